What follows belongs to an exercise in optimizing a design on an open flow for small area; a production flow would make more cautious choices.
The RTL was checked by simulation tests, not by an equivalence proof against the original design.
The runs stand in the order in which they began. Some may have run side by side, so a run need not build on the results above it, and the first need not be the original design.
The series may have gaps, and a smaller design here may also do less where the tests do not look.
Power figures rest on the tool's default switching activity, not on a simulated workload.

===== run.sh =====
#!/bin/bash
# synth_recipe.tcl (not shown) runs the flow's synth.tcl, then flattens the netlist and writes it again
# the make line also repeats each setting of config.mk as NAME=value (left out here)
make -C /OpenROAD-flow-scripts/flow DESIGN_CONFIG=/design/flow/config.mk WORK_HOME=/design/flow/orfs CLKGATE_MAP_FILE= SYNTH_SCRIPT=/design/flow/synth_recipe.tcl finish

===== config.mk =====
export PLATFORM = sky130hd
export DESIGN_NAME = pwm3
export DESIGN_NICKNAME = pwm3
export VERILOG_FILES = /design/flow/design.v
export SDC_FILE = /design/flow/constraint.sdc
export NUM_CORES = 4
export LEC_CHECK = 0
export CAP_MARGIN = 20
export CORE_MARGIN = 2
export CORE_UTILIZATION = 40
export PLACE_DENSITY = 0.6
export SLEW_MARGIN = 20

===== constraint.sdc =====
create_clock -name core_clock -period 50.0 [get_ports {clk}]
set_input_delay 10.0000 -clock core_clock [delete_from_list [all_inputs] [get_ports {clk}]]
set_output_delay 10.0000 -clock core_clock [all_outputs]
set_load 0.01 [all_outputs]

===== design.v =====
module pwm_dither (
    input  wire        clk,
    input  wire [14:0] half,       
    input  wire [3:0]  dither,     
    input  wire [15:0] lfsr,
    output reg  [15:0] half_next   
);
    reg  [12:0] range;             
    wire [18:0] h_x_d   = half * dither;
    wire [18:0] r_full  = h_x_d / 19'd100;
    wire [15:0] span    = {2'b0, range, 1'b0} + 16'd1;   
    wire [15:0] d_full  = lfsr % span;
    always @(posedge clk) begin
        range     <= r_full[12:0];
        half_next <= {1'b0, half} + d_full - {3'b0, range};
    end
endmodule
module pwm_leg (
    input  wire        clk,
    input  wire        clr,        
    input  wire [15:0] count,
    input  wire [15:0] thr,
    input  wire [10:0] dead,
    output reg         gate_h,
    output reg         gate_l
);
    wire        up = (count >= thr);
    reg         last_up;
    reg  [11:0] run_len;           
    wire        same  = (run_len != 12'd0) && (up == last_up);
    wire [11:0] len_n = !same ? 12'd1 : (run_len == 12'hFFF) ? run_len : run_len + 12'd1;
    wire        on    = (len_n > {1'b0, dead});
    always @(posedge clk) begin
        if (clr) begin
            last_up <= 1'b0;
            run_len <= 12'd0;
            gate_h  <= 1'b0;
            gate_l  <= 1'b0;
        end else begin
            last_up <= up;
            run_len <= len_n;
            gate_h  <= on && up;
            gate_l  <= on && !up;
        end
    end
endmodule
module pwm3 (
    input  wire        clk,
    input  wire        rst,         
    input  wire        out_en,
    input  wire [3:0]  port_id,     
    input  wire [14:0] half,        
    input  wire [3:0]  dither,      
    input  wire [10:0] dead,        
    input  wire [15:0] duty_u,
    input  wire [15:0] duty_v,
    input  wire [15:0] duty_w,
    input  wire        trip_n,
    output wire        at_valley,
    output wire        at_peak,
    output wire [5:0]  gates,       
    output reg         hw_trip
);
    reg  [15:0] count;
    reg         down;              
    reg  [15:0] hp;                
    reg  [15:0] lfsr;
    reg  [15:0] thr_u, thr_v, thr_w;
    reg  [15:0] du, dv, dw;        
    reg  [4:0]  trip_cnt;
    wire        run  = out_en && !rst;
    assign at_valley = run && !down && (count == 16'd0);
    assign at_peak   = run && down && (count == hp);
    wire        ext  = at_valley || at_peak;
    wire        next_is_peak   = !down && (count == hp - 16'd1);
    wire        next_is_valley = down && (count == 16'd1);
    wire [15:0] hp_draw;
    pwm_dither u_dither (.clk(clk), .half(half), .dither(dither), .lfsr(lfsr), .half_next(hp_draw));
    wire [15:0] hp_next = next_is_valley ? hp_draw : hp;
    wire [32:0] pu = {17'd0, hp_next} * (33'h10000 - {17'd0, du});
    wire [32:0] pv = {17'd0, hp_next} * (33'h10000 - {17'd0, dv});
    wire [32:0] pw = {17'd0, hp_next} * (33'h10000 - {17'd0, dw});
    wire [15:0] lfsr_step = {lfsr[0] ^ lfsr[2] ^ lfsr[3] ^ lfsr[5], lfsr[15:1]};
    always @(posedge clk) begin
        if (!run) begin
            count <= 16'd0;
            down  <= 1'b0;
            hp    <= {1'b0, half};
            lfsr  <= 16'hACE1 ^ {12'd0, port_id};
            thr_u <= {1'b0, half};
            thr_v <= {1'b0, half};
            thr_w <= {1'b0, half};
            du    <= 16'd0;
            dv    <= 16'd0;
            dw    <= 16'd0;
        end else begin
            if (ext) begin
                du <= duty_u;
                dv <= duty_v;
                dw <= duty_w;
            end
            if (next_is_peak || next_is_valley) begin
                thr_u <= pu[31:16];
                thr_v <= pv[31:16];
                thr_w <= pw[31:16];
            end
            if (next_is_valley) begin
                hp   <= hp_draw;
                lfsr <= lfsr_step;
            end
            if (!down) begin
                if (count == hp - 16'd1) down <= 1'b1;
                count <= count + 16'd1;
            end else begin
                if (count == 16'd1) down <= 1'b0;
                count <= count - 16'd1;
            end
        end
    end
    always @(posedge clk) begin
        if (!run) begin
            trip_cnt <= 5'd0;
            hw_trip  <= 1'b0;
        end else begin
            trip_cnt <= trip_n ? 5'd0 : (trip_cnt == 5'd25 ? trip_cnt : trip_cnt + 5'd1);
            if (!trip_n && trip_cnt == 5'd24)
                hw_trip <= 1'b1;
        end
    end
    wire clr = !run || hw_trip;
    pwm_leg u_leg_u (.clk(clk), .clr(clr), .count(count), .thr(thr_u), .dead(dead),
                     .gate_h(gates[0]), .gate_l(gates[1]));
    pwm_leg u_leg_v (.clk(clk), .clr(clr), .count(count), .thr(thr_v), .dead(dead),
                     .gate_h(gates[2]), .gate_l(gates[3]));
    pwm_leg u_leg_w (.clk(clk), .clr(clr), .count(count), .thr(thr_w), .dead(dead),
                     .gate_h(gates[4]), .gate_l(gates[5]));
endmodule

==> out/qor.yml, run 1 <==
clock_network:
  ctsLongestPathBuffers: 3
  cts_tree: "built"
  cts_root_buf: "clkbuf_16"
  cts.sink_count: 225
  cts_made_buffers: 35
  hold_buffers: 0
  clkTransAtPathRegs_ns: 0.06
  h-tree-depth: 2
  cts_setup_buffers: 0
  ctsResizeCount: 0
  clock_latency_ns: 0.57
floorplan:
  core_um2: 118400
  initial_utilization: 0.4045
  die_area_um2: 122500
  ios: 95
  fp.dieW_um: 350
  rows: 126
  die_y_um: 350
synthesis:
  yosys-top-cells-area: "fa_1 28%, ha_1 15%, inv_1 7.8%, dfxtp_1 7.1%, nand2_1 5.8%"
  synthFlopType: "dfxtp_1"
  synth_cell_types: 108
  syn_inst: 5785
  yosys_warnings: 3
  synth-async-reset-ratio: 0
  netlist_area_um2: 47890
  synth_top_area_frac: 0.2755
  yosysSeqAreaShare: 0.1058
  synth_area_per_cell_um2: 8.278
  synth_top_area_cell: "fa_1"
  ys_seq_elements: 225
  synth_nets: 7118
  synth_edf_count: 56
global_route:
  grt_pass1_wl_mm: 213.5
  overflow: 0
  antenna_found_initial: 10
  grt_use_total: 0.2211
  grt_pass1_vias: 38980
  grt_max_degree: 62
detailed_routing:
  drc: 0
  routedWlPerCell_um: 18.02
  wl_mm: 133.3
  vias: 38770
  drtIter0Drc: 2534
  detail-route-antenna-nets: 0
  avgViaCountPerCell: 5.241
  drt_first_pass_iters: 6
timing:
  max_clock_freq_ghz: 0.02347
  final-hold-violation-count: 0
  slew_violations: 0
  rsz0062_at_grt: "no"
  min_period_ns: 42.60
  maxSlewHeadroom: 0.2649
  setup_violations: 0
  period_share: 0.8520
  tns_ns: 0
  finClkSkew_ns: 0.03157
  worst_slew_pin_slew_ns: 1.095
critical_path:
  crit_type: "flop to flop"
  cp_max_fo: 29
  worstPathArrival_ns: 43.07
  crit_top_cell: "o21a_1"
  rrSetupSlack_ns: 7.40
  worstSetupEndpointType: "flop"
  slowest_delay_ns: 0.92
  worstPathRequired_ns: 50.47
  crit_slowest_cell: "or4_1"
  cp-start-kind: "flop"
finish:
  drive_above_1_share: 0.04951
  most-common-layout-cells: "993 x inv_1, 741 x nand2_1, 659 x fa_1"
  design_area_um2: 51860
  fin_nets: 7105
  multiInputGateArea_um2: 38400
  regArea_um2: 5065
  fin_cells: 7398
  nFillCells: 11710
  final_common_cell: "inv_1"
  area_growth_pct: 8.298
placement:
  place.gp.congestion: 0.8885
  dp_cells: 7335
  hpwl_mm: 103.1
  placed_area_um2: 50720
  port-buffer-count: 94
job:
  max_cap_violations: 0
worst_hold_path:
  min-delay-path-class: "flop to flop"
outcome:
  status: "no timing/DRC/antenna violations"
area by class of cell:
type                    instances  share of cell area
repair buffers                173             0.02958
clock buffers                  43             0.01807
well taps                    1600             0.03860
clock inverters                19            0.003474
inverters                     997             0.07219
diodes                          1          0.00004825
flip-flops and latches        225             0.09766
multi-input cells            4340              0.7404
metal layers:
metal  track usage  vias to the layer above  share of wire
li1              -                    18510              -
met1        0.3014                    18940           0.44
met2        0.3621                     1116           0.46
met3       0.03514                      203          0.070
met4       0.06149                        8          0.029
met5             0                        -        0.00040
worst max-delay path, delay by kind of cell (launching register included):
| kind | cells | cell delay [ns] |
|---|---|---|
| adder cells (fa/ha/maj) | 18 | 5.80 |
| multiplexers | 7 | 2.95 |
| AO/OA/AOI/OAI | 115 | 22.40 |
| flip-flops | 1 | 0.35 |
| buffers and inverters | 5 | 0.72 |
| AND/OR/NAND/NOR | 36 | 8.41 |
| XOR/XNOR | 8 | 1.81 |
synth_stat cells (10+ instances only):
cell and number:
or2_2 28, or4_1 11, edfxtp_1 56, fa_1 659
buf_4 10, nand4_1 37, nor3_1 135, nand3_1 52
o21ai_0 171, o22ai_1 13, nand2_1 746, dfxtp_1 169
o21a_1 67, inv_1 994, or3_1 25, buf_2 10
clkbuf_1 184, a31oi_1 13, o21ai_1 14, nor4_1 36
o31ai_1 26, a211o_1 10, o211ai_1 14, buf_1 15
a21o_1 50, nor2b_1 61, a21oi_1 225, xor2_1 111
a211oi_1 17, xnor2_1 220, nor2_1 547, mux2_2 43
and2_1 65, nor3b_1 13, nand2b_1 48, o21bai_1 49
ha_1 588, mux2i_1 69, and3_1 20
kinds of logic after synthesis:
logic type,count (synthesis),synth area share
fa+ha+maj,1247,0.4291
simple gates,1868,0.1747
mux,114,0.02506
flops,225,0.1058
xor+xnor,333,0.06169
compound gates,778,0.1065
buf+inv,1220,0.09717
final timing paths:
kind | startpoint | to | cells after the start
min | thr_w[15]$_SDFFE_PN0P_ | thr_w[15]$_SDFFE_PN0P_ | 2
max reg2reg | u_dither.range[12]$_DFF_P_ | u_dither.half_next[15]$_DFF_P_ | 189
max | u_dither.range[12]$_DFF_P_ | u_dither.half_next[15]$_DFF_P_ | 189
min reg2reg | thr_w[15]$_SDFFE_PN0P_ | thr_w[15]$_SDFFE_PN0P_ | 2
per-stage QoR:
| step | hold WS, ns | util | worst slack, ns |
|---|---|---|---|
| floorplan | 0.4582 | - | 11.99 |
| global placement | 0.4710 | 0.4283 | 9.085 |
| detailed placement | 0.4818 | 0.4284 | 7.914 |
| CTS | 0.4910 | 0.4378 | 7.776 |
| global route | 0.5145 | 0.4380 | 3.909 |
| finish | 0.4944 | 0.4380 | 7.399 |
Power of run 1 is not shown: default switching activity piles up to over one toggle a cycle in this logic, so the estimate is an artifact.
==> run 2: changes to the inputs <==
==> design.v (replaced) <==
module pwm_dither (
    input  wire        clk,
    input  wire        run,
    input  wire [14:0] half,       
    input  wire [3:0]  dither,     
    input  wire [3:0]  port_id,
    input  wire [5:0]  k,          
    input  wire        down,       
    input  wire        step,       
    output wire [15:0] hp_next     
);
    reg  [15:0] lfsr;
    reg  [12:0] range;             
    reg  [6:0]  rem;               
    reg  [13:0] r;                 
    reg         first;             
    wire [3:0]  idx = ~k[3:0];     
    wire [15:0] h16 = {1'b0, half};
    wire        hb  = h16[idx];
    wire        lb  = lfsr[idx];
    wire [7:0]  t     = {rem, 1'b0} + (hb ? {4'd0, dither} : 8'd0);
    wire        ge200 = (t >= 8'd200);
    wire        ge100 = (t >= 8'd100);
    wire [7:0]  t_red = ge200 ? t - 8'd200 : (ge100 ? t - 8'd100 : t);
    wire [14:0] t2    = {r, lb};
    wire [15:0] diff  = {1'b0, t2} - {2'b0, range, 1'b1};
    wire [13:0] r_stp = diff[15] ? t2[13:0] : diff[13:0];
    wire        r_en  = !down && (first ? (k[5:4] == 2'b01) : (k[5:4] == 2'b00));
    wire [13:0] r_d   = (!run || down) ? 14'd0 : (r_en ? r_stp : r);
    assign hp_next = h16 + {2'd0, r_d} - {3'd0, range};
    always @(posedge clk) begin
        r <= r_d;
        if (!run) begin
            lfsr  <= 16'hACE1 ^ {12'd0, port_id};
            range <= 13'd0;
            rem   <= 7'd0;
            first <= 1'b1;
        end else begin
            if (step)
                lfsr <= {lfsr[0] ^ lfsr[2] ^ lfsr[3] ^ lfsr[5], lfsr[15:1]};
            if (first && !down && k[5:4] == 2'b00) begin
                range <= {range[11:0] + {11'd0, ge200}, ge100 && !ge200};
                rem   <= t_red[6:0];
            end
            if (down)
                first <= 1'b0;
        end
    end
endmodule
module pwm_leg (
    input  wire        clk,
    input  wire        run,
    input  wire        ext,        
    input  wire        win,        
    input  wire        ld,         
    input  wire        fresh,      
    input  wire [15:0] count,
    input  wire [15:0] hp,         
    input  wire [15:0] duty,
    input  wire [10:0] dead,
    output wire        gate_h,
    output wire        gate_l
);
    reg  [15:0] d;                 
    reg  [15:0] acc;
    reg  [15:0] thr;
    wire [16:0] sum = {1'b0, acc} + (d[0] ? 17'd0 : {1'b0, hp});
    always @(posedge clk) begin
        d   <= ext ? duty : {1'b0, d[15:1]};
        acc <= ext ? hp : (win ? sum[16:1] : acc);
        if (!run)
            thr <= 16'hFFFF;
        else if (ld)
            thr <= acc;
    end
    wire        up = (count >= thr);
    reg         last_up;
    reg  [10:0] q;
    wire        qz   = (q == 11'd0);
    wire        same = !fresh && (up == last_up);
    always @(posedge clk) begin
        last_up <= up;
        q       <= !same ? dead : (qz ? q : q - 11'd1);
    end
    assign gate_h = !fresh && qz && last_up;
    assign gate_l = !fresh && qz && !last_up;
endmodule
module pwm3 (
    input  wire        clk,
    input  wire        rst,         
    input  wire        out_en,
    input  wire [3:0]  port_id,     
    input  wire [14:0] half,        
    input  wire [3:0]  dither,      
    input  wire [10:0] dead,        
    input  wire [15:0] duty_u,
    input  wire [15:0] duty_v,
    input  wire [15:0] duty_w,
    input  wire        trip_n,
    output wire        at_valley,
    output wire        at_peak,
    output wire [5:0]  gates,       
    output reg         hw_trip
);
    wire        run = out_en && !rst;
    reg  [15:0] count;             
    reg         down;              
    reg         ext;               
    reg  [15:0] hp;                
    reg  [5:0]  k;                 
    reg  [4:0]  trip_cnt;
    reg         fresh;             
    assign at_valley = run && ext && !down;
    assign at_peak   = run && ext && down;
    wire [15:0] count_inc = count + 16'd1;
    wire        last = down ? (count == 16'd1) : (count_inc == hp);
    wire [15:0] hp_next;
    pwm_dither u_dither (
        .clk(clk), .run(run), .half(half), .dither(dither), .port_id(port_id),
        .k(k), .down(down), .step(last && down), .hp_next(hp_next)
    );
    always @(posedge clk) begin
        if (!run) begin
            count <= 16'd0;
            down  <= 1'b0;
            ext   <= 1'b1;
            hp    <= {1'b0, half};
            k     <= 6'd0;
        end else begin
            count <= down ? count - 16'd1 : count_inc;
            ext   <= last;
            if (last) down <= !down;
            if (last && !down) hp <= hp_next;
            k     <= last ? 6'd0 : (k[5] ? k : k + 6'd1);
        end
    end
    always @(posedge clk) begin
        if (!run) begin
            trip_cnt <= 5'd0;
            hw_trip  <= 1'b0;
        end else begin
            trip_cnt <= trip_n ? 5'd0 : trip_cnt + 5'd1;
            if (!trip_n && trip_cnt == 5'd24)
                hw_trip <= 1'b1;
        end
        fresh <= !run || hw_trip;
    end
    wire win = (k[5:4] == 2'b00 && k[3:0] != 4'd0) || k == 6'd16;
    wire ld  = run && last;
    pwm_leg u_leg_u (.clk(clk), .run(run), .ext(ext), .win(win), .ld(ld), .fresh(fresh),
                     .count(count), .hp(hp), .duty(duty_u), .dead(dead),
                     .gate_h(gates[0]), .gate_l(gates[1]));
    pwm_leg u_leg_v (.clk(clk), .run(run), .ext(ext), .win(win), .ld(ld), .fresh(fresh),
                     .count(count), .hp(hp), .duty(duty_v), .dead(dead),
                     .gate_h(gates[2]), .gate_l(gates[3]));
    pwm_leg u_leg_w (.clk(clk), .run(run), .ext(ext), .win(win), .ld(ld), .fresh(fresh),
                     .count(count), .hp(hp), .duty(duty_w), .dead(dead),
                     .gate_h(gates[4]), .gate_l(gates[5]));
endmodule
==> run 2 against run 1 <==
Highest routed layer is now met4. Via count shrank 61%. Synthesized cell count decreased by 64%. Critical path depth decreased by 185. Die area fell by 60%. Routed wire length fell by 64%. Hold slack got worse by 0.059 ns. Still clean. Utilization grew 1.9 points. Final cell count shrank 63%. Global-route usage decreased by 2.5 points. Maximum frequency is 94% higher. Sequential cell count is 53 higher.
==> out/qor.yml, run 2 <==
timing:
  period_share: 0.4386  # was 0.8520
  worst_slew_pin_slew_ns: 0.9530  # was 1.095 ns
  rsz0062_at_grt: "no"  # unchanged
  maxSlewHeadroom: 0.3634  # was 0.2649
  final-hold-violation-count: 0  # unchanged
  tns_ns: 0  # unchanged
  max_clock_freq_ghz: 0.04560  # was 0.02347 GHz
  finClkSkew_ns: 0.03004  # was 0.03157 ns
  setup_violations: 0  # unchanged
  min_period_ns: 21.93  # was 42.60 ns
  slew_violations: 0  # unchanged
floorplan:
  core_um2: 46460  # was 118400 µm²
  rows: 79  # was 126
  fp.dieW_um: 220.5  # was 350 µm
  die_y_um: 220.5  # was 350 µm
  initial_utilization: 0.4037  # was 0.4045
  ios: 95  # unchanged
  die_area_um2: 48630  # was 122500 µm²
critical_path:
  slowest_delay_ns: 0.63  # was 0.92 ns
  reg2reg_to: "hp[14]$_DFFE_PP_"  # was u_dither.half_next[15]$_DFF_P_
  crit_slowest_cell: "nor2b_2"  # was or4_1
  r2r_start: "k[3]$_SDFFE_PP0N_"  # was u_dither.range[12]$_DFF_P_
  cp-start-kind: "primary input"  # was flop
  crit_top_cell: "clkdlybuf4s50_1"  # was o21a_1
  crit_family: "buffers and inverters"  # was compound AO/OA/AOI/OAI gates
  rrSetupSlack_ns: 43.51  # was 7.40 ns
  worstPathRequired_ns: 40.00  # was 50.47 ns
  path_buf_inv: 2  # was 5
  worstSetupEndpointType: "output port"  # was flop
  cp_max_fo: 15  # was 29
  crit_chain: "clkdlybuf4s50_1 > nor2b_2 > and3_1 > clkdlybuf4s50_1"
  r2r_cells: 20  # was 189
  worstPathArrival_ns: 11.93  # was 43.07 ns
  crit_type: "primary input to output port"  # was flop to flop
synthesis:
  synth_edf_count: 107  # was 56
  synth_top_area_frac: 0.1825  # was 0.2755
  yosysSeqAreaShare: 0.3539  # was 0.1058
  synth_area_per_cell_um2: 9.016  # was 8.278 µm²
  syn_inst: 2080  # was 5785
  synth_top_area_cell: "dfxtp_1"  # was fa_1
  netlist_area_um2: 18750  # was 47890 µm²
  yosys-top-cells-area: "dfxtp_1 18%, edfxtp_1 17%, ha_1 9.5%, nand2_1 3.8%, xor2_1 3.6%"  # was fa_1 28%, ha_1 15%, inv_1 7.8%, dfxtp_1 7.1%, nand2_1 5.8%
  ys_top_cells_by_count: "188 x nand2_1, 171 x dfxtp_1, 143 x ha_1, 131 x inv_1, 117 x a21oi_1"  # was 994 x inv_1, 746 x nand2_1, 659 x fa_1, 588 x ha_1, 547 x nor2_1
  synth.most_common_cell: "nand2_1"  # was inv_1
  synth_cell_types: 83  # was 108
  synth_nets: 2327  # was 7118
  synthFlopType: "dfxtp_1"  # unchanged
  synth-async-reset-ratio: 0  # unchanged
  yosys_warnings: 3  # unchanged
  ys_seq_elements: 278  # was 225
clock_network:
  cts_made_buffers: 35  # unchanged
  h-tree-depth: 2  # unchanged
  cts_root_buf: "clkbuf_16"  # unchanged
  hold_buffers: 0  # unchanged
  clkTransAtPathRegs_ns: 0.06  # about the same
  cts.sink_count: 278  # was 225
  cts_setup_buffers: 0  # unchanged
  ctsResizeCount: 0  # unchanged
  cts_tree: "built"  # unchanged
  clock_latency_ns: 0.56  # was 0.57 ns
  ctsLongestPathBuffers: 3  # unchanged
finish:
  final_common_cell: "nand2_1"  # was inv_1
  most-common-layout-cells: "188 x nand2_1, 170 x dfxtp_1, 143 x ha_1"  # was 993 x inv_1, 741 x nand2_1, 659 x fa_1
  design_area_um2: 21240  # was 51860 µm²
  fin_nets: 2362  # was 7105
  area_growth_pct: 13.25  # was 8.298%
  drive_above_1_share: 0.07567  # was 0.04951
  nFillCells: 4496  # was 11710
worst_hold_path:
  min-delay-path-class: "flop to flop"  # unchanged
  hold_start: "u_leg_u.d[3]$_DFF_P_"  # was thr_w[15]$_SDFFE_PN0P_
  min_to: "u_leg_u.d[2]$_DFF_P_"  # was thr_w[15]$_SDFFE_PN0P_
  whs_path_depth: 1  # was 2
detailed_routing:
  drt_first_pass_iters: 5  # was 6
  detail-route-antenna-nets: 0  # unchanged
  routedWlPerCell_um: 17.41  # was 18.02 µm
  avgViaCountPerCell: 5.515  # was 5.241
  vias: 15160  # was 38770
  wl_mm: 47.86  # was 133.3 mm
  drtIter0Drc: 813  # was 2534
  drc: 0  # unchanged
power:
  p_total_mw: 0.6290
  power.density_nw_per_um2: 29.62
  ir_worst_vdd_mv: 0.02836
  p_leak_nw: 8.987
global_route:
  grt_max_degree: 63  # was 62
  overflow: 0  # unchanged
  grt_pass1_vias: 14830  # was 38980
  grt_pass1_wl_mm: 76.45  # was 213.5 mm
  grt_use_total: 0.1964  # was 0.2211
  antenna_found_initial: 0  # was 10
placement:
  place.gp.congestion: 0.8572  # was 0.8885
  hpwl_mm: 34.13  # was 103.1 mm
  placed_area_um2: 20100  # was 50720 µm²
  port-buffer-count: 94  # unchanged
job:
  max_cap_violations: 0  # unchanged
outcome:
  status: "no timing/DRC/antenna violations"  # unchanged
## run 2: where the power goes
part           switching [mW]  internal [mW]  total, mW
Sequential             0.0146          0.254      0.269
Combinational          0.0588         0.0517      0.111
Clock                   0.104          0.146      0.250
## run 2: metrics by stage
step | cells | utilization | setup slack [ns] | hold WS [ns]
finish | 2749 | 0.4572 | 28.07 | 0.4350
global route | 2748 | 0.4571 | 27.95 | 0.4587
CTS | 2748 | 0.4571 | 28.04 | 0.4338
detailed placement | 2685 | 0.4327 | 28.05 | 0.4412
global placement | 2685 | 0.4327 | 28.04 | 0.4372
floorplan | 2080 | - | 29.20 | 0.4340
## run 2: cell families after synthesis
kind of cell	count (synthesis)	synth area share
AO/OA/AOI/OAI	472	0.1702
XOR/XNOR	155	0.07239
adder cells (fa/ha/maj)	161	0.1146
buffers and inverters	244	0.05391
flip-flops	278	0.3539
multiplexers	81	0.05091
AND/OR/NAND/NOR	689	0.1841
## run 2: worst max-delay path by stage
stage          startpoint      end  slack (ns)  cells past startpoint
2_1_floorplan      out_en  at_peak       29.20                      4
3_3_place_gp       out_en  at_peak       28.04                      4
3_5_place_dp       out_en  at_peak       28.05                      4
4_1_cts            out_en  at_peak       28.04                      4
5_1_grt            out_en  at_peak       27.95                      4
6_report           out_en  at_peak       28.07                      4
## run 2: area by class of cell
type                    count  area (µm²)  area share
multi-input cells        1558       11140      0.5246
clock buffers              46       989.7     0.04660
diodes                      1       2.502   0.0001178
inverters                 131       491.7     0.02315
well taps                 607       759.5     0.03576
repair buffers            111        1069     0.05031
flip-flops and latches    278        6640      0.3127
clock inverters            17       143.9    0.006775
## run 2: per-layer routing
metal,GRT usage,vias to the layer above,wire length [µm]
li1,-,7536,-
met1,0.2511,7238,21520
met2,0.3348,309,22990
met3,0.03313,77,2000
met4,0.06822,0,1358
met5,0,-,0
==> run 3: changes to the inputs <==
==> design.v (replaced) <==
module pwm_dither (
    input  wire        clk,
    input  wire        run,
    input  wire [14:0] half,       
    input  wire [3:0]  dither,     
    input  wire [3:0]  port_id,
    input  wire [15:0] count,      
    input  wire [3:0]  cm1,        
    input  wire        down,       
    input  wire        ext,        
    input  wire        win,        
    input  wire        step,       
    output reg         first,      
    output wire        hbit        
);
    reg  [15:0] lfsr;
    reg  [12:0] range;             
    reg  [6:0]  rem;               
    reg  [13:0] r;                 
    reg         ca, cb;            
    wire [3:0]  idx = ~(down ? cm1 : count[3:0]);
    wire [15:0] h16 = {1'b0, half};
    wire [15:0] r16 = {3'b000, range};
    wire        hb  = h16[idx];
    wire        rb  = r16[idx];
    wire        lb  = lfsr[idx];
    wire        lo  = (count[15:4] == 12'd0);
    wire        hi  = (count[15:4] == 12'd1);
    wire [7:0]  t     = {rem, 1'b0} + (hb ? {4'd0, dither} : 8'd0);
    wire        ge200 = (t >= 8'd200);
    wire        ge100 = (t >= 8'd100);
    wire [7:0]  t_red = ge200 ? t - 8'd200 : (ge100 ? t - 8'd100 : t);
    wire [11:0] r_inc = range[11:0] + {11'd0, ge200};
    wire [14:0] t2 = {r, lb};
    wire [14:0] sb = {1'b1, ~range, 1'b0};
    wire [15:0] bw;
    wire [14:0] df;
    assign bw[0] = 1'b1;
    genvar i;
    generate
        for (i = 0; i < 15; i = i + 1) begin : g_sub
            assign df[i]   = t2[i] ^ sb[i] ^ bw[i];
            assign bw[i+1] = (t2[i] & sb[i]) | (bw[i] & (t2[i] ^ sb[i]));
        end
    endgenerate
    wire [13:0] r_stp = bw[15] ? df[13:0] : t2[13:0];
    wire        r_en  = first ? hi : lo;
    wire        s1  = hb ^ r[0] ^ ca;
    wire        ca1 = (hb & r[0]) | (ca & (hb ^ r[0]));
    assign      hbit = s1 ^ ~rb ^ cb;
    wire        cb1 = (s1 & ~rb) | (cb & (s1 ^ ~rb));
    always @(posedge clk) begin
        if (!run)
            r <= 14'd0;
        else if (down ? win : r_en)
            r <= down ? {1'b0, r[13:1]} : r_stp;
        if (ext) begin
            ca <= 1'b0;
            cb <= 1'b1;
        end else if (win) begin
            ca <= ca1;
            cb <= cb1;
        end
        if (!run) begin
            lfsr  <= 16'hACE1 ^ {12'd0, port_id};
            range <= 13'd0;
            rem   <= 7'd0;
            first <= 1'b1;
        end else begin
            if (step)
                lfsr <= {lfsr[0] ^ lfsr[2] ^ lfsr[3] ^ lfsr[5], lfsr[15:1]};
            if (first && lo) begin
                range <= {r_inc, ge100 && !ge200};
                rem   <= t_red[6:0];
            end
            if (down)
                first <= 1'b0;
        end
    end
endmodule
module pwm_leg (
    input  wire        clk,
    input  wire        ext,        
    input  wire        down,       
    input  wire        first,      
    input  wire        win,        
    input  wire        hb,         
    input  wire        ld,         
    input  wire        fresh,      
    input  wire [15:0] count,
    input  wire [15:0] duty,
    input  wire [10:0] dead,
    output wire        gate_h,
    output wire        gate_l
);
    reg  [15:0] d;
    reg  [15:0] acc;
    reg  [15:0] thr;
    wire [15:0] opd = ~d & {16{hb}};
    wire [16:0] cy;
    wire [15:0] sm;
    assign cy[0] = hb;
    genvar i;
    generate
        for (i = 0; i < 16; i = i + 1) begin : g_add
            assign sm[i]   = acc[i] ^ opd[i] ^ cy[i];
            assign cy[i+1] = (acc[i] & opd[i]) | (cy[i] & (acc[i] ^ opd[i]));
        end
    endgenerate
    wire [15:0] acc_d = ext ? 16'd0 : (win ? {cy[16], sm[15:1]} : acc);
    always @(posedge clk) begin
        if (ext)
            d <= duty;
        acc <= acc_d;
        if (ld)
            thr <= acc_d;
    end
    wire        eq = (count == thr);
    reg         eq_r;
    reg         last_up;
    wire        up = down ? (ext || (last_up && !eq_r))
                          : (!first && (eq || (last_up && !ext)));
    reg  [10:0] q;
    wire        qz   = (q == 11'd0);
    wire        same = !fresh && (up == last_up);
    always @(posedge clk) begin
        eq_r    <= eq;
        last_up <= up;
        q       <= !same ? dead : (qz ? q : q - 11'd1);
    end
    assign gate_h = !fresh && qz && last_up;
    assign gate_l = !fresh && qz && !last_up;
endmodule
module pwm3 (
    input  wire        clk,
    input  wire        rst,         
    input  wire        out_en,
    input  wire [3:0]  port_id,     
    input  wire [14:0] half,        
    input  wire [3:0]  dither,      
    input  wire [10:0] dead,        
    input  wire [15:0] duty_u,
    input  wire [15:0] duty_v,
    input  wire [15:0] duty_w,
    input  wire        trip_n,
    output wire        at_valley,
    output wire        at_peak,
    output wire [5:0]  gates,       
    output reg         hw_trip
);
    wire        run = out_en && !rst;
    reg  [15:0] count;             
    reg         down;              
    reg         ext;               
    reg  [15:0] hp;                
    reg  [4:0]  trip_cnt;
    reg         fresh;             
    assign at_valley = run && ext && !down;
    assign at_peak   = run && ext && down;
    wire [16:0] tog;
    wire [15:0] count_n;
    assign tog[0] = 1'b1;
    genvar i;
    generate
        for (i = 0; i < 16; i = i + 1) begin : g_cnt
            assign count_n[i] = count[i] ^ tog[i];
            assign tog[i+1]   = tog[i] & (count[i] ^ down);
        end
    endgenerate
    wire [15:0] cm1 = count - 16'd1;
    wire        win = (count != 16'd0) && (cm1[15:4] == 12'd0);
    wire        last = down ? (count == 16'd1) : (!win && count_n == hp);
    wire        first;             
    wire        hbit;              
    pwm_dither u_dither (
        .clk(clk), .run(run), .half(half), .dither(dither), .port_id(port_id),
        .count(count), .cm1(cm1[3:0]), .down(down), .ext(ext), .win(win),
        .step(last && down), .first(first), .hbit(hbit)
    );
    wire        hb = down ? hbit : hp[0];
    always @(posedge clk) begin
        if (!run) begin
            count <= 16'd0;
            down  <= 1'b0;
            ext   <= 1'b1;
            hp    <= {1'b0, half};
        end else begin
            count <= count_n;
            ext   <= last;
            if (last) down <= !down;
            if (win) hp <= {hb, hp[15:1]};
        end
    end
    always @(posedge clk) begin
        if (!run) begin
            trip_cnt <= 5'd0;
            hw_trip  <= 1'b0;
        end else begin
            trip_cnt <= trip_n ? 5'd0 : trip_cnt + 5'd1;
            if (!trip_n && trip_cnt == 5'd24)
                hw_trip <= 1'b1;
        end
        fresh <= !run || hw_trip;
    end
    wire ld  = run && last;
    pwm_leg u_leg_u (.clk(clk), .ext(ext), .down(down), .first(first), .win(win), .hb(hb),
                     .ld(ld), .fresh(fresh), .count(count), .duty(duty_u), .dead(dead),
                     .gate_h(gates[0]), .gate_l(gates[1]));
    pwm_leg u_leg_v (.clk(clk), .ext(ext), .down(down), .first(first), .win(win), .hb(hb),
                     .ld(ld), .fresh(fresh), .count(count), .duty(duty_v), .dead(dead),
                     .gate_h(gates[2]), .gate_l(gates[3]));
    pwm_leg u_leg_w (.clk(clk), .ext(ext), .down(down), .first(first), .win(win), .hb(hb),
                     .ld(ld), .fresh(fresh), .count(count), .duty(duty_w), .dead(dead),
                     .gate_h(gates[4]), .gate_l(gates[5]));
endmodule
==> run 3 against run 2 <==
Still clean on timing, DRC and antenna. Via count decreased by 33%. Die area decreased by 20%. Sequential share of layout area increased by 9.7 points. First-iteration DRC count decreased by 38%. Critical path type unchanged. Critical endpoint is now at_valley.
==> out/qor.yml, run 3 <==
floorplan:
  die_area_um2: 38950  # was 48630 µm²
  die_y_um: 197.3  # was 220.5 µm
  core_um2: 36700  # was 46460 µm²
  ios: 95  # unchanged
  rows: 70  # was 79
  fp.dieW_um: 197.3  # was 220.5 µm
  initial_utilization: 0.4075  # was 0.4037
critical_path:
  crit_path_end: "at_valley"  # was at_peak
  r2r_cells: 34  # was 20
  worstPathRequired_ns: 40.00  # about the same
  crit_cells: 4  # unchanged
  worstSetupEndpointType: "output port"  # unchanged
  worstPathArrival_ns: 11.58  # was 11.93 ns
  crit_type: "primary input to output port"  # unchanged
  slowest_delay_ns: 0.58  # was 0.63 ns
  path_buf_inv: 2  # unchanged
  cp_max_fo: 8  # was 15
  startpoint: "rst"  # was out_en
  cp-start-kind: "primary input"  # unchanged
  rrSetupSlack_ns: 37.71  # was 43.51 ns
  reg2reg_to: "u_leg_v.thr[14]$_DFFE_PP_"  # was hp[14]$_DFFE_PP_
  crit_chain: "clkdlybuf4s50_1 > nand2b_2 > nor3_1 > clkdlybuf4s50_1"  # was clkdlybuf4s50_1 > nor2b_2 > and3_1 > clkdlybuf4s50_1
  r2r_start: "count[1]$_SDFF_PN0_"  # was k[3]$_SDFFE_PP0N_
  crit_slowest_cell: "clkdlybuf4s50_1"  # was nor2b_2
  crit_family: "buffers and inverters"  # unchanged
  crit_top_cell: "clkdlybuf4s50_1"  # unchanged
timing:
  setup_violations: 0  # unchanged
  max_clock_freq_ghz: 0.04634  # was 0.04560 GHz
  slew_violations: 0  # unchanged
  min_period_ns: 21.58  # was 21.93 ns
  period_share: 0.4316  # was 0.4386
  finClkSkew_ns: 0.01946  # was 0.03004 ns
  rsz0062_at_grt: "no"  # unchanged
  setup_ws_ns: 28.42  # was 28.07 ns
  tns_ns: 0  # unchanged
  maxSlewHeadroom: 0.3144  # was 0.3634
  final-hold-violation-count: 0  # unchanged
  worst_slew_pin_slew_ns: 1.027  # was 0.9530 ns
power:
  p_switching_mw: 0.1211  # was 0.1774 mW
  intPower_mw: 0.4163  # was 0.4515 mW
  pwr-share-comb: 0.081  # was 0.176
  p_seq_frac: 0.473  # was 0.427
  power.density_nw_per_um2: 31.01  # was 29.62 nW/µm²
  p_leak_nw: 6.057  # was 8.987 nW
  p_clk_frac: 0.445  # was 0.397
  ir_worst_vdd_mv: 0.02746  # was 0.02836 mV
  netSwitchingFraction: 0.2254  # was 0.2821
synthesis:
  synth_cell_types: 70  # was 83
  synth_edf_count: 155  # was 107
  yosys_warnings: 3  # unchanged
  yosys-top-cells-area: "edfxtp_1 31%, dfxtp_1 16%, fa_1 8.2%, xnor2_1 4.7%, nor2_1 4.7%"  # was dfxtp_1 18%, edfxtp_1 17%, ha_1 9.5%, nand2_1 3.8%, xor2_1 3.6%
  synth_top_area_frac: 0.3113  # was 0.1825
  yosysSeqAreaShare: 0.4746  # was 0.3539
  synth.most_common_cell: "nor2_1"  # was nand2_1
  synth-async-reset-ratio: 0  # unchanged
  synth_area_per_cell_um2: 10.49  # was 9.016 µm²
  syn_inst: 1426  # was 2080
  netlist_area_um2: 14950  # was 18750 µm²
  synth_nets: 1593  # was 2327
  ys_seq_elements: 277  # was 278
  ys_top_cells_by_count: "186 x nor2_1, 155 x edfxtp_1, 122 x dfxtp_1, 115 x nand2_1, 86 x a21oi_1"  # was 188 x nand2_1, 171 x dfxtp_1, 143 x ha_1, 131 x inv_1, 117 x a21oi_1
  synthFlopType: "edfxtp_1"  # was dfxtp_1
  synth_top_area_cell: "edfxtp_1"  # was dfxtp_1
finish:
  design_area_um2: 17330  # was 21240 µm²
  most-common-layout-cells: "185 x nor2_1, 155 x edfxtp_1, 120 x dfxtp_1"  # was 188 x nand2_1, 170 x dfxtp_1, 143 x ha_1
  drive_above_1_share: 0.1042  # was 0.07567
  n_antenna_cell: 0  # was 1
  multiInputGateArea_um2: 7203  # was 11140 µm²
  area_growth_pct: 15.91  # was 13.25%
  regArea_um2: 7102  # was 6640 µm²
  final_common_cell: "nor2_1"  # was nand2_1
  fin_nets: 1649  # was 2362
  nFillCells: 3358  # was 4496
  fin_cells: 1975  # was 2749
placement:
  port-buffer-count: 94  # unchanged
  hpwl_mm: 21.51  # was 34.13 mm
  place.gp.congestion: 0.8516  # was 0.8572
  placed_area_um2: 16230  # was 20100 µm²
  place_ws_ns: 28.43  # was 28.05 ns
  dp_cells: 1914  # was 2685
global_route:
  antenna_found_initial: 0  # unchanged
  overflow: 0  # unchanged
  grt_pass1_wl_mm: 51.18  # was 76.45 mm
  grt_pass1_vias: 10050  # was 14830
  grt_use_total: 0.1632  # was 0.1964
  grt_max_degree: 97  # was 63
detailed_routing:
  met2_length_mm: 14.88  # was 22.99 mm
  drt_first_pass_iters: 5  # unchanged
  vias: 10110  # was 15160
  drtIter0Drc: 504  # was 813
  drc: 0  # unchanged
  route.met3.wl_mm: 1.166  # was 2.000 mm
  detail-route-antenna-nets: 0  # unchanged
  routedWlPerCell_um: 15.74  # was 17.41 µm
  avgViaCountPerCell: 5.118  # was 5.515
  wl_mm: 31.09  # was 47.86 mm
  highest_layer: "met4"  # unchanged
  wl_met1_mm: 14.47  # was 21.52 mm
clock_network:
  cts.sink_count: 277  # was 278
  h-tree-depth: 2  # unchanged
  ctsResizeCount: 0  # unchanged
  hold_buffers: 0  # unchanged
  cts_root_buf: "clkbuf_16"  # unchanged
  clock_latency_ns: 0.51  # was 0.56 ns
  cts_setup_buffers: 0  # unchanged
  cts_made_buffers: 34  # was 35
  cts_tree: "built"  # unchanged
  clkTransAtPathRegs_ns: 0.06  # about the same
  ctsLongestPathBuffers: 3  # unchanged
worst_hold_path:
  min-delay-path-class: "flop to flop"  # unchanged
outcome:
  status: "no timing/DRC/antenna violations"  # unchanged
job:
  max_cap_violations: 0  # unchanged
==> run 3: per-layer routing <==
layer | vias up | track usage
met5 | - | 0
met4 | 0 | 0.04511
met3 | 42 | 0.02612
met2 | 170 | 0.2760
met1 | 4855 | 0.2174
li1 | 5042 | -
==> run 3: layout make-up <==
type	instances	area share
clock buffers	53	0.05905
clock inverters	8	0.004115
inverters	81	0.01754
multi-input cells	981	0.4156
flip-flops and latches	277	0.4098
well taps	468	0.03379
repair buffers	107	0.06014
==> run 3: cell families (layout without fill, tap and decap cells) <==
| group | Yosys count | count (layout) | share of synthesized area |
|---|---|---|---|
| simple gates | 493 | 493 | 0.1574 |
| flops | 277 | 277 | 0.4746 |
| compound gates | 208 | 208 | 0.08878 |
| buf+inv | 168 | 249 | 0.04619 |
| xor+xnor | 137 | 137 | 0.08175 |
| fa+ha+maj | 81 | 81 | 0.09840 |
| mux | 62 | 62 | 0.05288 |
==> run 3: how the worst min path moves through the flow <==
stage | startpoint | slack [ns] | end | cells past startpoint
2_1_floorplan | u_dither.lfsr[9]$_SDFFE_PN0P_ | 0.44 | u_dither.lfsr[8]$_SDFFE_PN0P_ | 2
3_3_place_gp | u_dither.lfsr[9]$_SDFFE_PN0P_ | 0.45 | u_dither.lfsr[8]$_SDFFE_PN0P_ | 2
3_5_place_dp | u_dither.lfsr[9]$_SDFFE_PN0P_ | 0.47 | u_dither.lfsr[9]$_SDFFE_PN0P_ | 2
4_1_cts | u_dither.lfsr[9]$_SDFFE_PN0P_ | 0.48 | u_dither.lfsr[8]$_SDFFE_PN0P_ | 2
5_1_grt | u_dither.lfsr[9]$_SDFFE_PN0P_ | 0.51 | u_dither.lfsr[9]$_SDFFE_PN0P_ | 2
6_report | hw_trip$_SDFFE_PN0P_ | 0.48 | fresh$_DFF_P_ | 1
==> run 3: power by group through the flow <==
stage / combinational (mW) / clock, mW / sequential, mW
after detailed placement: 0.0442 / 0 / 0.259
after global routing: 0.0495 / 0.255 / 0.255
after floorplan: 0.0295 / 0 / 0.257
final: 0.0438 / 0.239 / 0.254
after CTS: 0.0445 / 0.246 / 0.254
after global placement: 0.0435 / 0 / 0.259
==> run 3: per-stage QoR <==
step | utilization | hold WS (ns) | total power, mW
2_1_floorplan | - | 0.4421 | 0.2870
5_1_grt | 0.4723 | 0.5076 | 0.5601
4_1_cts | 0.4722 | 0.4799 | 0.5450
6_report | 0.4723 | 0.4790 | 0.5374
3_5_place_dp | 0.4423 | 0.4749 | 0.3033
3_3_place_gp | 0.4423 | 0.4545 | 0.3023
==> run 4: changes to the inputs <==
--- a/config.mk
+++ b/config.mk
@@ -7,6 +7,7 @@
 export LEC_CHECK = 0
 export CAP_MARGIN = 20
 export CORE_MARGIN = 2
-export CORE_UTILIZATION = 40
-export PLACE_DENSITY = 0.6
+export CORE_UTILIZATION = 60
+export CTS_BUF_LIST = sky130_fd_sc_hd__clkbuf_2
+export PLACE_DENSITY = 0.7
 export SLEW_MARGIN = 20
==> run 4 against run 3 <==
Utilization is 22 points higher. Combinational power is 2% lower. Sequential share of layout area is 1.3 points higher. Critical path type unchanged. Cell area is 3.1% lower. Highest routed layer unchanged. Synthesized cell count stayed put. Sequential power hardly changed. Final cell count is 3.4% lower. Non-clock buffer count stayed put. Hold slack hardly changed. Via count is 3.7% higher.
==> out/qor.yml, run 4 <==
timing:
  setup_violations: 0  # unchanged
  finClkSkew_ns: 0.08430  # was 0.01946 ns
  slew_violations: 0  # unchanged
  final-hold-violation-count: 0  # unchanged
  maxSlewHeadroom: 0.2918  # was 0.3144
  rsz0062_at_grt: "no"  # unchanged
  period_share: 0.4370  # was 0.4316
  hold_slack_ns: 0.4793  # was 0.4790 ns
  setup_ws_ns: 28.15  # was 28.42 ns
  max_clock_freq_ghz: 0.04577  # was 0.04634 GHz
  tns_ns: 0  # unchanged
  worst_slew_pin_slew_ns: 1.061  # was 1.027 ns
  min_period_ns: 21.85  # was 21.58 ns
floorplan:
  initial_utilization: 0.6131  # was 0.4075
  die_y_um: 161.9  # was 197.3 µm
  fp.dieW_um: 161.9  # was 197.3 µm
  core_um2: 24390  # was 36700 µm²
  ios: 95  # unchanged
  die_area_um2: 26200  # was 38950 µm²
  rows: 57  # was 70
job:
  max_cap_violations: 0  # unchanged
global_route:
  grtUsageMet2: 0.4029  # was 0.2760
  gr-max-usage-layer: "met2"  # unchanged
  grt_max_degree: 94  # was 97
  globalRouteMet1Util: 0.3037  # was 0.2174
  met3_usage: 0.04162  # was 0.02612
  overflow: 0  # unchanged
  grt_pass1_vias: 10550  # was 10050
  grt_pass1_wl_mm: 50.29  # was 51.18 mm
  grt_use_total: 0.2365  # was 0.1632
  antenna_found_initial: 1  # was 0
critical_path:
  r2r_cells: 34  # unchanged
  reg2reg_to: "u_leg_w.thr[14]$_DFFE_PP_"  # was u_leg_v.thr[14]$_DFFE_PP_
  cp-start-kind: "primary input"  # unchanged
  rrSetupSlack_ns: 37.86  # was 37.71 ns
  r2r_start: "count[1]$_SDFF_PN0_"  # unchanged
  worstSetupEndpointType: "output port"  # unchanged
  worstPathArrival_ns: 11.85  # was 11.58 ns
  cp_max_fo: 29  # was 8
  crit_type: "primary input to output port"  # unchanged
  worstPathRequired_ns: 40.00  # about the same
clock_network:
  cts_setup_buffers: 0  # unchanged
  cts_made_buffers: 74  # was 34
  clock_latency_ns: 0.84  # was 0.51 ns
  cts.sink_count: 277  # unchanged
  ctsResizeCount: 0  # unchanged
  hold_buffers: 0  # unchanged
  clkTransAtPathRegs_ns: 0.11  # was 0.06 ns
  h-tree-depth: 3  # was 2
  cts_tree: "built"  # unchanged
  ctsLongestPathBuffers: 3  # unchanged
  cts_root_buf: "clkbuf_2"  # was clkbuf_16
detailed_routing:
  routedWlPerCell_um: 15.78  # was 15.74 µm
  drt_first_pass_iters: 5  # unchanged
  drc: 0  # unchanged
  wl_mm: 30.12  # was 31.09 mm
  drtIter0Drc: 597  # was 504
  vias: 10480  # was 10110
  avgViaCountPerCell: 5.493  # was 5.118
  detail-route-antenna-nets: 0  # unchanged
synthesis:
  ys_top_cells_by_count: "186 x nor2_1, 155 x edfxtp_1, 122 x dfxtp_1, 115 x nand2_1, 86 x a21oi_1"  # unchanged
  ys_seq_elements: 277  # unchanged
  synth_top_area_cell: "edfxtp_1"  # unchanged
  yosys-top-cells-area: "edfxtp_1 31%, dfxtp_1 16%, fa_1 8.2%, xnor2_1 4.7%, nor2_1 4.7%"  # unchanged
  syn_inst: 1426  # unchanged
  synthFlopType: "edfxtp_1"  # unchanged
  synth_area_per_cell_um2: 10.49  # unchanged
  synth_top_area_frac: 0.3113  # unchanged
  yosysSeqAreaShare: 0.4746  # unchanged
  synth-async-reset-ratio: 0  # unchanged
  synth.most_common_cell: "nor2_1"  # unchanged
  netlist_area_um2: 14950  # unchanged
  synth_nets: 1593  # unchanged
  synth_cell_types: 70  # unchanged
  synth_edf_count: 155  # unchanged
  yosys_warnings: 3  # unchanged
worst_hold_path:
  hold_start: "u_dither.lfsr[9]$_SDFFE_PN0P_"  # was hw_trip$_SDFFE_PN0P_
  min-delay-path-class: "flop to flop"  # unchanged
  whs_path_depth: 2  # was 1
  min_to: "u_dither.lfsr[8]$_SDFFE_PN0P_"  # was fresh$_DFF_P_
finish:
  fin_nets: 1689  # was 1649
  area_growth_pct: 12.35  # was 15.91%
  fin_cells: 1908  # was 1975
  design_area_um2: 16800  # was 17330 µm²
  most-common-layout-cells: "185 x nor2_1, 155 x edfxtp_1, 120 x dfxtp_1"  # unchanged
  drive_above_1_share: 0.1447  # was 0.1042
  final_common_cell: "nor2_1"  # unchanged
  nFillCells: 1948  # was 3358
  finish.utilization: 0.6888  # was 0.4723
power:
  p_switching_mw: 0.1213  # was 0.1211 mW
  ir_worst_vdd_mv: 0.02295  # was 0.02746 mV
  p_total_mw: 0.4675  # was 0.5374 mW
  p_seq_frac: 0.544  # was 0.473
  pwr-share-comb: 0.092  # was 0.081
  netSwitchingFraction: 0.2594  # was 0.2254
  intPower_mw: 0.3462  # was 0.4163 mW
  power.density_nw_per_um2: 27.83  # was 31.01 nW/µm²
  p_clk_frac: 0.364  # was 0.445
  p_leak_nw: 6.061  # was 6.057 nW
placement:
  port-buffer-count: 94  # unchanged
  hpwl_mm: 20.61  # was 21.51 mm
  dp_cells: 1770  # was 1914
  placed_area_um2: 16050  # was 16230 µm²
  place.gp.congestion: 0.8806  # was 0.8516
  place_ws_ns: 28.17  # was 28.43 ns
outcome:
  status: "no timing/DRC/antenna violations"  # unchanged
[run 4: critical path, cell delays in order]
cell and delay, ns:
clkdlybuf4s50_1 0.42, nand2b_2 0.52, nor3_1 0.31, clkdlybuf4s50_1 0.58
[run 4: area by class of cell]
cell class,count,area (µm²),area share
clock inverters,23,181.4,0.01080
clock buffers,114,570.5,0.03396
flip-flops and latches,277,7102,0.4227
well taps,324,405.4,0.02413
diodes,1,2.502,0.0001490
multi-input cells,981,7196,0.4283
repair buffers,107,1039,0.06182
inverters,81,304.0,0.01810
[run 4: layer usage]
metal  vias up  part of all wire  wire length (µm)
met3        58             0.042              1266
met1      5023              0.43             13100
met4         0             0.023               688
li1       5170                 -                 -
met2       229              0.50             15060
met5         -                 0                 0
[run 4: worst max-delay path by stage]
stage	from	end	slack [ns]
2_1_floorplan	rst	at_peak	29.22
3_3_place_gp	rst	at_valley	28.20
3_5_place_dp	rst	at_peak	28.17
4_1_cts	rst	at_peak	28.17
5_1_grt	rst	at_peak	28.03
6_report	rst	at_peak	28.15
[run 4: cells by family (layout without fill, tap and decap cells)]
group                      count (synthesis)  in the layout  synth area share
DFF                                      277            277            0.4746
xor gates and xnor gates                 137            137           0.08175
muxes                                     62             62           0.05288
AOI/OAI and AO/OA                        208            208           0.08878
other                                      0              1                 0
and+or+nand+nor                          493            493            0.1574
adders and majority gates                 81             81           0.09840
buffers and inverters                    168            325           0.04619
[run 4: power groups by stage]
| stage | sequential (mW) | clock [mW] | combinational [mW] |
|---|---|---|---|
| 6_report | 0.254 | 0.170 | 0.0429 |
| 5_1_grt | 0.255 | 0.189 | 0.0483 |
| 4_1_cts | 0.254 | 0.176 | 0.0433 |
| 3_3_place_gp | 0.259 | 0 | 0.0422 |
| 2_1_floorplan | 0.257 | 0 | 0.0295 |
| 3_5_place_dp | 0.260 | 0 | 0.0430 |
==> run 5: changes to the inputs <==
--- a/design.v
+++ b/design.v
@@ -15,7 +15,6 @@
 );
     reg  [15:0] lfsr;
     reg  [12:0] range;             
-    reg  [6:0]  rem;               
     reg  [13:0] r;                 
     reg         ca, cb;            
     wire [3:0]  idx = ~(down ? cm1 : count[3:0]);
@@ -26,7 +25,7 @@
     wire        lb  = lfsr[idx];
     wire        lo  = (count[15:4] == 12'd0);
     wire        hi  = (count[15:4] == 12'd1);
-    wire [7:0]  t     = {rem, 1'b0} + (hb ? {4'd0, dither} : 8'd0);
+    wire [7:0]  t     = {r[6:0], 1'b0} + (hb ? {4'd0, dither} : 8'd0);
     wire        ge200 = (t >= 8'd200);
     wire        ge100 = (t >= 8'd100);
     wire [7:0]  t_red = ge200 ? t - 8'd200 : (ge100 ? t - 8'd100 : t);
@@ -52,8 +51,9 @@
     always @(posedge clk) begin
         if (!run)
             r <= 14'd0;
-        else if (down ? win : r_en)
-            r <= down ? {1'b0, r[13:1]} : r_stp;
+        else if (down ? win : (r_en || (first && lo)))
+            r <= down ? {1'b0, r[13:1]} :
+                 (r_en ? r_stp : {7'd0, t_red[6:0] & {7{count[3:0] != 4'd15}}});
         if (ext) begin
             ca <= 1'b0;
             cb <= 1'b1;
@@ -64,14 +64,12 @@
         if (!run) begin
             lfsr  <= 16'hACE1 ^ {12'd0, port_id};
             range <= 13'd0;
-            rem   <= 7'd0;
             first <= 1'b1;
         end else begin
             if (step)
                 lfsr <= {lfsr[0] ^ lfsr[2] ^ lfsr[3] ^ lfsr[5], lfsr[15:1]};
             if (first && lo) begin
                 range <= {r_inc, ge100 && !ge200};
-                rem   <= t_red[6:0];
             end
             if (down)
                 first <= 1'b0;
@@ -167,14 +165,15 @@
             assign tog[i+1]   = tog[i] & (count[i] ^ down);
         end
     endgenerate
-    wire [15:0] cm1 = count - 16'd1;
-    wire        win = (count != 16'd0) && (cm1[15:4] == 12'd0);
+    wire [3:0]  cm1 = count[3:0] - 4'd1;
+    wire        win = (count[15:5] == 11'd0) &&
+                      (count[4] ? (count[3:0] == 4'd0) : (count[3:0] != 4'd0));
     wire        last = down ? (count == 16'd1) : (!win && count_n == hp);
     wire        first;             
     wire        hbit;              
     pwm_dither u_dither (
         .clk(clk), .run(run), .half(half), .dither(dither), .port_id(port_id),
-        .count(count), .cm1(cm1[3:0]), .down(down), .ext(ext), .win(win),
+        .count(count), .cm1(cm1), .down(down), .ext(ext), .win(win),
         .step(last && down), .first(first), .hbit(hbit)
     );
     wire        hb = down ? hbit : hp[0];
--- a/config.mk
+++ b/config.mk
@@ -5,9 +5,12 @@
 export SDC_FILE = /design/flow/constraint.sdc
 export NUM_CORES = 4
 export LEC_CHECK = 0
+export ABC_AREA = 1
 export CAP_MARGIN = 20
 export CORE_MARGIN = 2
 export CORE_UTILIZATION = 60
-export CTS_BUF_LIST = sky130_fd_sc_hd__clkbuf_2
+export CTS_BUF_LIST = sky130_fd_sc_hd__clkbuf_16
+export CTS_CLUSTER_DIAMETER = 80
+export CTS_CLUSTER_SIZE = 20
 export PLACE_DENSITY = 0.7
 export SLEW_MARGIN = 20
==> run 5 against run 4 <==
Sequential share of layout area grew 1.2 points. Die area shrank 3.5%. Routed wire length grew 1.4%. Combinational power grew 25%. Largest power group unchanged. Highest routed layer unchanged.
==> out/qor.yml, run 5 <==
finish:
  multiInputGateArea_um2: 6471  # was 7196 µm²
  regArea_um2: 6960  # was 7102 µm²
  most-common-layout-cells: "249 x nand2_1, 182 x inv_1, 156 x nor2_1"  # was 185 x nor2_1, 155 x edfxtp_1, 120 x dfxtp_1
  n_antenna_cell: 0  # was 1
  fin_cells: 1922  # was 1908
  fin_nets: 1761  # was 1689
  nFillCells: 1974  # was 1948
  final_common_cell: "nand2_1"  # was nor2_1
  area_growth_pct: 11.04  # was 12.35%
  drive_above_1_share: 0.06675  # was 0.1447
clock_network:
  h-tree-depth: 1  # was 3
  hold_buffers: 0  # unchanged
  cts_made_buffers: 17  # was 74
  cts.sink_count: 270  # was 277
  clkTransAtPathRegs_ns: 0.08  # was 0.11 ns
  cts_tree: "built"  # unchanged
  cts_setup_buffers: 0  # unchanged
  ctsLongestPathBuffers: 3  # unchanged
  clock_latency_ns: 0.51  # was 0.84 ns
  ctsResizeCount: 0  # unchanged
  cts_root_buf: "clkbuf_16"  # was clkbuf_2
detailed_routing:
  routedWlPerCell_um: 15.89  # was 15.78 µm
  wl_mm: 30.54  # was 30.12 mm
  detail-route-antenna-nets: 0  # unchanged
  drt_first_pass_iters: 5  # unchanged
  avgViaCountPerCell: 5.411  # was 5.493
  vias: 10400  # was 10480
  drc: 0  # unchanged
  drtIter0Drc: 711  # was 597
worst_hold_path:
  hold_start: "trip_cnt[0]$_SDFF_PP0_"  # was u_dither.lfsr[9]$_SDFFE_PN0P_
  whs_path_depth: 1  # was 2
  min_to: "trip_cnt[0]$_SDFF_PP0_"  # was u_dither.lfsr[8]$_SDFFE_PN0P_
  min-delay-path-class: "flop to flop"  # unchanged
placement:
  place.gp.congestion: 0.8409  # was 0.8806
  port-buffer-count: 94  # unchanged
  dp_cells: 1893  # was 1770
  hpwl_mm: 21.82  # was 20.61 mm
synthesis:
  synth_comb_area_leader: "simple AND/OR/NAND/NOR gates"  # unchanged
  synthSimpleGateAreaFrac: 0.1824  # was 0.1574
  yosys.area_share.adder: 0.1029  # was 0.09840
  ys_seq_elements: 270  # was 277
  synth_area_per_cell_um2: 9.342  # was 10.49 µm²
  ys_top_cells_by_count: "250 x nand2_1, 174 x inv_1, 157 x nor2_1, 155 x edfxtp_1, 115 x dfxtp_1"  # was 186 x nor2_1, 155 x edfxtp_1, 122 x dfxtp_1, 115 x nand2_1, 86 x a21oi_1
  synth-async-reset-ratio: 0  # unchanged
  netlist_area_um2: 14420  # was 14950 µm²
  synth_nets: 1712  # was 1593
  synth.most_common_cell: "nand2_1"  # was nor2_1
  synth_compound_area_frac: 0.09837  # was 0.08878
  yosys_warnings: 3  # unchanged
  syn_inst: 1544  # was 1426
  yosysSeqAreaShare: 0.4823  # was 0.4746
  yosys-top-cells-area: "edfxtp_1 32%, dfxtp_1 16%, fa_1 8.5%, nand2_1 6.5%, inv_1 4.5%"  # was edfxtp_1 31%, dfxtp_1 16%, fa_1 8.2%, xnor2_1 4.7%, nor2_1 4.7%
  synth_top_area_cell: "edfxtp_1"  # unchanged
  synth_xor_area_frac: 0.06428  # was 0.08175
  synth_edf_count: 155  # unchanged
  synth_top_area_frac: 0.3227  # was 0.3113
  synthFlopType: "edfxtp_1"  # unchanged
  synth_cell_types: 49  # was 70
  synthMuxAreaShare: 0  # was 0.05288
critical_path:
  r2r_start: "count[1]$_SDFF_PN0_"  # unchanged
  worstPathArrival_ns: 11.80  # was 11.85 ns
  worstPathRequired_ns: 40.00  # about the same
  rrSetupSlack_ns: 38.26  # was 37.86 ns
  worstSetupEndpointType: "output port"  # unchanged
  reg2reg_to: "u_leg_u.thr[14]$_DFFE_PP_"  # was u_leg_w.thr[14]$_DFFE_PP_
  r2r_cells: 37  # was 34
  crit_type: "primary input to output port"  # unchanged
  cp-start-kind: "primary input"  # unchanged
  cp_max_fo: 35  # was 29
power:
  power.density_nw_per_um2: 27.71  # was 27.83 nW/µm²
  ir_worst_vdd_mv: 0.02404  # was 0.02295 mV
  p_leak_nw: 6.074  # was 6.061 nW
floorplan:
  die_area_um2: 25300  # was 26200 µm²
  die_y_um: 159.0  # was 161.9 µm
  initial_utilization: 0.6127  # was 0.6131
  rows: 56  # was 57
  core_um2: 23540  # was 24390 µm²
  fp.dieW_um: 159.0  # was 161.9 µm
  ios: 95  # unchanged
global_route:
  grt_max_degree: 76  # was 94
  grt_pass1_wl_mm: 50.00  # was 50.29 mm
  grt_pass1_vias: 10140  # was 10550
  grt_use_total: 0.2432  # was 0.2365
  overflow: 0  # unchanged
  antenna_found_initial: 0  # was 1
timing:
  worst_slew_pin_slew_ns: 0.8723  # was 1.061 ns
  min_period_ns: 21.80  # was 21.85 ns
  tns_ns: 0  # unchanged
  setup_violations: 0  # unchanged
  maxSlewHeadroom: 0.4163  # was 0.2918
  period_share: 0.4359  # was 0.4370
  slew_violations: 0  # unchanged
  max_clock_freq_ghz: 0.04588  # was 0.04577 GHz
  rsz0062_at_grt: "no"  # unchanged
  finClkSkew_ns: 0.02068  # was 0.08430 ns
  final-hold-violation-count: 0  # unchanged
job:
  max_cap_violations: 0  # unchanged
outcome:
  status: "no timing/DRC/antenna violations"  # unchanged
-- run 5: changes by cell type in the layout (fill, tap and decap cells not counted), moves of 41 or more --
cell / change
nand2_1: +134
clkbuf_2: -114
inv_1: +102
nand3_1: +52
o21ai_0: +61
xnor2_1: -41
-- run 5: through the flow --
| step | power (mW) | area, µm² | setup slack (ns) | util | hold WS [ns] |
|---|---|---|---|---|---|
| after global placement | 0.3068 | 15510 | 28.24 | 0.6589 | 0.4553 |
| after global routing | 0.4631 | 16020 | 28.08 | 0.6803 | 0.5079 |
| after detailed placement | 0.3085 | 15510 | 28.21 | 0.6589 | 0.4610 |
| after CTS | 0.4469 | 16020 | 28.21 | 0.6803 | 0.4766 |
| after floorplan | 0.2901 | 14420 | 28.91 | - | 0.4297 |
| final | 0.4438 | 16020 | 28.20 | 0.6803 | 0.4771 |
-- run 5: power by group --
group	internal (mW)	switching, mW	leakage, nW
logic	0.0224	0.0313	3.29
clock network	0.0677	0.0726	0.281
registers	0.245	0.00511	2.50
total	0.335	0.109	6.07
-- run 5: logic make-up (layout without fill, tap and decap cells) --
kind of cell,Yosys count,count (layout)
xor gates and xnor gates,105,105
AOI/OAI and AO/OA,241,241
DFF,270,270
adders and majority gates,82,82
buffers and inverters,253,312
and+or+nand+nor,593,593
-- run 5: cell type report --
class | instances | share of cell area
sequential | 270 | 0.4346
multi-input combinational | 1021 | 0.4040
timing repair buffer | 102 | 0.06250
inverter | 181 | 0.04250
clock buffer | 17 | 0.02656
tap | 319 | 0.02492
clock inverter | 12 | 0.004921
-- run 5: layer usage --
metal | vias to the layer above | GRT usage | wire, µm
li1 | 5173 | - | -
met1 | 4908 | 0.3166 | 13230
met2 | 271 | 0.4324 | 15050
met3 | 48 | 0.02813 | 1460
met4 | 0 | 0.06777 | 802
met5 | - | 0 | 0
-- run 5: worst max-delay path by stage --
stage | startpoint | to | depth (start not counted)
after floorplan | out_en | at_peak | 6
after global placement | out_en | at_peak | 7
after detailed placement | out_en | at_peak | 7
after CTS | out_en | at_peak | 7
after global routing | out_en | at_valley | 7
final | out_en | at_peak | 7
-- run 5: worst max-delay path: stages --
cell and delay (ns):
clkdlybuf4s50_1 0.45, inv_1 0.04, nor2_2 0.06, buf_4 0.33
clkinv_1 0.17, nor3_1 0.17, clkdlybuf4s50_1 0.57
==> run 6: changes to the inputs <==
--- a/config.mk
+++ b/config.mk
@@ -9,8 +9,8 @@
 export CAP_MARGIN = 20
 export CORE_MARGIN = 2
 export CORE_UTILIZATION = 60
-export CTS_BUF_LIST = sky130_fd_sc_hd__clkbuf_16
-export CTS_CLUSTER_DIAMETER = 80
-export CTS_CLUSTER_SIZE = 20
+export CTS_BUF_LIST = sky130_fd_sc_hd__clkbuf_8
+export CTS_CLUSTER_DIAMETER = 60
+export CTS_CLUSTER_SIZE = 14
 export PLACE_DENSITY = 0.7
 export SLEW_MARGIN = 20
==> run 6 against run 5 <==
Still clean on timing, DRC and antenna. Combinational power about the same. Via count is essentially flat. Clock power shrank 11%. Critical path depth stayed put. Total power decreased by 3.6%. Cell area decreased by 0.37%. First-iteration DRC count up 0.28%. Register-to-register slack better by 0.03 ns. Routed wire length decreased by 0.29%. Utilization shrank 0.26 points. Largest cell class unchanged. Largest power group unchanged.
==> out/qor.yml, run 6 <==
outcome:
  status: "no timing/DRC/antenna violations"  # unchanged
timing:
  period_share: 0.4359  # about the same
  min_period_ns: 21.79  # was 21.80 ns
  final-hold-violation-count: 0  # unchanged
  tns_ns: 0  # unchanged
  maxSlewHeadroom: 0.4087  # was 0.4163
  setup_ws_ns: 28.21  # was 28.20 ns
  setup_violations: 0  # unchanged
  slew_violations: 0  # unchanged
  finClkSkew_ns: 0.02726  # was 0.02068 ns
  rsz0062_at_grt: "no"  # unchanged
  max_clock_freq_ghz: 0.04588  # about the same
  worst_slew_pin_slew_ns: 0.8838  # was 0.8723 ns
synthesis:
  synth_top_area_frac: 0.3227  # unchanged
  netlist_area_um2: 14420  # unchanged
  yosys-top-cells-area: "edfxtp_1 32%, dfxtp_1 16%, fa_1 8.5%, nand2_1 6.5%, inv_1 4.5%"  # unchanged
  ys_seq_elements: 270  # unchanged
  yosys_warnings: 3  # unchanged
  synthFlopType: "edfxtp_1"  # unchanged
  synth_cell_types: 49  # unchanged
  synth_nets: 1712  # unchanged
  syn_inst: 1544  # unchanged
  synth_area_per_cell_um2: 9.342  # unchanged
  yosysSeqAreaShare: 0.4823  # unchanged
  synth-async-reset-ratio: 0  # unchanged
  ys_top_cells_by_count: "250 x nand2_1, 174 x inv_1, 157 x nor2_1, 155 x edfxtp_1, 115 x dfxtp_1"  # unchanged
  synth_edf_count: 155  # unchanged
  synth.most_common_cell: "nand2_1"  # unchanged
  synth_top_area_cell: "edfxtp_1"  # unchanged
clock_network:
  cts_root_buf: "clkbuf_8"  # was clkbuf_16
  h-tree-depth: 1  # unchanged
  ctsLongestPathBuffers: 3  # unchanged
  cts_setup_buffers: 0  # unchanged
  hold_buffers: 0  # unchanged
  cts_made_buffers: 24  # was 17
  cts_tree: "built"  # unchanged
  clock_latency_ns: 0.57  # was 0.51 ns
  clkTransAtPathRegs_ns: 0.08  # about the same
  cts.sink_count: 270  # unchanged
  ctsResizeCount: 0  # unchanged
job:
  max_cap_violations: 0  # unchanged
detailed_routing:
  wl_mm: 30.45  # was 30.54 mm
  avgViaCountPerCell: 5.366  # was 5.411
  drtIter0Drc: 713  # was 711
  vias: 10390  # was 10400
  routedWlPerCell_um: 15.72  # was 15.89 µm
  drc: 0  # unchanged
  detail-route-antenna-nets: 0  # unchanged
  drt_first_pass_iters: 5  # unchanged
finish:
  drive_above_1_share: 0.07169  # was 0.06675
  area_growth_pct: 10.63  # was 11.04%
  fin_nets: 1768  # was 1761
  design_area_um2: 15960  # was 16020 µm²
  final_common_cell: "nand2_1"  # unchanged
  n_antenna_cell: 0  # unchanged
  finish.utilization: 0.6778  # was 0.6803
  nFillCells: 2012  # was 1974
  most-common-layout-cells: "249 x nand2_1, 185 x inv_1, 156 x nor2_1"  # was 249 x nand2_1, 182 x inv_1, 156 x nor2_1
worst_hold_path:
  min_to: "trip_cnt[0]$_SDFF_PP0_"  # unchanged
  min-delay-path-class: "flop to flop"  # unchanged
  hold_start: "trip_cnt[0]$_SDFF_PP0_"  # unchanged
  whs_path_depth: 1  # unchanged
placement:
  placed_area_um2: 15510  # unchanged
  hpwl_mm: 21.82  # unchanged
  place.gp.congestion: 0.8409  # unchanged
  place_ws_ns: 28.21  # unchanged
  port-buffer-count: 94  # unchanged
global_route:
  overflow: 0  # unchanged
  grt_pass1_vias: 10090  # was 10140
  grt_max_degree: 76  # unchanged
  grt_use_total: 0.2420  # was 0.2432
  grt_pass1_wl_mm: 49.87  # was 50.00 mm
  antenna_found_initial: 0  # unchanged
critical_path:
  r2r_start: "count[1]$_SDFF_PN0_"  # unchanged
  r2r_cells: 37  # unchanged
  reg2reg_to: "u_leg_u.thr[14]$_DFFE_PP_"  # unchanged
  crit_top_cell: "clkdlybuf4s50_1"  # unchanged
  crit_family: "buffers and inverters"  # unchanged
  worstSetupEndpointType: "output port"  # unchanged
  rrSetupSlack_ns: 38.29  # was 38.26 ns
  crit_type: "primary input to output port"  # unchanged
  crit_chain: "clkdlybuf4s50_1 > inv_1 > nor2_2 > buf_4 > clkinv_1 > nor3_1 > clkdlybuf4s50_1"  # unchanged
  path_buf_inv: 5  # unchanged
  cp_max_fo: 35  # unchanged
  crit_slowest_cell: "clkdlybuf4s50_1"  # unchanged
  worstPathRequired_ns: 40.00  # about the same
  cp-start-kind: "primary input"  # unchanged
  slowest_delay_ns: 0.57  # about the same
  worstPathArrival_ns: 11.79  # was 11.80 ns
floorplan:
  rows: 56  # unchanged
  initial_utilization: 0.6127  # unchanged
  ios: 95  # unchanged
  die_area_um2: 25300  # unchanged
  core_um2: 23540  # unchanged
  die_y_um: 159.0  # unchanged
  fp.dieW_um: 159.0  # unchanged
power:
  p_total_mw: 0.4277  # was 0.4438 mW
  p_leak_nw: 6.066  # was 6.074 nW
  ir_worst_vdd_mv: 0.02591  # was 0.02404 mV
  power.density_nw_per_um2: 26.80  # was 27.71 nW/µm²
==> run 6: worst max-delay path by stage <==
| stage | cells after the start | end | from |
|---|---|---|---|
| 2_1_floorplan | 6 | at_peak | out_en |
| 3_3_place_gp | 7 | at_peak | out_en |
| 3_5_place_dp | 7 | at_peak | out_en |
| 4_1_cts | 7 | at_peak | out_en |
| 5_1_grt | 7 | at_valley | out_en |
| 6_report | 7 | at_peak | out_en |
==> run 6: area by class of cell <==
| cell class | instances | area [µm²] | area share |
|---|---|---|---|
| Clock inverter | 20 | 113.9 | 0.007136 |
| Clock buffer | 24 | 330.3 | 0.02070 |
| Multi-Input combinational cell | 1021 | 6471 | 0.4056 |
| Inverter | 181 | 680.7 | 0.04266 |
| Sequential cell | 270 | 6960 | 0.4362 |
| Timing Repair Buffer | 102 | 1001 | 0.06273 |
| Tap cell | 319 | 399.1 | 0.02501 |
==> run 6: per-layer routing <==
metal / vias to the layer above / GRT usage / wire [µm]
met5: - / 0 / 0
met2: 274 / 0.4221 / 14830
met1: 4877 / 0.3233 / 13350
met3: 50 / 0.02683 / 1459
met4: 0 / 0.06694 / 819
li1: 5192 / - / -
==> run 6: where the power goes <==
part	switching (mW)	total, mW	internal, mW
registers	0.00510	0.250	0.245
clock network	0.0734	0.124	0.0509
logic	0.0311	0.0536	0.0224
==> run 6: through the flow <==
step / std cells / hold WS (ns)
6_report: 1937 / 0.4783
5_1_grt: 1937 / 0.5091
4_1_cts: 1937 / 0.4763
3_5_place_dp: 1893 / 0.4610
3_3_place_gp: 1893 / 0.4553
2_1_floorplan: 1544 / 0.4297
==> run 6: logic make-up (layout without fill, tap and decap cells) <==
family,Yosys count,count (layout),synth area share
buf+inv,253,327,0.06974
simple gates,593,593,0.1824
fa+ha+maj,82,82,0.1029
compound gates,241,241,0.09837
xor+xnor,105,105,0.06428
flops,270,270,0.4823
==> run 6: worst reg2reg max path: cells and delay by family, from the launching register on <==
family	cells	cell delay (ns)
AOI/OAI and AO/OA	3	0.48
adders and majority gates	19	7.79
and+or+nand+nor	9	1.23
DFF	1	0.68
buffers and inverters	6	1.31
==> run 7: changes to the inputs <==
==> flow/run.sh (new file) <==
#!/bin/bash
# The standard layout (standard.sh, unchanged synthesis, floorplan,
# placement, CTS and routing), with the port buffers that global placement
# inserts on every input and output made from the smallest buffer cell.
set -euo pipefail
bash standard.sh finish "BUFFER_PORTS_ARGS=-buffer_cell sky130_fd_sc_hd__buf_1" > standard_flow.log 2>&1
==> standard.sh (new file) <==
#!/bin/bash
# synth_recipe.tcl (not shown) runs the flow's synth.tcl, then flattens the netlist and writes it again
# the make line also repeats each setting of config.mk as NAME=value (left out here)
make -C /OpenROAD-flow-scripts/flow DESIGN_CONFIG=/design/flow/config.mk WORK_HOME=/design/flow/orfs CLKGATE_MAP_FILE= SYNTH_SCRIPT=/design/flow/synth_recipe.tcl "${@:-finish}"
removed: run.sh
==> run 7 against run 6 <==
Still clean on timing, DRC and antenna. Critical path depth unchanged. Hold slack worse by 0.0083 ns. Sequential power about the same. Total power down 1.7%. Via count down 0.69%. Maximum frequency up 3.7%. Sequential cell count unchanged. Die area unchanged. Largest cell class unchanged. Largest power group unchanged.
==> out/qor.yml, run 7 <==
finish:
  fin_nets: 1768  # unchanged
  finish.utilization: 0.6521  # was 0.6778
  design_area_um2: 15350  # was 15960 µm²
  area_growth_pct: 6.436  # was 10.63%
  most-common-layout-cells: "249 x nand2_1, 184 x inv_1, 156 x nor2_1"  # was 249 x nand2_1, 185 x inv_1, 156 x nor2_1
  final_common_cell: "nand2_1"  # unchanged
  fin_cells: 1936  # was 1937
  n_antenna_cell: 0  # unchanged
  drive_above_1_share: 0.07359  # was 0.07169
power:
  pwr-share-comb: 0.116  # was 0.125
  intPower_mw: 0.3101  # was 0.3180 mW
  p_leak_nw: 5.808  # was 6.066 nW
  p_switching_mw: 0.1103  # was 0.1096 mW
  power.density_nw_per_um2: 27.38  # was 26.80 nW/µm²
  p_total_mw: 0.4203  # was 0.4277 mW
  netSwitchingFraction: 0.2623  # was 0.2564
  ir_worst_vdd_mv: 0.02503  # was 0.02591 mV
  p_seq_frac: 0.595  # was 0.584
  p_clk_frac: 0.289  # was 0.291
synthesis:
  yosysSeqAreaShare: 0.4823  # unchanged
  synth_edf_count: 155  # unchanged
  synth.most_common_cell: "nand2_1"  # unchanged
  synth_cell_types: 49  # unchanged
  synth_top_area_cell: "edfxtp_1"  # unchanged
  ys_top_cells_by_count: "250 x nand2_1, 174 x inv_1, 157 x nor2_1, 155 x edfxtp_1, 115 x dfxtp_1"  # unchanged
  ys_seq_elements: 270  # unchanged
  synth_nets: 1712  # unchanged
  yosys_warnings: 3  # unchanged
  synth_area_per_cell_um2: 9.342  # unchanged
  yosys-top-cells-area: "edfxtp_1 32%, dfxtp_1 16%, fa_1 8.5%, nand2_1 6.5%, inv_1 4.5%"  # unchanged
  synthFlopType: "edfxtp_1"  # unchanged
  synth_top_area_frac: 0.3227  # unchanged
  netlist_area_um2: 14420  # unchanged
  syn_inst: 1544  # unchanged
  synth-async-reset-ratio: 0  # unchanged
timing:
  min_period_ns: 21.01  # was 21.79 ns
  setup_ws_ns: 28.99  # was 28.21 ns
  setup_violations: 0  # unchanged
  period_share: 0.4201  # was 0.4359
  rsz0062_at_grt: "no"  # unchanged
  maxSlewHeadroom: 0.4060  # was 0.4087
  worst_slew_pin_slew_ns: 0.8877  # was 0.8838 ns
  finClkSkew_ns: 0.01656  # was 0.02726 ns
  max_clock_freq_ghz: 0.04760  # was 0.04588 GHz
  slew_violations: 0  # unchanged
  final-hold-violation-count: 0  # unchanged
  hold_slack_ns: 0.4700  # was 0.4783 ns
  tns_ns: 0  # unchanged
floorplan:
  ios: 95  # unchanged
  initial_utilization: 0.6127  # unchanged
  die_area_um2: 25300  # unchanged
  core_um2: 23540  # unchanged
  rows: 56  # unchanged
  die_y_um: 159.0  # unchanged
  fp.dieW_um: 159.0  # unchanged
clock_network:
  h-tree-depth: 1  # unchanged
  hold_buffers: 0  # unchanged
  clkTransAtPathRegs_ns: 0.07  # was 0.08 ns
  cts_tree: "built"  # unchanged
  cts_setup_buffers: 0  # unchanged
  ctsLongestPathBuffers: 3  # unchanged
  clock_latency_ns: 0.57  # about the same
  cts.sink_count: 270  # unchanged
  ctsResizeCount: 0  # unchanged
  cts_made_buffers: 24  # unchanged
  cts_root_buf: "clkbuf_8"  # unchanged
critical_path:
  cp-start-kind: "primary input"  # unchanged
  worstSetupEndpointType: "output port"  # unchanged
  cp_max_fo: 35  # unchanged
  crit_family: "buffers and inverters"  # unchanged
  path_buf_inv: 5  # unchanged
  crit_chain: "buf_1 > inv_1 > nor2_2 > buf_4 > clkinv_1 > nor3_1 > buf_1"  # was clkdlybuf4s50_1 > inv_1 > nor2_2 > buf_4 > clkinv_1 > nor3_1 > clkdlybuf4s50_1
  rrSetupSlack_ns: 38.32  # was 38.29 ns
  worstPathRequired_ns: 40.00  # about the same
  slowest_delay_ns: 0.32  # was 0.57 ns
  worstPathArrival_ns: 11.01  # was 11.79 ns
  crit_type: "primary input to output port"  # unchanged
  crit_slowest_cell: "buf_4"  # was clkdlybuf4s50_1
  crit_top_cell: "buf_1"  # was clkdlybuf4s50_1
detailed_routing:
  avgViaCountPerCell: 5.331  # was 5.366
  vias: 10320  # was 10390
  routedWlPerCell_um: 15.40  # was 15.72 µm
  drt_first_pass_iters: 5  # unchanged
  detail-route-antenna-nets: 0  # unchanged
  drtIter0Drc: 774  # was 713
  wl_mm: 29.82  # was 30.45 mm
  drc: 0  # unchanged
outcome:
  status: "no timing/DRC/antenna violations"  # unchanged
placement:
  hpwl_mm: 21.31  # was 21.82 mm
  place_ws_ns: 29.00  # was 28.21 ns
  dp_cells: 1893  # unchanged
  place.gp.congestion: 0.8514  # was 0.8409
  placed_area_um2: 14920  # was 15510 µm²
  port-buffer-count: 94  # unchanged
global_route:
  grt_pass1_vias: 9898  # was 10090
  grt_pass1_wl_mm: 48.90  # was 49.87 mm
  grt_use_total: 0.2372  # was 0.2420
  antenna_found_initial: 0  # unchanged
  grt_max_degree: 91  # was 76
  overflow: 0  # unchanged
job:
  max_cap_violations: 0  # unchanged
worst_hold_path:
  min-delay-path-class: "flop to flop"  # unchanged
## run 7: worst register-to-register path, delay by kind of cell, from the launching register on
| family | cells | cell delay [ns] |
|---|---|---|
| simple gates | 9 | 1.26 |
| compound gates | 3 | 0.44 |
| buf+inv | 6 | 1.29 |
| flops | 1 | 0.68 |
| fa+ha+maj | 19 | 7.74 |
## run 7: path summary, 6_finish.rpt
kind / startpoint / endpoint / depth (start not counted)
max: out_en / at_peak / 7
min: trip_cnt[0]$_SDFF_PP0_ / trip_cnt[0]$_SDFF_PP0_ / 1
max reg2reg: count[1]$_SDFF_PN0_ / u_leg_w.thr[14]$_DFFE_PP_ / 37
min reg2reg: trip_cnt[0]$_SDFF_PP0_ / trip_cnt[0]$_SDFF_PP0_ / 1
## run 7: cells by family (layout without fill, tap and decap cells)
| group | count (synthesis) | count (layout) | share of synthesized area |
|---|---|---|---|
| AND/OR/NAND/NOR | 593 | 593 | 0.1824 |
| flip-flops | 270 | 270 | 0.4823 |
| buffers and inverters | 253 | 326 | 0.06974 |
| AO/OA/AOI/OAI | 241 | 241 | 0.09837 |
| XOR/XNOR | 105 | 105 | 0.06428 |
| adder cells (fa/ha/maj) | 82 | 82 | 0.1029 |
## run 7: final cells by class
| cell class | instances | area (µm²) |
|---|---|---|
| Fill cell | 2030 | 8190 |
| Sequential cell | 270 | 6960 |
| Multi-Input combinational cell | 1021 | 6471 |
| Inverter | 181 | 680.7 |
| Timing Repair Buffer | 102 | 412.9 |
| Tap cell | 319 | 399.1 |
| Clock buffer | 25 | 344.1 |
| Clock inverter | 18 | 83.83 |
## run 7: power by group through the flow
stage | clock network (mW) | logic (mW) | registers [mW]
after CTS | 0.125 | 0.0490 | 0.250
after detailed placement | 0 | 0.0488 | 0.255
after floorplan | 0 | 0.0366 | 0.253
after global routing | 0.133 | 0.0565 | 0.251
after global placement | 0 | 0.0473 | 0.255
final | 0.122 | 0.0487 | 0.250
## run 7: layer usage
metal,wire [µm],GRT usage,up-vias
li1,-,-,5196
met3,1307,0.02527,62
met1,13470,0.3211,4812
met5,0,0,-
met4,958,0.07603,0
met2,14080,0.4049,251
==> run 8: changes to the inputs <==
--- a/design.v
+++ b/design.v
@@ -14,14 +14,14 @@
     output wire        hbit        
 );
     reg  [15:0] lfsr;
-    reg  [12:0] range;             
+    reg  [12:0] nrange;            
     reg  [13:0] r;                 
     reg         ca, cb;            
     wire [3:0]  idx = ~(down ? cm1 : count[3:0]);
     wire [15:0] h16 = {1'b0, half};
-    wire [15:0] r16 = {3'b000, range};
+    wire [15:0] nr16 = {3'b111, nrange};
     wire        hb  = h16[idx];
-    wire        rb  = r16[idx];
+    wire        nrb = nr16[idx];
     wire        lb  = lfsr[idx];
     wire        lo  = (count[15:4] == 12'd0);
     wire        hi  = (count[15:4] == 12'd1);
@@ -29,9 +29,9 @@
     wire        ge200 = (t >= 8'd200);
     wire        ge100 = (t >= 8'd100);
     wire [7:0]  t_red = ge200 ? t - 8'd200 : (ge100 ? t - 8'd100 : t);
-    wire [11:0] r_inc = range[11:0] + {11'd0, ge200};
+    wire [11:0] nr_dec = nrange[11:0] - {11'd0, ge200};
     wire [14:0] t2 = {r, lb};
-    wire [14:0] sb = {1'b1, ~range, 1'b0};
+    wire [14:0] sb = {1'b1, nrange, 1'b0};
     wire [15:0] bw;
     wire [14:0] df;
     assign bw[0] = 1'b1;
@@ -46,8 +46,8 @@
     wire        r_en  = first ? hi : lo;
     wire        s1  = hb ^ r[0] ^ ca;
     wire        ca1 = (hb & r[0]) | (ca & (hb ^ r[0]));
-    assign      hbit = s1 ^ ~rb ^ cb;
-    wire        cb1 = (s1 & ~rb) | (cb & (s1 ^ ~rb));
+    assign      hbit = s1 ^ nrb ^ cb;
+    wire        cb1 = (s1 & nrb) | (cb & (s1 ^ nrb));
     always @(posedge clk) begin
         if (!run)
             r <= 14'd0;
@@ -63,13 +63,13 @@
         end
         if (!run) begin
             lfsr  <= 16'hACE1 ^ {12'd0, port_id};
-            range <= 13'd0;
+            nrange <= 13'h1FFF;
             first <= 1'b1;
         end else begin
             if (step)
                 lfsr <= {lfsr[0] ^ lfsr[2] ^ lfsr[3] ^ lfsr[5], lfsr[15:1]};
             if (first && lo) begin
-                range <= {r_inc, ge100 && !ge200};
+                nrange <= {nr_dec, !(ge100 && !ge200)};
             end
             if (down)
                 first <= 1'b0;
@@ -119,12 +119,21 @@
     wire        up = down ? (ext || (last_up && !eq_r))
                           : (!first && (eq || (last_up && !ext)));
     reg  [10:0] q;
-    wire        qz   = (q == 11'd0);
+    wire [11:0] qb;
+    wire [10:0] q_dec;
+    assign qb[0] = 1'b1;
+    generate
+        for (i = 0; i < 11; i = i + 1) begin : g_dec
+            assign q_dec[i] = q[i] ^ (qb[i] & !qb[11]);
+            assign qb[i+1]  = qb[i] & !q[i];
+        end
+    endgenerate
+    wire        qz   = qb[11];
     wire        same = !fresh && (up == last_up);
     always @(posedge clk) begin
         eq_r    <= eq;
         last_up <= up;
-        q       <= !same ? dead : (qz ? q : q - 11'd1);
+        q       <= !same ? dead : q_dec;
     end
     assign gate_h = !fresh && qz && last_up;
     assign gate_l = !fresh && qz && !last_up;
==> run 8 against run 7 <==
Clock power rose by about 20%. First-iteration DRC count rose by 0.13%. Synthesized area fell by 1.8%. Highest routed layer unchanged.
==> out/qor.yml, run 8 <==
critical_path:
  r2r_start: "count[1]$_SDFF_PN0_"  # unchanged
  slowest_delay_ns: 0.49  # was 0.32 ns
  crit_top_cell: "buf_1"  # unchanged
  r2r_cells: 38  # was 37
  worstSetupEndpointType: "output port"  # unchanged
  startpoint: "out_en"  # unchanged
  crit_chain: "buf_1 > inv_1 > nor2_2 > buf_4 > inv_2 > nor3_1 > buf_1"  # was buf_1 > inv_1 > nor2_2 > buf_4 > clkinv_1 > nor3_1 > buf_1
  worstPathRequired_ns: 40.00  # about the same
  rrSetupSlack_ns: 38.38  # was 38.32 ns
  worstPathArrival_ns: 11.66  # was 11.01 ns
  reg2reg_to: "u_leg_w.thr[14]$_DFFE_PP_"  # unchanged
  cp-start-kind: "primary input"  # unchanged
  crit_slowest_cell: "inv_2"  # was buf_4
  crit_type: "primary input to output port"  # unchanged
  cp_max_fo: 55  # was 35
synthesis:
  synth_top_area_cell: "edfxtp_1"  # unchanged
  synth_comb_area_leader: "simple AND/OR/NAND/NOR gates"  # unchanged
  synth_compound_area_frac: 0.1046  # was 0.09837
  yosys_warnings: 3  # unchanged
  syn_inst: 1563  # was 1544
  synth_cell_types: 52  # was 49
  synth_xor_area_frac: 0.05253  # was 0.06428
  synthSimpleGateAreaFrac: 0.1933  # was 0.1824
  synth_area_per_cell_um2: 9.067  # was 9.342 µm²
  netlist_area_um2: 14170  # was 14420 µm²
  synth_edf_count: 122  # was 155
  synth.most_common_cell: "nand2_1"  # unchanged
  synth-async-reset-ratio: 0  # unchanged
  synth_top_area_frac: 0.2585  # was 0.3227
  yosysSeqAreaShare: 0.4676  # was 0.4823
  yosys.area_share.adder: 0.1047  # was 0.1029
  yosys-top-cells-area: "edfxtp_1 26%, dfxtp_1 21%, fa_1 8.6%, nand2_1 7.1%, inv_1 4.8%"  # was edfxtp_1 32%, dfxtp_1 16%, fa_1 8.5%, nand2_1 6.5%, inv_1 4.5%
  ys_seq_elements: 270  # unchanged
  ys_top_cells_by_count: "267 x nand2_1, 182 x inv_1, 148 x dfxtp_1, 145 x nor2_1, 122 x edfxtp_1"  # was 250 x nand2_1, 174 x inv_1, 157 x nor2_1, 155 x edfxtp_1, 115 x dfxtp_1
  synth_nets: 1731  # was 1712
  synthFlopType: "dfxtp_1"  # was edfxtp_1
  synthMuxAreaShare: 0  # unchanged
timing:
  rsz0062_at_grt: "no"  # unchanged
  max_clock_freq_ghz: 0.04617  # was 0.04760 GHz
  setup_ws_ns: 28.34  # was 28.99 ns
  worst_slew_pin_slew_ns: 0.9530  # was 0.8877 ns
  hold_slack_ns: 0.4668  # was 0.4700 ns
  maxSlewHeadroom: 0.3637  # was 0.4060
  tns_ns: 0  # unchanged
  final-hold-violation-count: 0  # unchanged
  setup_violations: 0  # unchanged
  min_period_ns: 21.66  # was 21.01 ns
  slew_violations: 0  # unchanged
  period_share: 0.4332  # was 0.4201
  finClkSkew_ns: 0.03290  # was 0.01656 ns
outcome:
  status: "no timing/DRC/antenna violations"  # unchanged
clock_network:
  cts_tree: "built"  # unchanged
  ctsResizeCount: 0  # unchanged
  ctsLongestPathBuffers: 3  # unchanged
  cts_made_buffers: 25  # was 24
  clock_latency_ns: 0.59  # was 0.57 ns
  hold_buffers: 0  # unchanged
  cts.sink_count: 270  # unchanged
  cts_setup_buffers: 0  # unchanged
  cts_root_buf: "clkbuf_8"  # unchanged
  clkTransAtPathRegs_ns: 0.10  # was 0.07 ns
  h-tree-depth: 1  # unchanged
finish:
  fin_nets: 1791  # was 1768
  area_growth_pct: 7.213  # was 6.436%
  most-common-layout-cells: "266 x nand2_1, 192 x inv_1, 147 x dfxtp_1"  # was 249 x nand2_1, 184 x inv_1, 156 x nor2_1
  n_antenna_cell: 0  # unchanged
  fin_cells: 1961  # was 1936
  final_common_cell: "nand2_1"  # unchanged
  drive_above_1_share: 0.07856  # was 0.07359
  finish.utilization: 0.6512  # was 0.6521
placement:
  port-buffer-count: 94  # unchanged
  place.gp.congestion: 0.8212  # was 0.8514
  place_ws_ns: 28.39  # was 29.00 ns
  dp_cells: 1915  # was 1893
  hpwl_mm: 21.51  # was 21.31 mm
floorplan:
  die_area_um2: 24860  # was 25300 µm²
  rows: 56  # unchanged
  die_y_um: 157.7  # was 159.0 µm
  initial_utilization: 0.6074  # was 0.6127
  fp.dieW_um: 157.7  # was 159.0 µm
  core_um2: 23330  # was 23540 µm²
  ios: 95  # unchanged
global_route:
  grt_max_degree: 87  # was 91
  grt_pass1_wl_mm: 49.05  # was 48.90 mm
  grt_use_total: 0.2485  # was 0.2372
  overflow: 0  # unchanged
  antenna_found_initial: 0  # unchanged
  grt_pass1_vias: 9969  # was 9898
power:
  netSwitchingFraction: 0.2599  # was 0.2623
  p_clk_frac: 0.332  # was 0.289
  p_leak_nw: 5.979  # was 5.808 nW
  intPower_mw: 0.3267  # was 0.3101 mW
  p_seq_frac: 0.556  # was 0.595
  p_switching_mw: 0.1147  # was 0.1103 mW
  pwr-share-comb: 0.112  # was 0.116
  ir_worst_vdd_mv: 0.02028  # was 0.02503 mV
  power.density_nw_per_um2: 29.05  # was 27.38 nW/µm²
detailed_routing:
  wl_met1_mm: 13.32  # was 13.47 mm
  drt_first_pass_iters: 5  # unchanged
  drtIter0Drc: 775  # was 774
  routedWlPerCell_um: 15.43  # was 15.40 µm
  drc: 0  # unchanged
  wl_mm: 30.27  # was 29.82 mm
  avgViaCountPerCell: 5.412  # was 5.331
  vias: 10610  # was 10320
  highest_layer: "met4"  # unchanged
  detail-route-antenna-nets: 0  # unchanged
  route.met3.wl_mm: 1.724  # was 1.307 mm
  met2_length_mm: 14.40  # was 14.08 mm
job:
  max_cap_violations: 0  # unchanged
worst_hold_path:
  min_to: "down$_SDFFE_PN0P_"  # was trip_cnt[0]$_SDFF_PP0_
  whs_path_depth: 2  # was 1
  hold_start: "down$_SDFFE_PN0P_"  # was trip_cnt[0]$_SDFF_PP0_
  min-delay-path-class: "flop to flop"  # unchanged
[run 8: final cells by class]
type	instances	area, µm²
inverters	194	735.7
multi-input cells	1029	6455
well taps	319	399.1
flip-flops and latches	270	6630
repair buffers	103	420.4
clock buffers	28	385.4
clock inverters	18	167.7
fillers	1996	8139
[run 8: how the worst max path moves through the flow]
| stage | endpoint | slack, ns |
|---|---|---|
| 2_1_floorplan | at_peak | 29.29 |
| 3_3_place_gp | at_peak | 28.48 |
| 6_report | at_peak | 28.34 |
| 5_1_grt | at_peak | 28.19 |
| 3_5_place_dp | at_peak | 28.39 |
| 4_1_cts | at_peak | 28.39 |
[run 8: routing by layer]
metal  vias up  global-route usage
li1       5272                   -
met1      5000              0.3390
met2       278              0.4201
met3        62             0.03148
met4         0             0.06883
met5         -                   0
[run 8: logic make-up (layout without fill, tap and decap cells)]
kind of cell / Yosys count / count (layout)
AO/OA/AOI/OAI: 246 / 246
buffers and inverters: 264 / 343
AND/OR/NAND/NOR: 616 / 616
XOR/XNOR: 85 / 85
adder cells (fa/ha/maj): 82 / 82
flip-flops: 270 / 270
[run 8: worst max-delay path: cells and delay by family]
family / cells / cell delay (ns)
buf+inv: 5 / 1.21
simple gates: 2 / 0.40
[run 8: power groups by stage]
stage / clock (mW) / sequential (mW) / combinational [mW]
global placement: 0 / 0.250 / 0.0479
floorplan: 0 / 0.249 / 0.0370
global route: 0.156 / 0.247 / 0.0574
finish: 0.146 / 0.245 / 0.0496
CTS: 0.150 / 0.245 / 0.0500
detailed placement: 0 / 0.251 / 0.0496
[run 8: stage by stage]
stage	power [mW]	instance area [µm²]
floorplan	0.2859	14170
global placement	0.2982	14640
detailed placement	0.3001	14640
CTS	0.4450	15190
global route	0.4601	15190
finish	0.4414	15190
==> run 9: changes to the inputs <==
--- a/design.v
+++ b/design.v
@@ -9,7 +9,6 @@
     input  wire        down,       
     input  wire        ext,        
     input  wire        win,        
-    input  wire        step,       
     output reg         first,      
     output wire        hbit        
 );
@@ -22,7 +21,7 @@
     wire [15:0] nr16 = {3'b111, nrange};
     wire        hb  = h16[idx];
     wire        nrb = nr16[idx];
-    wire        lb  = lfsr[idx];
+    wire        lb  = lfsr[15];       
     wire        lo  = (count[15:4] == 12'd0);
     wire        hi  = (count[15:4] == 12'd1);
     wire [7:0]  t     = {r[6:0], 1'b0} + (hb ? {4'd0, dither} : 8'd0);
@@ -66,8 +65,10 @@
             nrange <= 13'h1FFF;
             first <= 1'b1;
         end else begin
-            if (step)
-                lfsr <= {lfsr[0] ^ lfsr[2] ^ lfsr[3] ^ lfsr[5], lfsr[15:1]};
+            if (r_en && !down)
+                lfsr <= (count[3:0] == 4'd15) ?
+                        {lfsr[15] ^ lfsr[1] ^ lfsr[2] ^ lfsr[4], lfsr[14:0]} :
+                        {lfsr[14:0], lfsr[15]};
             if (first && lo) begin
                 nrange <= {nr_dec, !(ge100 && !ge200)};
             end
@@ -183,7 +184,7 @@
     pwm_dither u_dither (
         .clk(clk), .run(run), .half(half), .dither(dither), .port_id(port_id),
         .count(count), .cm1(cm1), .down(down), .ext(ext), .win(win),
-        .step(last && down), .first(first), .hbit(hbit)
+        .first(first), .hbit(hbit)
     );
     wire        hb = down ? hbit : hp[0];
     always @(posedge clk) begin
==> flow/run.sh (replaced) <==
#!/bin/bash
# The standard layout (standard.sh: unchanged synthesis, floorplan,
# placement, CTS and routing), with two changes: the port buffers that global
# placement puts on every input and output are the smallest buffer cell, and
# the clock tree uses clkbuf_4 clusters of at most 10 sinks, without dummy
# loads.
set -euo pipefail
bash standard.sh finish \
    "BUFFER_PORTS_ARGS=-buffer_cell sky130_fd_sc_hd__buf_1" \
    "CTS_ARGS=-sink_clustering_enable -repair_clock_nets -buf_list sky130_fd_sc_hd__clkbuf_4 -sink_clustering_size 10 -sink_clustering_max_diameter 40 -dont_use_dummy_load" \
    > standard_flow.log 2>&1
==> run 9 against run 8 <==
Still clean. Die area decreased by 0.80%. Maximum frequency increased by 3.3%. Clock power decreased by 27%. Final cell count decreased by 1.1%. Critical path depth unchanged. Critical path type unchanged. Sequential cell count unchanged. Worst setup slack improved by 0.69 ns.
==> out/qor.yml, run 9 <==
synthesis:
  synth-async-reset-ratio: 0  # unchanged
  synth_top_area_cell: "edfxtp_1"  # unchanged
  yosysSeqAreaShare: 0.4714  # was 0.4676
  synthSimpleGateAreaFrac: 0.1967  # was 0.1933
  ys_seq_elements: 270  # unchanged
  synth_compound_area_frac: 0.09881  # was 0.1046
  synthMuxAreaShare: 0.0008011  # was 0
  synth_cell_types: 50  # was 52
  yosys-top-cells-area: "edfxtp_1 26%, dfxtp_1 21%, fa_1 8.7%, nand2_1 7.3%, inv_1 4.6%"  # was edfxtp_1 26%, dfxtp_1 21%, fa_1 8.6%, nand2_1 7.1%, inv_1 4.8%
  synth_nets: 1711  # was 1731
  synth_top_area_frac: 0.2606  # was 0.2585
  synth_area_per_cell_um2: 9.110  # was 9.067 µm²
  synth_edf_count: 122  # unchanged
  synth_comb_area_leader: "simple AND/OR/NAND/NOR gates"  # unchanged
  yosys.area_share.adder: 0.1056  # was 0.1047
  synth_xor_area_frac: 0.05528  # was 0.05253
  syn_inst: 1543  # was 1563
  yosys_warnings: 3  # unchanged
  synth.most_common_cell: "nand2_1"  # unchanged
  synthFlopType: "dfxtp_1"  # unchanged
  netlist_area_um2: 14060  # was 14170 µm²
  ys_top_cells_by_count: "274 x nand2_1, 174 x inv_1, 148 x dfxtp_1, 147 x nor2_1, 122 x edfxtp_1"  # was 267 x nand2_1, 182 x inv_1, 148 x dfxtp_1, 145 x nor2_1, 122 x edfxtp_1
global_route:
  gr-max-usage-layer: "met2"  # unchanged
  grtUsageMet2: 0.4077  # was 0.4201
  overflow: 0  # unchanged
  met3_usage: 0.03689  # was 0.03148
  grt_max_degree: 85  # was 87
  grt_use_total: 0.2391  # was 0.2485
  antenna_found_initial: 1  # was 0
  grt_pass1_vias: 9743  # was 9969
  globalRouteMet1Util: 0.3114  # was 0.3390
  grt_pass1_wl_mm: 47.06  # was 49.05 mm
placement:
  dp_cells: 1897  # was 1915
  place.gp.congestion: 0.8700  # was 0.8212
  place_ws_ns: 29.04  # was 28.39 ns
  hpwl_mm: 20.49  # was 21.51 mm
  port-buffer-count: 94  # unchanged
critical_path:
  crit_top_cell: "buf_1"  # unchanged
  worstPathRequired_ns: 40.00  # about the same
  worstPathArrival_ns: 10.97  # was 11.66 ns
  slowest_delay_ns: 0.41  # was 0.49 ns
  reg2reg_to: "u_leg_u.thr[14]$_DFFE_PP_"  # was u_leg_w.thr[14]$_DFFE_PP_
  cp-start-kind: "primary input"  # unchanged
  crit_chain: "buf_1 > inv_1 > nor2_2 > buf_4 > inv_2 > nor3_1 > buf_1"  # unchanged
  crit_type: "primary input to output port"  # unchanged
  r2r_cells: 36  # was 38
  r2r_start: "count[0]$_SDFF_PN0_"  # was count[1]$_SDFF_PN0_
  cp_max_fo: 43  # was 55
  rrSetupSlack_ns: 38.49  # was 38.38 ns
  crit_slowest_cell: "buf_4"  # was inv_2
  worstSetupEndpointType: "output port"  # unchanged
floorplan:
  initial_utilization: 0.6042  # was 0.6074
  die_y_um: 157.1  # was 157.7 µm
  rows: 56  # unchanged
  core_um2: 23260  # was 23330 µm²
  ios: 95  # unchanged
  fp.dieW_um: 157.1  # was 157.7 µm
  die_area_um2: 24670  # was 24860 µm²
timing:
  setup_ws_ns: 29.03  # was 28.34 ns
  maxSlewHeadroom: 0.4362  # was 0.3637
  min_period_ns: 20.97  # was 21.66 ns
  final-hold-violation-count: 0  # unchanged
  rsz0062_at_grt: "no"  # unchanged
  finClkSkew_ns: 0.09695  # was 0.03290 ns
  slew_violations: 0  # unchanged
  setup_violations: 0  # unchanged
  worst_slew_pin_slew_ns: 0.8457  # was 0.9530 ns
  tns_ns: 0  # unchanged
  period_share: 0.4194  # was 0.4332
  hold_slack_ns: 0.4672  # was 0.4668 ns
  max_clock_freq_ghz: 0.04769  # was 0.04617 GHz
clock_network:
  ctsLongestPathBuffers: 3  # unchanged
  clock_latency_ns: 0.67  # was 0.59 ns
  cts.sink_count: 270  # unchanged
  clkTransAtPathRegs_ns: 0.06  # was 0.10 ns
  cts_root_buf: "clkbuf_4"  # was clkbuf_8
  hold_buffers: 0  # unchanged
  cts_tree: "built"  # unchanged
  h-tree-depth: 2  # was 1
  cts_setup_buffers: 0  # unchanged
  ctsResizeCount: 0  # unchanged
  cts_made_buffers: 41  # was 25
worst_hold_path:
  whs_path_depth: 1  # was 2
  hold_start: "trip_cnt[0]$_SDFF_PP0_"  # was down$_SDFFE_PN0P_
  min_to: "trip_cnt[0]$_SDFF_PP0_"  # was down$_SDFFE_PN0P_
  min-delay-path-class: "flop to flop"  # unchanged
job:
  max_cap_violations: 0  # unchanged
detailed_routing:
  drt_first_pass_iters: 7  # was 5
  avgViaCountPerCell: 5.222  # was 5.412
  routedWlPerCell_um: 14.65  # was 15.43 µm
  wl_mm: 28.40  # was 30.27 mm
  drc: 0  # unchanged
  drtIter0Drc: 650  # was 775
  detail-route-antenna-nets: 0  # unchanged
  vias: 10130  # was 10610
finish:
  final_common_cell: "nand2_1"  # unchanged
  most-common-layout-cells: "274 x nand2_1, 173 x inv_1, 147 x dfxtp_1"  # was 266 x nand2_1, 192 x inv_1, 147 x dfxtp_1
  regArea_um2: 6630  # unchanged
  fin_cells: 1939  # was 1961
  drive_above_1_share: 0.08833  # was 0.07856
  finish.utilization: 0.6405  # was 0.6512
  multiInputGateArea_um2: 6445  # was 6455 µm²
  nFillCells: 2016  # was 1996
  fin_nets: 1789  # was 1791
  area_growth_pct: 6.008  # was 7.213%
power:
  p_leak_nw: 5.802  # was 5.979 nW
  power.density_nw_per_um2: 26.76  # was 29.05 nW/µm²
  ir_worst_vdd_mv: 0.01910  # was 0.02028 mV
outcome:
  status: "no timing/DRC/antenna violations"  # unchanged
[run 9: cell types whose count changed after synthesis, sizes merged, moves of 4 or more]
cell | before | now
a221oi | 1 | 5
a31oi | 10 | 1
buf | 34 | 22
clkbuf | 36 | 47
inv | 189 | 179
nand2 | 277 | 287
nand3 | 81 | 76
nand4 | 24 | 18
nor2 | 149 | 153
o21ai | 101 | 96
o31ai | 6 | 2
xnor2 | 35 | 39
[run 9: how the worst max path moves through the flow]
stage / startpoint / endpoint / depth (start not counted)
2_1_floorplan: out_en / at_peak / 6
3_3_place_gp: out_en / at_peak / 7
3_5_place_dp: out_en / at_valley / 7
4_1_cts: out_en / at_valley / 7
5_1_grt: out_en / at_valley / 7
6_report: out_en / at_valley / 7
[run 9: logic make-up (layout without fill, tap and decap cells)]
logic type / count (synthesis) / after routing
AO/OA/AOI/OAI: 233 / 233
XOR/XNOR: 87 / 87
adder cells (fa/ha/maj): 82 / 82
buffers and inverters: 252 / 328
flip-flops: 270 / 270
multiplexers: 1 / 1
other: 0 / 1
AND/OR/NAND/NOR: 618 / 618
[run 9: critical path: cells and delay by family]
family	cells	cell delay (ns)
buf+inv	5	0.77
simple gates	2	0.19
[run 9: power breakdown]
part,internal (mW),total [mW],switching (mW)
clock network,0.0377,0.107,0.0690
registers,0.240,0.246,0.00537
logic,0.0175,0.0462,0.0287
total,0.296,0.399,0.103
[run 9: layout make-up]
class | count | area share
antenna | 1 | 0.0001679
tap | 319 | 0.02679
inverter | 183 | 0.04618
multi-input combinational | 1021 | 0.4325
timing repair buffer | 104 | 0.02872
clock buffer | 41 | 0.02066
sequential | 270 | 0.4450
[run 9: stage by stage]
step,cell area [µm²],total power [mW]
2_1_floorplan,14060,0.2842
3_3_place_gp,14590,0.2958
3_5_place_dp,14590,0.2974
4_1_cts,14900,0.4037
5_1_grt,14900,0.4205
6_report,14900,0.3987
[run 9: layer usage]
metal,share of wire,wire length [µm]
met1,0.45,12820
met2,0.48,13590
met3,0.045,1274
met4,0.025,714
met5,0,0
==> run 10: changes to the inputs <==
==> flow/run.sh (replaced) <==
#!/bin/bash
# The standard layout (standard.sh: unchanged synthesis, floorplan,
# placement, CTS and routing), with two changes: the port buffers that global
# placement puts on every input and output are the smallest buffer cell, and
# the clock tree uses clkbuf_8 clusters of at most 14 sinks, without dummy
# loads.
set -euo pipefail
bash standard.sh finish \
    "BUFFER_PORTS_ARGS=-buffer_cell sky130_fd_sc_hd__buf_1" \
    "CTS_ARGS=-sink_clustering_enable -repair_clock_nets -buf_list sky130_fd_sc_hd__clkbuf_8 -sink_clustering_size 14 -sink_clustering_max_diameter 60 -dont_use_dummy_load" \
    > standard_flow.log 2>&1
==> run 10 against run 9 <==
Total power increased by 2.1%. Non-clock buffer count unchanged. Highest routed layer unchanged. Cell area increased by 0.32%. Critical endpoint is now at_peak. Routed wire length about the same. Worst setup slack got worse by 0.0059 ns. Maximum frequency about the same. Sequential cell count unchanged. Critical path depth unchanged. Still clean. Hold slack improved by 0.0059 ns. Sequential power about the same. Register-to-register slack about the same.
==> out/qor.yml, run 10 <==
outcome:
  status: "no timing/DRC/antenna violations"  # unchanged
finish:
  most-common-layout-cells: "274 x nand2_1, 173 x inv_1, 147 x dfxtp_1"  # unchanged
  n_antenna_cell: 0  # was 1
  finish.utilization: 0.6426  # was 0.6405
  final_common_cell: "nand2_1"  # unchanged
  fin_nets: 1774  # was 1789
  drive_above_1_share: 0.07980  # was 0.08833
  area_growth_pct: 6.347  # was 6.008%
clock_network:
  cts_setup_buffers: 0  # unchanged
  h-tree-depth: 1  # was 2
  ctsResizeCount: 0  # unchanged
  hold_buffers: 0  # unchanged
  cts_made_buffers: 26  # was 41
  clock_latency_ns: 0.57  # was 0.67 ns
  cts_root_buf: "clkbuf_8"  # was clkbuf_4
  cts.sink_count: 270  # unchanged
  ctsLongestPathBuffers: 3  # unchanged
  clkTransAtPathRegs_ns: 0.09  # was 0.06 ns
  cts_tree: "built"  # unchanged
synthesis:
  netlist_area_um2: 14060  # unchanged
  synth_top_area_frac: 0.2606  # unchanged
  syn_inst: 1543  # unchanged
  ys_seq_elements: 270  # unchanged
  synth-async-reset-ratio: 0  # unchanged
  ys_top_cells_by_count: "274 x nand2_1, 174 x inv_1, 148 x dfxtp_1, 147 x nor2_1, 122 x edfxtp_1"  # unchanged
  synth_cell_types: 50  # unchanged
  synth.most_common_cell: "nand2_1"  # unchanged
  synthFlopType: "dfxtp_1"  # unchanged
  synth_top_area_cell: "edfxtp_1"  # unchanged
  yosys_warnings: 3  # unchanged
  yosysSeqAreaShare: 0.4714  # unchanged
  synth_nets: 1711  # unchanged
  synth_area_per_cell_um2: 9.110  # unchanged
  yosys-top-cells-area: "edfxtp_1 26%, dfxtp_1 21%, fa_1 8.7%, nand2_1 7.3%, inv_1 4.6%"  # unchanged
  synth_edf_count: 122  # unchanged
floorplan:
  die_y_um: 157.1  # unchanged
  fp.dieW_um: 157.1  # unchanged
  initial_utilization: 0.6042  # unchanged
  core_um2: 23260  # unchanged
  ios: 95  # unchanged
  rows: 56  # unchanged
  die_area_um2: 24670  # unchanged
critical_path:
  worstPathRequired_ns: 40.00  # about the same
  worstPathArrival_ns: 10.98  # was 10.97 ns
  cp_max_fo: 43  # unchanged
  crit_type: "primary input to output port"  # unchanged
  cp-start-kind: "primary input"  # unchanged
  worstSetupEndpointType: "output port"  # unchanged
placement:
  port-buffer-count: 94  # unchanged
  hpwl_mm: 20.49  # unchanged
  place.gp.congestion: 0.8700  # unchanged
timing:
  slew_violations: 0  # unchanged
  hold_slack_ns: 0.4731  # was 0.4672 ns
  min_period_ns: 20.98  # was 20.97 ns
  maxSlewHeadroom: 0.4382  # was 0.4362
  period_share: 0.4195  # was 0.4194
  tns_ns: 0  # unchanged
  finClkSkew_ns: 0.07099  # was 0.09695 ns
  rsz0062_at_grt: "no"  # unchanged
  setup_violations: 0  # unchanged
  final-hold-violation-count: 0  # unchanged
  max_clock_freq_ghz: 0.04767  # was 0.04769 GHz
  worst_slew_pin_slew_ns: 0.8426  # was 0.8457 ns
power:
  power.density_nw_per_um2: 27.23  # was 26.76 nW/µm²
  p_leak_nw: 5.800  # was 5.802 nW
  ir_worst_vdd_mv: 0.02565  # was 0.01910 mV
global_route:
  overflow: 0  # unchanged
  grt_pass1_vias: 9623  # was 9743
  antenna_found_initial: 0  # was 1
  grt_pass1_wl_mm: 46.94  # was 47.06 mm
  grt_use_total: 0.2368  # was 0.2391
  grt_max_degree: 85  # unchanged
detailed_routing:
  drt_first_pass_iters: 5  # was 7
  drc: 0  # unchanged
  wl_mm: 28.40  # about the same
  avgViaCountPerCell: 5.219  # was 5.222
  vias: 10040  # was 10130
  detail-route-antenna-nets: 0  # unchanged
  routedWlPerCell_um: 14.77  # was 14.65 µm
  drtIter0Drc: 594  # was 650
worst_hold_path:
  min-delay-path-class: "flop to flop"  # unchanged
job:
  max_cap_violations: 0  # unchanged
==> run 10: cell counts after synthesis <==
No cell type changed its count.
==> run 10: logic make-up (layout without fill, tap and decap cells) <==
kind of cell	Yosys count	after routing	synth area share
muxes	1	1	0.0008011
buffers and inverters	252	313	0.07139
AOI/OAI and AO/OA	233	233	0.09881
DFF	270	270	0.4714
xor gates and xnor gates	87	87	0.05528
adders and majority gates	82	82	0.1056
and+or+nand+nor	618	618	0.1967
==> run 10: area by class of cell <==
type / count / area, µm²
clock buffer: 26 / 357.8
fill: 2003 / 8314
sequential: 270 / 6630
tap: 319 / 399.1
multi-input combinational: 1021 / 6445
inverter: 183 / 688.2
timing repair buffer: 104 / 427.9
==> run 10: final timing paths <==
path,start,endpoint,slack (ns),cells past startpoint
worst min register to register,trip_cnt[0]$_SDFF_PP0_,trip_cnt[0]$_SDFF_PP0_,0.47,1
worst max-delay path,out_en,at_peak,29.02,7
worst min-delay path,trip_cnt[0]$_SDFF_PP0_,trip_cnt[0]$_SDFF_PP0_,0.47,1
worst max register to register,count[0]$_SDFF_PN0_,u_leg_u.thr[14]$_DFFE_PP_,38.48,36
==> run 10: power breakdown <==
group	leakage (nW)	switching (mW)	internal (mW)
clock	0.187	0.0688	0.0462
sequential	2.40	0.00537	0.240
combinational	3.22	0.0287	0.0175
==> run 10: worst max-delay path, cell delays in order <==
cell and delay, ns:
buf_1 0.06, inv_1 0.04, nor2_2 0.06, buf_4 0.41
inv_2 0.08, nor3_1 0.14, buf_1 0.17
==> run 10: per-layer routing <==
metal	GRT usage	routed length [µm]	vias to the layer above
met5	0	0	-
met4	0.06840	737	0
met3	0.03166	1283	58
met2	0.4114	13690	233
met1	0.3123	12690	4602
li1	-	-	5144
==> run 10: through the flow <==
step	power, mW	instances	setup WS [ns]	instance area (µm²)
finish	0.4070	1923	29.02	14950
global route	0.4274	1923	28.88	14950
global placement	0.2958	1897	29.03	14590
detailed placement	0.2974	1897	29.04	14590
CTS	0.4111	1923	29.03	14950
floorplan	0.2842	1543	28.90	14060
==> run 11: changes to the inputs <==
==> config.mk (replaced) <==
export PLATFORM = sky130hd
export DESIGN_NAME = pwm3
export DESIGN_NICKNAME = pwm3
export VERILOG_FILES = /design/flow/design.v
export SDC_FILE = /design/flow/constraint.sdc
export NUM_CORES = 4
export LEC_CHECK = 0
export ABC_AREA = 1
export CAP_MARGIN = 20
export CORE_MARGIN = 2
export CORE_UTILIZATION = 75
export PLACE_DENSITY = 0.85
export SLEW_MARGIN = 20
==> run 11 against run 10 <==
Still clean on timing, DRC and antenna. First-iteration DRC count rose by 35%. Register-to-register slack barely moved. Sequential power hardly changed. Global-route usage up 6.1 points. Critical path depth unchanged. Synthesized cell count did not move. Cell area fell by 0.90%. Clock skew down 0.0024 ns. Final cell count fell by 4.5%. Critical path type unchanged. Largest cell class unchanged.
==> out/qor.yml, run 11 <==
synthesis:
  ys_top_cells_by_count: "274 x nand2_1, 174 x inv_1, 148 x dfxtp_1, 147 x nor2_1, 122 x edfxtp_1"  # unchanged
  yosys-top-cells-area: "edfxtp_1 26%, dfxtp_1 21%, fa_1 8.7%, nand2_1 7.3%, inv_1 4.6%"  # unchanged
  synth_area_per_cell_um2: 9.110  # unchanged
  synth_top_area_frac: 0.2606  # unchanged
  synth-async-reset-ratio: 0  # unchanged
  synth.most_common_cell: "nand2_1"  # unchanged
  netlist_area_um2: 14060  # unchanged
  synth_xor_area_frac: 0.05528  # unchanged
  synth_cell_types: 50  # unchanged
  synth_top_area_cell: "edfxtp_1"  # unchanged
  yosys_warnings: 3  # unchanged
  synthMuxAreaShare: 0.0008011  # unchanged
  synth_nets: 1711  # unchanged
  synth_compound_area_frac: 0.09881  # unchanged
  syn_inst: 1543  # unchanged
  synth_comb_area_leader: "simple AND/OR/NAND/NOR gates"  # unchanged
  synthFlopType: "dfxtp_1"  # unchanged
  yosys.area_share.adder: 0.1056  # unchanged
  yosysSeqAreaShare: 0.4714  # unchanged
  synthSimpleGateAreaFrac: 0.1967  # unchanged
  ys_seq_elements: 270  # unchanged
  synth_edf_count: 122  # unchanged
global_route:
  grt_pass1_vias: 10480  # was 9623
  grtUsageMet2: 0.5184  # was 0.4114
  globalRouteMet1Util: 0.3731  # was 0.3123
  grt_use_total: 0.2980  # was 0.2368
  grt_pass1_wl_mm: 47.90  # was 46.94 mm
  overflow: 0  # unchanged
  met3_usage: 0.04076  # was 0.03166
  gr-max-usage-layer: "met2"  # unchanged
  antenna_found_initial: 0  # unchanged
  grt_max_degree: 88  # was 85
critical_path:
  startpoint: "rst"  # was out_en
  worstPathRequired_ns: 40.00  # about the same
  cp-start-kind: "primary input"  # unchanged
  worstPathArrival_ns: 11.40  # was 10.98 ns
  crit_type: "primary input to output port"  # unchanged
  r2r_start: "count[0]$_SDFF_PN0_"  # unchanged
  cp_max_fo: 65  # was 43
  r2r_cells: 36  # unchanged
  reg2reg_to: "u_leg_u.thr[14]$_DFFE_PP_"  # unchanged
  crit_path_end: "at_peak"  # unchanged
  worstSetupEndpointType: "output port"  # unchanged
  rrSetupSlack_ns: 38.47  # was 38.48 ns
clock_network:
  cts_setup_buffers: 0  # unchanged
  cts_made_buffers: 24  # was 26
  cts.sink_count: 270  # unchanged
  ctsLongestPathBuffers: 3  # unchanged
  clkTransAtPathRegs_ns: 0.09  # about the same
  clock_latency_ns: 0.57  # about the same
  h-tree-depth: 1  # unchanged
  cts_tree: "built"  # unchanged
  hold_buffers: 0  # unchanged
  ctsResizeCount: 0  # unchanged
  cts_root_buf: "clkbuf_8"  # unchanged
finish:
  n_antenna_cell: 0  # unchanged
  fin_cells: 1836  # was 1923
  fin_nets: 1772  # was 1774
  most-common-layout-cells: "274 x nand2_1, 173 x inv_1, 147 x dfxtp_1"  # unchanged
  area_growth_pct: 5.394  # was 6.347%
  design_area_um2: 14810  # was 14950 µm²
  drive_above_1_share: 0.07865  # was 0.07980
  final_common_cell: "nand2_1"  # unchanged
power:
  netSwitchingFraction: 0.2518  # was 0.2528
  intPower_mw: 0.3010  # was 0.3041 mW
  p_leak_nw: 5.785  # was 5.800 nW
  p_seq_frac: 0.611  # was 0.604
  pwr-share-comb: 0.117  # was 0.114
  p_clk_frac: 0.272  # was 0.282
  power.density_nw_per_um2: 27.16  # was 27.23 nW/µm²
  p_switching_mw: 0.1013  # was 0.1029 mW
  p_total_mw: 0.4023  # was 0.4070 mW
  ir_worst_vdd_mv: 0.02814  # was 0.02565 mV
detailed_routing:
  drtIter0Drc: 803  # was 594
  routedWlPerCell_um: 15.69  # was 14.77 µm
  drc: 0  # unchanged
  drt_first_pass_iters: 6  # was 5
  vias: 10550  # was 10040
  wl_mm: 28.80  # was 28.40 mm
  avgViaCountPerCell: 5.744  # was 5.219
  detail-route-antenna-nets: 0  # unchanged
placement:
  port-buffer-count: 94  # unchanged
  dp_cells: 1812  # was 1897
  placed_area_um2: 14480  # was 14590 µm²
  place.gp.congestion: 0.9222  # was 0.8700
  hpwl_mm: 20.64  # was 20.49 mm
floorplan:
  rows: 50  # was 56
  die_y_um: 140.9  # was 157.1 µm
  die_area_um2: 19850  # was 24670 µm²
  initial_utilization: 0.7591  # was 0.6042
  core_um2: 18520  # was 23260 µm²
  ios: 95  # unchanged
  fp.dieW_um: 140.9  # was 157.1 µm
timing:
  slew_violations: 0  # unchanged
  final-hold-violation-count: 0  # unchanged
  worst_slew_pin_slew_ns: 0.8836  # was 0.8426 ns
  setup_violations: 0  # unchanged
  max_clock_freq_ghz: 0.04674  # was 0.04767 GHz
  rsz0062_at_grt: "no"  # unchanged
  period_share: 0.4279  # was 0.4195
  finClkSkew_ns: 0.06857  # was 0.07099 ns
  tns_ns: 0  # unchanged
  min_period_ns: 21.40  # was 20.98 ns
  hold_slack_ns: 0.4742  # was 0.4731 ns
  maxSlewHeadroom: 0.4110  # was 0.4382
outcome:
  status: "no timing/DRC/antenna violations"  # unchanged
worst_hold_path:
  whs_path_depth: 2  # was 1
  min-delay-path-class: "flop to flop"  # unchanged
job:
  max_cap_violations: 0  # unchanged
[run 11: cell counts after synthesis]
Identical to the previous run, type by type.
[run 11: worst max-delay path: stages]
cell and delay, ns:
buf_1 0.08, nor2_2 0.09, buf_4 0.39, inv_2 0.04, buf_4 0.34, nor3_1 0.23, buf_1 0.19
[run 11: through the flow]
| stage | worst slack, ns | utilization |
|---|---|---|
| 6_report | 28.60 | 0.8000 |
| 5_1_grt | 28.49 | 0.8000 |
| 4_1_cts | 28.63 | 0.8000 |
| 3_5_place_dp | 28.63 | 0.7822 |
| 3_3_place_gp | 28.65 | 0.7822 |
| 2_1_floorplan | 28.90 | - |
[run 11: how the worst min path moves through the flow]
stage / from / endpoint
global placement: trip_cnt[0]$_SDFF_PP0_ / trip_cnt[0]$_SDFF_PP0_
global route: u_leg_u.q[10]$_DFF_P_ / u_leg_u.q[10]$_DFF_P_
finish: u_leg_v.q[10]$_DFF_P_ / u_leg_v.q[10]$_DFF_P_
CTS: u_leg_v.q[10]$_DFF_P_ / u_leg_v.q[10]$_DFF_P_
detailed placement: u_leg_v.q[10]$_DFF_P_ / u_leg_v.q[10]$_DFF_P_
floorplan: trip_cnt[0]$_SDFF_PP0_ / trip_cnt[0]$_SDFF_PP0_
[run 11: layout make-up]
class / instances / area (µm²)
Multi-Input combinational cell: 1021 / 6445
Clock buffer: 24 / 330.3
Sequential cell: 270 / 6630
Inverter: 183 / 688.2
Timing Repair Buffer: 104 / 427.9
Fill cell: 1243 / 3704
Tap cell: 234 / 292.8
[run 11: cells by family after synthesis]
group,count (synthesis)
and+or+nand+nor,618
DFF,270
buffers and inverters,252
AOI/OAI and AO/OA,233
xor gates and xnor gates,87
adders and majority gates,82
muxes,1
[run 11: power by group through the flow]
stage                     registers (mW)  logic [mW]  clock network [mW]
after floorplan                    0.249      0.0349                   0
after global placement             0.250      0.0442                   0
after detailed placement           0.251      0.0467                   0
after CTS                          0.246      0.0472               0.111
after global routing               0.247      0.0543               0.119
final                              0.246      0.0470               0.109
[run 11: per-layer routing]
| metal | part of all wire | vias up |
|---|---|---|
| li1 | - | 5159 |
| met5 | 0 | - |
| met4 | 0.045 | 0 |
| met2 | 0.50 | 332 |
| met3 | 0.052 | 102 |
| met1 | 0.41 | 4953 |
==> run 12: changes to the inputs <==
==> run.sh (new file) <==
#!/bin/bash
# synth_recipe.tcl (not shown) runs the flow's synth.tcl, then flattens the netlist and writes it again
# the make line also repeats each setting of config.mk as NAME=value (left out here)
make -C /OpenROAD-flow-scripts/flow DESIGN_CONFIG=/design/flow/config.mk WORK_HOME=/design/flow/orfs CLKGATE_MAP_FILE= SYNTH_SCRIPT=/design/flow/synth_recipe.tcl finish
--- a/config.mk
+++ b/config.mk
@@ -8,6 +8,9 @@
 export ABC_AREA = 1
 export CAP_MARGIN = 20
 export CORE_MARGIN = 2
-export CORE_UTILIZATION = 75
-export PLACE_DENSITY = 0.85
+export CORE_UTILIZATION = 60
+export CTS_BUF_LIST = sky130_fd_sc_hd__clkbuf_8
+export CTS_CLUSTER_DIAMETER = 60
+export CTS_CLUSTER_SIZE = 14
+export PLACE_DENSITY = 0.7
 export SLEW_MARGIN = 20
removed: flow/run.sh
removed: standard.sh
==> run 12 against run 11 <==
Clock power grew 46%. Via count fell by 2.8%. Critical path depth stayed put. Cell area grew 6.8%. Critical endpoint unchanged. Largest cell class unchanged. Largest power group unchanged. Highest routed layer unchanged.
==> out/qor.yml, run 12 <==
synthesis:
  synth_top_area_frac: 0.2606  # unchanged
  yosys_warnings: 3  # unchanged
  yosys.area_share.adder: 0.1056  # unchanged
  synth_cell_types: 50  # unchanged
  netlist_area_um2: 14060  # unchanged
  synth_xor_area_frac: 0.05528  # unchanged
  yosysSeqAreaShare: 0.4714  # unchanged
  synth_edf_count: 122  # unchanged
  synth_comb_area_leader: "simple AND/OR/NAND/NOR gates"  # unchanged
  yosys-top-cells-area: "edfxtp_1 26%, dfxtp_1 21%, fa_1 8.7%, nand2_1 7.3%, inv_1 4.6%"  # unchanged
  synth-async-reset-ratio: 0  # unchanged
  synth_top_area_cell: "edfxtp_1"  # unchanged
  synth.most_common_cell: "nand2_1"  # unchanged
  synthMuxAreaShare: 0.0008011  # unchanged
  ys_seq_elements: 270  # unchanged
  synthFlopType: "dfxtp_1"  # unchanged
  synth_nets: 1711  # unchanged
  ys_top_cells_by_count: "274 x nand2_1, 174 x inv_1, 148 x dfxtp_1, 147 x nor2_1, 122 x edfxtp_1"  # unchanged
  synth_compound_area_frac: 0.09881  # unchanged
  syn_inst: 1543  # unchanged
  synth_area_per_cell_um2: 9.110  # unchanged
  synthSimpleGateAreaFrac: 0.1967  # unchanged
finish:
  finish.utilization: 0.6799  # was 0.8000
  final_common_cell: "nand2_1"  # unchanged
  area_growth_pct: 12.52  # was 5.394%
  drive_above_1_share: 0.08800  # was 0.07865
  n_antenna_cell: 0  # unchanged
  most-common-layout-cells: "274 x nand2_1, 179 x inv_1, 147 x dfxtp_1"  # was 274 x nand2_1, 173 x inv_1, 147 x dfxtp_1
  fin_cells: 1944  # was 1836
  fin_nets: 1775  # was 1772
power:
  ir_worst_vdd_mv: 0.02846  # was 0.02814 mV
  intPower_mw: 0.3405  # was 0.3010 mW
  pwr-share-comb: 0.112  # was 0.117
  netSwitchingFraction: 0.2533  # was 0.2518
  p_switching_mw: 0.1155  # was 0.1013 mW
  power.density_nw_per_um2: 28.84  # was 27.16 nW/µm²
  p_seq_frac: 0.539  # was 0.611
  p_leak_nw: 6.194  # was 5.785 nW
  p_clk_frac: 0.349  # was 0.272
clock_network:
  clkTransAtPathRegs_ns: 0.09  # about the same
  hold_buffers: 0  # unchanged
  h-tree-depth: 1  # unchanged
  cts_setup_buffers: 0  # unchanged
  ctsLongestPathBuffers: 3  # unchanged
  cts.sink_count: 270  # unchanged
  cts_root_buf: "clkbuf_8"  # unchanged
  cts_made_buffers: 27  # was 24
  ctsResizeCount: 0  # unchanged
  cts_tree: "built"  # unchanged
  clock_latency_ns: 0.59  # was 0.57 ns
timing:
  period_share: 0.4359  # was 0.4279
  tns_ns: 0  # unchanged
  max_clock_freq_ghz: 0.04588  # was 0.04674 GHz
  worst_slew_pin_slew_ns: 0.8528  # was 0.8836 ns
  rsz0062_at_grt: "no"  # unchanged
  final-hold-violation-count: 0  # unchanged
  min_period_ns: 21.80  # was 21.40 ns
  slew_violations: 0  # unchanged
  maxSlewHeadroom: 0.4315  # was 0.4110
  finClkSkew_ns: 0.02094  # was 0.06857 ns
  setup_ws_ns: 28.20  # was 28.60 ns
  hold_slack_ns: 0.4815  # was 0.4742 ns
  setup_violations: 0  # unchanged
critical_path:
  cp-start-kind: "primary input"  # unchanged
  worstSetupEndpointType: "output port"  # unchanged
  worstPathRequired_ns: 40.00  # about the same
  crit_type: "primary input to output port"  # unchanged
  worstPathArrival_ns: 11.80  # was 11.40 ns
  cp_max_fo: 43  # was 65
floorplan:
  rows: 56  # was 50
  core_um2: 23260  # was 18520 µm²
  ios: 95  # unchanged
  die_y_um: 157.1  # was 140.9 µm
  fp.dieW_um: 157.1  # was 140.9 µm
  initial_utilization: 0.6042  # was 0.7591
  die_area_um2: 24670  # was 19850 µm²
detailed_routing:
  vias: 10250  # was 10550
  detail-route-antenna-nets: 0  # unchanged
  drc: 0  # unchanged
  drt_first_pass_iters: 4  # was 6
  avgViaCountPerCell: 5.275  # was 5.744
  routedWlPerCell_um: 15.11  # was 15.69 µm
  drtIter0Drc: 679  # was 803
  wl_mm: 29.37  # was 28.80 mm
placement:
  dp_cells: 1896  # was 1812
  hpwl_mm: 20.78  # was 20.64 mm
  port-buffer-count: 94  # unchanged
  place_ws_ns: 28.23  # was 28.63 ns
  place.gp.congestion: 0.8534  # was 0.9222
global_route:
  gr-max-usage-layer: "met2"  # unchanged
  met3_usage: 0.03387  # was 0.04076
  grt_max_degree: 93  # was 88
  grt_pass1_vias: 10130  # was 10480
  grt_pass1_wl_mm: 48.61  # was 47.90 mm
  antenna_found_initial: 0  # unchanged
  grt_use_total: 0.2452  # was 0.2980
  overflow: 0  # unchanged
  grtUsageMet2: 0.4284  # was 0.5184
  globalRouteMet1Util: 0.3148  # was 0.3731
outcome:
  status: "no timing/DRC/antenna violations"  # unchanged
job:
  max_cap_violations: 0  # unchanged
worst_hold_path:
  min-delay-path-class: "flop to flop"  # unchanged
-- run 12: cell counts after synthesis --
No cell type changed its count.
-- run 12: worst paths after layout --
kind,endpoint,start,cells past startpoint,slack (ns)
setup / recovery,at_peak,out_en,7,28.20
hold / removal,u_leg_v.q[10]$_DFF_P_,u_leg_v.q[10]$_DFF_P_,2,0.48
setup reg to reg,u_leg_u.thr[14]$_DFFE_PP_,count[0]$_SDFF_PN0_,36,38.49
hold reg to reg,u_leg_v.q[10]$_DFF_P_,u_leg_v.q[10]$_DFF_P_,2,0.48
-- run 12: cells by family after synthesis --
| logic type | after synthesis |
|---|---|
| AND/OR/NAND/NOR | 618 |
| flip-flops | 270 |
| buffers and inverters | 252 |
| AO/OA/AOI/OAI | 233 |
| XOR/XNOR | 87 |
| adder cells (fa/ha/maj) | 82 |
| multiplexers | 1 |
-- run 12: layout make-up --
type                       instances  area, µm²
tap                              319      399.1
inverter                         183      688.2
fill                            1891       7447
timing repair buffer             104       1036
clock buffer                      27      371.6
multi-input combinational       1021       6445
clock inverter                    20      245.2
sequential                       270       6630
-- run 12: power groups by stage --
stage	registers, mW	logic (mW)	clock network, mW
after floorplan	0.249	0.0349	0
after global placement	0.252	0.0483	0
after detailed placement	0.252	0.0500	0
final	0.246	0.0510	0.159
after global routing	0.247	0.0587	0.170
after CTS	0.247	0.0502	0.162
-- run 12: layer usage --
layer	wire [µm]	share of wire
met1	13150	0.45
met2	14200	0.48
met3	1137	0.039
met4	875	0.030
met5	0	0
-- run 12: stage by stage --
stage | total power, mW | area (µm²)
after detailed placement | 0.3018 | 15170
after global routing | 0.4759 | 15820
after floorplan | 0.2842 | 14060
after CTS | 0.4594 | 15790
after global placement | 0.2998 | 15170
final | 0.4561 | 15820
-- run 12: worst max-delay path, stage by stage --
cell and delay (ns):
clkdlybuf4s50_1 0.45, inv_1 0.04, nor2_2 0.06, buf_4 0.42, inv_2 0.08, nor3_1 0.15, clkdlybuf4s50_1 0.57

-- what the ideal ports hide --
The results above use ideal ports. As a check the final layouts listed here were re-extracted and re-timed, cells and wires unchanged.
Step 1 sets driving cells, clkbuf_16 on the clock port and buf_2 on the other inputs (assumed; they add their load-dependent delay and slew).
Step 2 adds t to the input delays and takes it off the output delays; t is the mean of the earliest and latest rising clock arrival at the registers after step 1. Input paths then give back, and output paths get back, about the clock's delay inside the block.
Slacks: ideal ports / drivers / drivers and shift; pairs: ideal ports / drivers.
| run | shift t [ns] | setup WS [ns] | worst setup path after step 2 | cell pins on the clock port's net |
|---|---|---|---|---|
| run 1 | 0.623 | 7.399 / 7.399 / 7.399 | register to register | 1 |
| run 2 | 0.602 | 28.070 / 28.047 / 28.047 | input to output | 1 |
| run 3 | 0.551 | 28.422 / 28.398 / 28.398 | input to output | 1 |
| run 4 | 0.836 | 28.151 / 28.130 / 28.130 | input to output | 1 |
| run 5 | 0.546 | 28.205 / 28.178 / 28.178 | input to output | 1 |
| run 6 | 0.602 | 28.206 / 28.180 / 28.180 | input to output | 1 |
| run 7 | 0.601 | 28.993 / 28.969 / 28.969 | input to output | 1 |
| run 8 | 0.621 | 28.340 / 28.312 / 28.312 | input to output | 1 |
| run 9 | 0.659 | 29.031 / 29.006 / 29.006 | input to output | 1 |
| run 10 | 0.584 | 29.025 / 29.000 / 29.000 | input to output | 1 |
| run 11 | 0.575 | 28.604 / 28.578 / 28.578 | input to output | 1 |
| run 12 | 0.619 | 28.203 / 28.179 / 28.179 | input to output | 1 |
After both steps setup and hold are still met in every run listed. The setup slack of run 8, which loses most, moves by -0.028 ns with the drivers and by -0.028 ns with both steps.
